Background: an optimization exercise with open tools, aiming at small area, a short achievable clock period and few clock cycles per item. Do not read the settings as production practice.
At most, simulation tests tie the RTL to the original design; equivalence was not proved.
Runs are listed by start time; runs that overlapped did not see each other's results, and the first one shown may already differ from the original design.
Not every run is shown, and edits may drop behaviour that the tests do not exercise.
Function not checked in run 1: the RTL went through the layout flow alone.
No activity file was given, so power comes from the tool's default toggle rates.

[design/flow/config.mk]
export PLATFORM = sky130hd
export DESIGN_NAME = eq_chain
export DESIGN_NICKNAME = eq_chain
export VERILOG_FILES = /design/flow/design.v
export SDC_FILE = /design/flow/constraint.sdc
export NUM_CORES = 4
export LEC_CHECK = 0
export CAP_MARGIN = 20
export CORE_MARGIN = 2
export CORE_UTILIZATION = 40
export SLEW_MARGIN = 20
[design/flow/constraint.sdc]
create_clock -name core_clock -period 18.0 [get_ports {clk}]
set_input_delay 3.6000 -clock core_clock [delete_from_list [all_inputs] [get_ports {clk}]]
set_output_delay 3.6000 -clock core_clock [all_outputs]
set_load 0.01 [all_outputs]
[design/flow/design.v]
module eq_chain (
    input  wire        clk,
    input  wire        rst,
    input  wire        cfg_we,
    input  wire [3:0]  cfg_sec,     
    input  wire [2:0]  cfg_reg,     
    input  wire [31:0] cfg_data,
    input  wire        in_valid,
    output wire        in_ready,
    input  wire [31:0] in_data,
    output reg         out_valid,
    output reg  [31:0] out_data,
    output reg         out_over
);
    localparam NSEC = 9;
    localparam [39:0] ACC_MAX = {1'b0, {39{1'b1}}};
    localparam [39:0] ACC_MIN = {1'b1, {39{1'b0}}};
    reg [31:0] coef  [0:NSEC*5-1];
    reg        en    [0:NSEC-1];
    reg [1:0]  shift [0:NSEC-1];
    reg [39:0] sx1 [0:NSEC-1];
    reg [39:0] sx2 [0:NSEC-1];
    reg [39:0] sy1 [0:NSEC-1];
    reg [39:0] sy2 [0:NSEC-1];
    localparam S_IDLE = 1'b0;
    localparam S_RUN  = 1'b1;
    reg        state;
    reg [3:0]  sec;       
    reg [2:0]  term;      
    reg [31:0] x_cur;     
    reg [39:0] acc;
    reg        over;
    assign in_ready = (state == S_IDLE);
    wire [39:0] xa = {{4{x_cur[31]}}, x_cur, 4'b0000};
    reg [39:0] operand;
    always @(*) begin
        case (term)
            3'd0:    operand = xa;
            3'd1:    operand = sx1[sec];
            3'd2:    operand = sx2[sec];
            3'd3:    operand = sy1[sec];
            default: operand = sy2[sec];
        endcase
    end
    wire [31:0] c_cur = coef[sec*5 + term];
    wire signed [71:0] prod = $signed(c_cur) * $signed(operand);
    wire signed [71:0] prod_bias = prod + 72'sd268435455 + {71'd0, prod[29]};
    wire signed [42:0] prod_rnd  = prod_bias[71:29];
    wire signed [43:0] addend = (term >= 3'd3) ? -$signed({prod_rnd[42], prod_rnd})
                                               :  $signed({prod_rnd[42], prod_rnd});
    wire signed [43:0] acc_in = (term == 3'd0) ? 44'sd0 : $signed({{4{acc[39]}}, acc});
    wire signed [43:0] sum    = acc_in + addend;
    reg [39:0] sum_sat;
    reg        sum_ovf;
    always @(*) begin
        if (sum > $signed({{4{1'b0}}, ACC_MAX})) begin
            sum_sat = ACC_MAX;
            sum_ovf = 1'b1;
        end else if (sum < $signed({{4{1'b1}}, ACC_MIN})) begin
            sum_sat = ACC_MIN;
            sum_ovf = 1'b1;
        end else begin
            sum_sat = sum[39:0];
            sum_ovf = 1'b0;
        end
    end
    wire signed [42:0] shl = $signed({{3{sum_sat[39]}}, sum_sat}) <<< shift[sec];
    reg [39:0] shl_sat;
    reg        shl_ovf;
    always @(*) begin
        if (shl > $signed({{3{1'b0}}, ACC_MAX})) begin
            shl_sat = ACC_MAX;
            shl_ovf = 1'b1;
        end else if (shl < $signed({{3{1'b1}}, ACC_MIN})) begin
            shl_sat = ACC_MIN;
            shl_ovf = 1'b1;
        end else begin
            shl_sat = shl[39:0];
            shl_ovf = 1'b0;
        end
    end
    wire [39:0] acc_next = (term == 3'd2) ? shl_sat : sum_sat;
    wire        ovf_next = sum_ovf | ((term == 3'd2) & shl_ovf);
    wire signed [40:0] y_bias = $signed({sum_sat[39], sum_sat}) + 41'sd7 + {40'd0, sum_sat[4]};
    wire signed [36:0] y_rnd  = y_bias[40:4];
    reg [31:0] y_smp;
    reg        y_ovf;
    always @(*) begin
        if (y_rnd > 37'sh0_7FFF_FFFF) begin
            y_smp = 32'h7FFF_FFFF;
            y_ovf = 1'b1;
        end else if (y_rnd < -37'sh0_8000_0000) begin
            y_smp = 32'h8000_0000;
            y_ovf = 1'b1;
        end else begin
            y_smp = y_rnd[31:0];
            y_ovf = 1'b0;
        end
    end
    wire last_sec = (sec == NSEC - 1);
    integer i;
    always @(posedge clk) begin
        if (cfg_we && cfg_sec < NSEC && cfg_reg < 3'd5)
            coef[cfg_sec*5 + cfg_reg] <= cfg_data;
    end
    always @(posedge clk) begin
        if (rst) begin
            for (i = 0; i < NSEC; i = i + 1) begin
                en[i]    <= 1'b0;
                shift[i] <= 2'd0;
            end
        end else if (cfg_we && cfg_sec < NSEC && cfg_reg == 3'd5) begin
            en[cfg_sec]    <= cfg_data[0];
            shift[cfg_sec] <= cfg_data[2:1];
        end
    end
    always @(posedge clk) begin
        if (rst) begin
            state     <= S_IDLE;
            sec       <= 4'd0;
            term      <= 3'd0;
            acc       <= 40'd0;
            over      <= 1'b0;
            out_valid <= 1'b0;
            for (i = 0; i < NSEC; i = i + 1) begin
                sx1[i] <= 40'd0;
                sx2[i] <= 40'd0;
                sy1[i] <= 40'd0;
                sy2[i] <= 40'd0;
            end
        end else begin
            out_valid <= 1'b0;
            if (cfg_we && cfg_sec < NSEC && cfg_reg == 3'd5 && !cfg_data[0]) begin
                sx1[cfg_sec] <= 40'd0;
                sx2[cfg_sec] <= 40'd0;
                sy1[cfg_sec] <= 40'd0;
                sy2[cfg_sec] <= 40'd0;
            end
            case (state)
                S_IDLE: begin
                    if (in_valid) begin
                        x_cur <= in_data;
                        sec   <= 4'd0;
                        term  <= 3'd0;
                        over  <= 1'b0;
                        state <= S_RUN;
                    end
                end
                S_RUN: begin
                    if (!en[sec]) begin
                        if (last_sec) begin
                            out_valid <= 1'b1;
                            out_data  <= x_cur;
                            out_over  <= over;
                            state     <= S_IDLE;
                        end else begin
                            sec <= sec + 4'd1;
                        end
                    end else if (term != 3'd4) begin
                        acc  <= acc_next;
                        over <= over | ovf_next;
                        term <= term + 3'd1;
                    end else begin
                        sx2[sec] <= sx1[sec];
                        sx1[sec] <= xa;
                        sy2[sec] <= sy1[sec];
                        sy1[sec] <= sum_sat;
                        term     <= 3'd0;
                        if (last_sec) begin
                            out_valid <= 1'b1;
                            out_data  <= y_smp;
                            out_over  <= over | sum_ovf | y_ovf;
                            state     <= S_IDLE;
                        end else begin
                            x_cur <= y_smp;
                            over  <= over | sum_ovf | y_ovf;
                            sec   <= sec + 4'd1;
                        end
                    end
                end
            endcase
        end
    end
endmodule
[design/flow/run.sh]
#!/bin/bash
# synth_recipe.tcl (not shown) runs the flow's synth.tcl, then flattens the netlist and writes it again
# the make line also repeats each setting of config.mk as NAME=value (left out here)
make -C /OpenROAD-flow-scripts/flow DESIGN_CONFIG=/design/flow/config.mk WORK_HOME=/design/flow/orfs CLKGATE_MAP_FILE= SYNTH_SCRIPT=/design/flow/synth_recipe.tcl finish
==> results.cfg, run 1 <==
[cells_and_area]
layout-drive-gt1-share_pct = 19.68
num-fill-cells = 47122
stdcell_count = 23367
fin_nets = 17509
syn_to_final_growth_pct = 13.68

[logic_synthesis]
synth_commonest_cells = edfxtp_1 (3857), nor2_1 (2714), fa_1 (1326), inv_1 (1305), mux4_2 (1103)
synth.most_common_cell = edfxtp_1
yosysUniqueCellTypes = 104
synth_edf_count = 3857
synthCells = 15478
ys_ff_latch = 3911
synth_warnings = 1
synth-main-ff-cell = edfxtp_1
yosysTopAreaCell = edfxtp_1
syn_avg_cell_area_um2 = 13.87
synth_seq_area_share_pct = 54.47
ys_async_sr_fraction_pct = 0
synth.area.top_cells = edfxtp_1 (54%), fa_1 (12%), mux4_2 (12%)
synth_top_area_share_pct = 53.96
syn_area_um2 = 214600

[place]
numPortBuffers = 109
place_congestion = 0.9504
dp.cells = 22573
dpl.hpwl_um = 432200

[sta]
setup_viol = 0
relSlewSlack_pct = 22.32
clock_skew_ns = 0.1467
fin_crit_sh_pct = 96.72
hold_viol_final = 0
clock.fmax_mhz = 57.44
min_period_ns = 17.41
finalMaxSlewViolations = 0
worstMarginPinSlew_ns = 1.165

[hold_path]
hold_class = register to register
min_path_cells = 2

[setup_path]
required_ns = 18.83
crit_arrival_ns = 18.24
crit_fanout = 21
critPathMaxStageDelay_ns = 0.61
startpoint_type = register
critical_path_class = register to register
rr_worst_depth = 58
cpMostUsedCell = fa_1
crit_path_top_delay_cell = mux2i_4
crit_path_end_kind = register

[die]
pin_count = 110
die_area_um2 = 542500
core.rowCount = 269
fp.coreArea_um2 = 535500
die_h_um = 736.5
die_w_um = 736.5
start_util_pct = 40.08

[clock_network]
h-tree-depth = 5
clock-sinks = 3911
cts_root_buffer = clkbuf_16
cts_tree = done
path_clk_slew_ns = 0.06
clk_latency_ns = 1.08
cts_made_buffers = 398
hold_buffers = 0
ctsLongestPathBuffers = 4

[global_route]
grt_overflow = 0
grt_pass1_wl_um = 984400
grt_max_degree = 100
grtUsageTotal_pct = 24.89
first_global_vias = 136924
antenna_found_initial = 27

[drt]
routedWlPerCell_um = 29.26
dr.pass1.iters = 6
ant_nets = 0
wl_um = 683700
drc = 0
vias = 136171
drt-initial-drc-count = 18375
vias_per_cell = 5.827

[status]
status = finished clean

[flow_run]
cap_viol_max_count = 0
[path summary, 6_finish.rpt]
kind / to / startpoint / slack (ns)
worst max-delay path: x_cur[8] / sec[1] / 0.59
worst min-delay path: acc[1] / acc[1] / 0.46
worst max register to register: x_cur[8] / sec[1] / 0.59
worst min register to register: acc[1] / acc[1] / 0.46
[stage by stage]
stage / hold slack (ns) / area (um2) / TNS, ns / setup WS [ns] / util (%)
finish: 0.4574 / 244000 / 0 / 0.5902 / 45.56
global route: 0.5016 / 244000 / -0.03397 / -0.02296 / 45.56
CTS: 0.4582 / 242900 / 0 / 0.05741 / 45.36
detailed placement: 0.4492 / 230300 / -4.438 / -0.2361 / 43.01
global placement: 0.4483 / 230300 / -6.253 / -0.2835 / 43.01
floorplan: 0.4340 / 214800 / 0 / 0.01021 / -
[sequential cells by signal, summed over array words and instances, names as in the netlist, named ones only]
name	cells
term	3
en	16
sx2	512
out_valid	1
x_cur	32
out_over	1
shift	32
acc	40
sy2	640
sy1	640
state	1
sx1	512
out_data	32
over	1
coef	1440
sec	4
[layout by cell type, fill, tap and decap left out, drive strengths merged, types with 117 or more instances in the layout]
cell and count:
clkinv 210, nand2b 413, ha 275, mux2i 162
nor2 2714, fa 1326, and3 545, inv 1319
clkbuf 492, o21ai 268, edfxtp 3857, mux4 1103
nand3 117, buf 997, xnor2 118, nand2 605
a21oi 270
[area by class of cell]
cell class | count | area (um2) | share of cell area [%]
flip-flops and latches | 3911 | 116900 | 47.92
multi-input cells | 9101 | 90560 | 37.12
clock buffers | 488 | 10320 | 4.229
repair buffers | 1106 | 9960 | 4.082
well taps | 7181 | 8985 | 3.682
inverters | 1315 | 5004 | 2.051
clock inverters | 249 | 2200 | 0.9015
diodes | 16 | 40.04 | 0.01641
[worst max-delay path, delay by kind of cell (launching register included)]
kind                     cells  cell delay [ns]
adder cells (fa/ha/maj)     13             5.89
AND/OR/NAND/NOR             13             3.10
AO/OA/AOI/OAI               14             3.08
buffers and inverters       11             2.26
multiplexers                 4             1.78
XOR/XNOR                     3             0.61
flip-flops                   1             0.40
[repair_timing]
action,CTS,global route
gates resized for setup,8,147
pin swaps,2,23
setup buffers,5,31
setup endpoints to repair,70,603
gates cloned,1,4
[routing by layer]
layer	track usage [%]	vias up	share of wire, %
met2	39.32	7360	47
met4	7.057	6	3.2
met5	0	-	0.0042
met3	4.195	1029	10
li1	-	55680	-
met1	35.67	72096	40
[cells by family after synthesis]
kind of cell | share of synthesized area [%]
XOR/XNOR | 0.7217
multiplexers | 12.90
AND/OR/NAND/NOR | 10.32
buffers and inverters | 4.376
flip-flops | 54.47
AO/OA/AOI/OAI | 3.244
other | 0.001747
adder cells (fa/ha/maj) | 13.97
Power of run 1 is not shown: default switching activity piles up to over one toggle a cycle in this logic, so the estimate is an artifact.
==> inputs of run 2 (changes only) <==
==> design/flow/design.v (replaced) <==
module eq_sec (
    input  wire        clk,
    input  wire        rst_r,       
    input  wire [4:0]  ph,          
    input  wire        wr_coef,
    input  wire        wr_ctrl,
    input  wire [2:0]  wr_reg,
    input  wire [31:0] wr_data,
    input  wire        v_in,
    input  wire [31:0] x_in,
    input  wire        o_in,
    output reg         v_out,
    output reg  [31:0] x_out,
    output reg         o_out
);
    localparam [43:0] ACC_MAX = {5'b00000, {39{1'b1}}};
    localparam [43:0] ACC_MIN = {5'b11111, {39{1'b0}}};
    reg [31:0] b0, b1, b2, a1, a2;
    reg        en;
    reg [1:0]  sh;
    reg [31:0] x1, x2;           
    reg [39:0] y1, y2;           
    wire act = v_in & en;
    always @(posedge clk) begin
        if (wr_coef) begin
            case (wr_reg)
                3'd0: b0 <= wr_data;
                3'd1: b1 <= wr_data;
                3'd2: b2 <= wr_data;
                3'd3: a1 <= wr_data;
                default: a2 <= wr_data;
            endcase
        end
    end
    always @(posedge clk) begin
        if (rst_r) begin
            en <= 1'b0;
            sh <= 2'd0;
        end else if (wr_ctrl) begin
            en <= wr_data[0];
            sh <= wr_data[2:1];
        end
    end
    reg [31:0] c_op;
    reg [39:0] d_op;
    always @(*) begin
        c_op = ({32{ph[0]}} & b0) | ({32{ph[1]}} & a1) | ({32{ph[2]}} & a2) |
               ({32{ph[3]}} & b1) | ({32{ph[4]}} & b2);
        d_op = ({40{ph[0]}} & {{4{x_in[31]}}, x_in, 4'b0000}) |
               ({40{ph[1]}} & y1) |
               ({40{ph[2]}} & y2) |
               ({40{ph[3]}} & (act ? {{4{x_in[31]}}, x_in, 4'b0000}
                                   : {{4{x1[31]}}, x1, 4'b0000})) |
               ({40{ph[4]}} & (act ? {{4{x1[31]}}, x1, 4'b0000}
                                   : {{4{x2[31]}}, x2, 4'b0000}));
    end
    wire signed [56:0] pl_w = $signed({1'b0, c_op[15:0]}) * $signed(d_op) + 57'sd268435456;
    wire signed [55:0] ph_w = $signed(c_op[31:16]) * $signed(d_op);
    reg [56:0] pl_r;
    reg [55:0] ph_r;
    always @(posedge clk) begin
        pl_r <= pl_w;
        ph_r <= ph_w;
    end
    wire [56:0] s_hi = {ph_r[55], ph_r} + {{16{pl_r[56]}}, pl_r[56:16]};    
    wire        tie  = ~(|pl_r[15:0]) & ~(|s_hi[12:0]);
    wire [42:0] prod = {s_hi[55:14], s_hi[13] & ~tie};         
    reg  [39:0] acc;
    wire        sub   = ph[2] | ph[3];
    wire [43:0] a_in  = ph[4] ? 44'd0 : {{4{acc[39]}}, acc};
    wire [43:0] p_ext = {prod[42], prod};
    wire [43:0] sum   = sub ? (a_in - p_ext) : (a_in + p_ext);
    wire [43:0] sum_sh = ph[1] ? ($signed(sum) <<< sh) : sum;
    wire        s_hi_ovf = ($signed(sum_sh) > $signed(ACC_MAX));
    wire        s_lo_ovf = ($signed(sum_sh) < $signed(ACC_MIN));
    wire [39:0] sum_sat  = s_hi_ovf ? ACC_MAX[39:0] : s_lo_ovf ? ACC_MIN[39:0] : sum_sh[39:0];
    wire        sum_ovf  = s_hi_ovf | s_lo_ovf;
    reg ovf;
    always @(posedge clk) begin
        if (!ph[3])
            acc <= sum_sat;
        if (ph[1])
            ovf <= sum_ovf;
        else if (ph[2])
            ovf <= ovf | sum_ovf;
        else if (ph[3])
            ovf <= ovf | sum_ovf;
    end
    always @(posedge clk) begin
        if (rst_r || (wr_ctrl && !wr_data[0])) begin
            x1 <= 32'd0;
            x2 <= 32'd0;
            y1 <= 40'd0;
            y2 <= 40'd0;
        end else begin
            if (ph[3] && act) begin
                y1 <= sum_sat;
                y2 <= y1;
            end
            if (ph[4] && act) begin
                x1 <= x_in;
                x2 <= x1;
            end
        end
    end
    wire [36:0] yb  = {y1[39], y1[39:4]} + {36'd0, y1[3] & (y1[4] | (|y1[2:0]))};
    wire        yhi = ~yb[36] & (|yb[35:31]);
    wire        ylo =  yb[36] & ~(&yb[35:31]);
    wire [31:0] ys  = yhi ? 32'h7FFF_FFFF : ylo ? 32'h8000_0000 : yb[31:0];
    always @(posedge clk) begin
        if (rst_r) begin
            v_out <= 1'b0;
        end else if (ph[4]) begin
            v_out <= v_in;
            x_out <= en ? ys : x_in;
            o_out <= o_in | (en & (ovf | yhi | ylo));
        end
    end
endmodule
module eq_chain (
    input  wire        clk,
    input  wire        rst,
    input  wire        cfg_we,
    input  wire [3:0]  cfg_sec,     
    input  wire [2:0]  cfg_reg,     
    input  wire [31:0] cfg_data,
    input  wire        in_valid,
    output wire        in_ready,
    input  wire [31:0] in_data,
    output reg         out_valid,
    output reg  [31:0] out_data,
    output reg         out_over
);
    localparam NSEC = 9;
    reg        rst_r;
    reg        we_r;
    reg [3:0]  sec_r;
    reg [2:0]  reg_r;
    reg [31:0] data_r;
    always @(posedge clk) begin
        rst_r  <= rst;
        we_r   <= cfg_we & ~rst;
        sec_r  <= cfg_sec;
        reg_r  <= cfg_reg;
        data_r <= cfg_data;
    end
    reg [4:0] ph;
    always @(posedge clk) begin
        if (rst)
            ph <= 5'b00001;
        else
            ph <= {ph[3:0], ph[4]};
    end
    reg        rdy;
    reg        acc_r;
    reg [31:0] in_r;
    assign in_ready = rdy;
    always @(posedge clk) begin
        rdy   <= ph[2] & ~rst & ~cfg_we & ~we_r;
        acc_r <= in_valid & rdy & ~rst;
        in_r  <= in_data;
    end
    wire        v  [0:NSEC];
    wire [31:0] x  [0:NSEC];
    wire        o  [0:NSEC];
    reg         v0;
    reg  [31:0] x0;
    always @(posedge clk) begin
        if (rst) begin
            v0 <= 1'b0;
        end else if (ph[4]) begin
            v0 <= acc_r;
            x0 <= in_r;
        end
    end
    assign v[0] = v0;
    assign x[0] = x0;
    assign o[0] = 1'b0;
    genvar k;
    generate
        for (k = 0; k < NSEC; k = k + 1) begin : g_sec
            wire sel = we_r && (sec_r == k);
            eq_sec u_sec (
                .clk(clk), .rst_r(rst_r), .ph(ph),
                .wr_coef(sel && reg_r < 3'd5),
                .wr_ctrl(sel && reg_r == 3'd5),
                .wr_reg(reg_r), .wr_data(data_r),
                .v_in(v[k]), .x_in(x[k]), .o_in(o[k]),
                .v_out(v[k+1]), .x_out(x[k+1]), .o_out(o[k+1])
            );
        end
    endgenerate
    always @(posedge clk) begin
        if (rst | rst_r)
            out_valid <= 1'b0;
        else
            out_valid <= ph[0] & v[NSEC];
        out_data <= x[NSEC];
        out_over <= o[NSEC];
    end
endmodule
==> run 2 against run 1 <==
  * Critical path depth decreased by 22
  * Final cell count rose to 3.8 times the previous value
  * First-iteration DRC count grew to 2.7 times the previous value
  * Core utilization down 2.4 points
  * Sequential cell count grew 691
  * Setup slack better by 4.8 ns
  * Sequential share of layout area decreased by 31 points
  * Design area increased to 2.7 times the previous value
  * Global-route usage grew 3.0 points
==> results.cfg, run 2 <==
[logic_synthesis]
synth_seq_area_share_pct = 18.46
ys_ff_latch = 4602
syn_avg_cell_area_um2 = 8.907
synth-main-ff-cell = dfxtp_1
yosysUniqueCellTypes = 137
synth.most_common_cell = nand2_1
synth_edf_count = 2138
syn_area_um2 = 615100
synthCells = 69056
ys_async_sr_fraction_pct = 0
synth_commonest_cells = nand2_1 (11362), inv_1 (11237), fa_1 (10809), nor2_1 (6591), a21oi_1 (3946)
synth_top_area_share_pct = 35.18
yosysTopAreaCell = fa_1
synth_warnings = 2
synth.area.top_cells = fa_1 (35%), edfxtp_1 (10%), dfxtp_1 (8.0%)

[setup_path]
crit_path_end_kind = register
startpoint_type = register
crit_fanout = 55
required_ns = 19.07
critPathMaxStageDelay_ns = 0.78
cpMostUsedCell = fa_1
rr_worst_depth = 36
crit_arrival_ns = 13.64
critical_path_class = register to register
crit_path_top_delay_cell = nand3_1

[place]
place_congestion = 0.9481
dpl.hpwl_um = 1649000
preCtsSetupSlack_ns = 5.789
numPortBuffers = 109

[global_route]
use_met3_pct = 7.557
grt_use_met1_pct = 36.97
grtUsageMet2_pct = 42.07
grtUsageTotal_pct = 27.92
antenna_found_initial = 169
grt_max_degree = 101
busiest_layer = met2
grt_pass1_wl_um = 3247000
grt_overflow = 0
first_global_vias = 494605

[die]
die_area_um2 = 1548000
die_w_um = 1244
pin_count = 110
start_util_pct = 40.09
fp.coreArea_um2 = 1534000
die_h_um = 1244
core.rowCount = 455

[cells_and_area]
top_register = g_sec.u_sec.pl_r
top_regs = g_sec.u_sec.pl_r (513), g_sec.u_sec.ph_r (504)
layout-drive-gt1-share_pct = 5.067
syn_to_final_growth_pct = 7.600
num-fill-cells = 150104
fin_nets = 81842
largest_reg_flops = 513
layout_commonest_cell = nand2_1
mostFrequentLayoutCells = nand2_1 (11344), inv_1 (11236), fa_1 (10809), nor2_1 (6533), a21oi_1 (3916)
multi_input_area_um2 = 447500
ff_latch_area_um2 = 113700

[hold_path]
min_path_cells = 0
hold_class = register to register

[sta]
setup_viol = 0
hold_viol_final = 0
finalMaxSlewViolations = 0
setup_ws_ns = 5.424
min_period_ns = 12.58
fin_tns_setup_ns = 0
rsz0062_at_grt = no
relSlewSlack_pct = 10.59
fin_crit_sh_pct = 69.87
worstMarginPinSlew_ns = 1.341
clock.fmax_mhz = 79.52
clock_skew_ns = 0.1341

[clock_network]
clock-sinks = 4602
post-cts-setup-buffers = 0
clk_latency_ns = 1.25
cts_root_buffer = clkbuf_16
ctsLongestPathBuffers = 5
hold_buffers = 0
cts_resized = 0
h-tree-depth = 6
path_clk_slew_ns = 0.06
cts_made_buffers = 593
cts_tree = done

[drt]
wl_um = 2185000
vias_per_cell = 5.541
routedWlPerCell_um = 24.72
drt-initial-drc-count = 49129
ant_nets = 0
dr.pass1.iters = 12
drc = 0
vias = 489621

[flow_run]
cap_viol_max_count = 0

[status]
status = finished clean
run 2: cell types whose count changed after synthesis, moves of 1463 or more:
cell	before	now
nor2_1	2714	6591
a21oi_1	266	3946
clkbuf_1	985	3450
edfxtp_1	3857	2138
nand2_1	605	11362
inv_1	1305	11237
dfxtp_1	54	2464
ha_1	275	3600
xnor2_1	117	1580
fa_1	1326	10809
run 2: routing by layer:
layer / wire length [um] / vias to the layer above
li1: - / 214780
met1: 875500 / 247603
met2: 930700 / 23114
met3: 243500 / 4064
met4: 134600 / 60
met5: 486 / -
run 2: logic make-up after synthesis:
logic type                 synth area share [%]
xor gates and xnor gates                  3.390
buffers and inverters                     9.238
AOI/OAI and AO/OA                         10.45
and+or+nand+nor                           15.08
DFF                                       18.46
adders and majority gates                 42.51
muxes                                    0.8818
run 2: layout make-up:
cell class	instances	share of cell area, %
clock buffers	771	2.472
flip-flops and latches	4602	17.18
well taps	20336	3.845
multi-input cells	49339	67.61
clock inverters	316	0.5547
repair buffers	1572	1.886
diodes	183	0.06919
inverters	11250	6.383
run 2: final timing paths:
check / from / end / slack [ns]
setup reg to reg: ph[3] / g_sec[8].u_sec.ph_r[55] / 5.42
setup / recovery: ph[3] / g_sec[8].u_sec.ph_r[55] / 5.42
hold / removal: g_sec[8].u_sec.x_out[16] / out_data[16] / 0.34
hold reg to reg: g_sec[8].u_sec.x_out[16] / out_data[16] / 0.34
run 2: per-stage QoR:
| stage | hold WS [ns] | std cells | instance area (um2) | utilization, % |
|---|---|---|---|---|
| 4_1_cts | 0.3319 | 88170 | 661000 | 43.09 |
| 5_1_grt | 0.3410 | 88300 | 661600 | 43.13 |
| 3_5_place_dp | 0.3294 | 87083 | 641000 | 41.78 |
| 6_report | 0.3386 | 88369 | 661800 | 43.14 |
| 2_1_floorplan | 0.3233 | 69056 | 615100 | - |
| 3_3_place_gp | 0.3311 | 87080 | 640900 | 41.77 |
run 2: worst max-delay path: cells and delay by family (launching register included):
family	cells	cell delay, ns
xor gates and xnor gates	1	0.14
adders and majority gates	7	3.39
AOI/OAI and AO/OA	13	4.18
buffers and inverters	7	1.84
and+or+nand+nor	8	2.03
DFF	1	0.65
Testbench counts for the RTL of run 2, summed over its fixed seeds: cycles 21,928, samples 4,096.
Power of run 2 is not shown: the default activity estimate is doubtful for this run.
## Run 3: large edit since run 2, in outline
design/flow/design.v: 201 -> 2265 lines; modules unchanged: 0
  eq_sec: edited, 119 -> 134 lines
  eq_chain: edited, 82 -> 84 lines
  eq_mul: new, 2047 lines, shown in part
==> module eq_sec as of run 3 <==
module eq_sec #(
    parameter [4:0] PH0 = 5'b00001     
) (
    input  wire        clk,
    input  wire        rst,
    input  wire        rst_r,       
    input  wire        wr_coef,
    input  wire        wr_ctrl,
    input  wire [2:0]  wr_reg,
    input  wire [31:0] wr_data,
    input  wire        v_in,
    input  wire [31:0] x_in,
    input  wire        o_in,
    output reg         v_out,
    output reg  [31:0] x_out,
    output reg         o_out
);
    localparam [43:0] ACC_MAX = {5'b00000, {39{1'b1}}};
    localparam [43:0] ACC_MIN = {5'b11111, {39{1'b0}}};
    reg [31:0] b0, b1, b2, a1, a2;
    reg        en;
    reg [1:0]  sh;
    reg [31:0] x1, x2;           
    reg [39:0] y1, y2;           
    reg [4:0] ph;
    always @(posedge clk) begin
        if (rst)
            ph <= PH0;
        else
            ph <= {ph[3:0], ph[4]};
    end
    wire act = v_in & en;
    always @(posedge clk) begin
        if (wr_coef) begin
            case (wr_reg)
                3'd0: b0 <= wr_data;
                3'd1: b1 <= wr_data;
                3'd2: b2 <= wr_data;
                3'd3: a1 <= wr_data;
                default: a2 <= wr_data;
            endcase
        end
    end
    always @(posedge clk) begin
        if (rst_r) begin
            en <= 1'b0;
            sh <= 2'd0;
        end else if (wr_ctrl) begin
            en <= wr_data[0];
            sh <= wr_data[2:1];
        end
    end
    reg [31:0] c_r;
    reg [39:0] d_r;
    always @(posedge clk) begin
        c_r <= ({32{ph[0]}} & b0) | ({32{ph[1]}} & a1) | ({32{ph[2]}} & a2) |
               ({32{ph[3]}} & b1) | ({32{ph[4]}} & b2);
        d_r <= ({40{ph[0]}} & {{4{x_in[31]}}, x_in, 4'b0000}) |
               ({40{ph[1]}} & y1) |
               ({40{ph[2]}} & y2) |
               ({40{ph[3]}} & (act ? {{4{x_in[31]}}, x_in, 4'b0000}
                                   : {{4{x1[31]}}, x1, 4'b0000})) |
               ({40{ph[4]}} & (act ? {{4{x1[31]}}, x1, 4'b0000}
                                   : {{4{x2[31]}}, x2, 4'b0000}));
    end
    wire [71:0] ms, mc;
    eq_mul u_mul (.a(c_r), .b(d_r), .s(ms), .c(mc));
    reg [71:0] ms_r, mc_r;
    always @(posedge clk) begin
        ms_r <= ms;
        mc_r <= mc;
    end
    wire [71:0] p_s  = ms_r + mc_r;
    wire        tie  = ~(|p_s[28:0]);
    reg [42:0] prod;             
    always @(posedge clk)
        prod <= {p_s[71:30], p_s[29] & ~tie};
    reg  [39:0] acc;
    wire        sub   = ph[4] | ph[0];
    wire [43:0] a_in  = ph[1] ? 44'd0 : {{4{acc[39]}}, acc};
    wire [43:0] p_ext = {prod[42], prod};
    wire [43:0] sum   = a_in + (p_ext ^ {44{sub}}) + {43'd0, sub};
    wire [43:0] sum_sh = ph[3] ? ($signed(sum) <<< sh) : sum;
    wire        s_in     = (&sum_sh[43:39]) | ~(|sum_sh[43:39]);
    wire [39:0] sum_sat  = s_in ? sum_sh[39:0] : sum_sh[43] ? ACC_MIN[39:0] : ACC_MAX[39:0];
    wire        sum_ovf  = en & ~s_in;
    reg ovf;
    reg vreg;
    always @(posedge clk) begin
        if (ph[4] && !en)
            acc <= {{8{x_in[31]}}, x_in};
        else if (!ph[0])
            acc <= sum_sat;
        if (ph[3])
            ovf <= o_in | sum_ovf;
        else if (ph[4] || ph[0])
            ovf <= ovf | sum_ovf;
    end
    always @(posedge clk) begin
        if (rst_r || (wr_ctrl && !wr_data[0])) begin
            x1 <= 32'd0;
            x2 <= 32'd0;
            y1 <= 40'd0;
            y2 <= 40'd0;
        end else begin
            if (ph[0] && vreg && en) begin
                y1 <= sum_sat;
                y2 <= y1;
            end
            if (ph[4] && act) begin
                x1 <= x_in;
                x2 <= x1;
            end
        end
    end
    wire [36:0] yb  = {y1[39], y1[39:4]} + {36'd0, y1[3] & (y1[4] | (|y1[2:0]))};
    wire        yhi = ~yb[36] & (|yb[35:31]);
    wire        ylo =  yb[36] & ~(&yb[35:31]);
    wire [31:0] ys  = yhi ? 32'h7FFF_FFFF : ylo ? 32'h8000_0000 : yb[31:0];
    always @(posedge clk) begin
        if (rst_r) begin
            vreg  <= 1'b0;
            v_out <= 1'b0;
        end else begin
            if (ph[4])
                vreg <= v_in;
            if (ph[1]) begin
                v_out <= vreg;
                x_out <= en ? ys : acc[31:0];
                o_out <= ovf | (en & (yhi | ylo));
            end
        end
    end
endmodule
==> module eq_chain, changes in run 3 <==
@@ -61,8 +61,10 @@
     generate
         for (k = 0; k < NSEC; k = k + 1) begin : g_sec
             wire sel = we_r && (sec_r == k);
-            eq_sec u_sec (
-                .clk(clk), .rst_r(rst_r), .ph(ph),
+            eq_sec #(
+                .PH0(5'b00001 << ((5 - (2 * k) % 5) % 5))
+            ) u_sec (
+                .clk(clk), .rst(rst), .rst_r(rst_r),
                 .wr_coef(sel && reg_r < 3'd5),
                 .wr_ctrl(sel && reg_r == 3'd5),
                 .wr_reg(reg_r), .wr_data(data_r),
@@ -75,7 +77,7 @@
         if (rst | rst_r)
             out_valid <= 1'b0;
         else
-            out_valid <= ph[0] & v[NSEC];
+            out_valid <= ph[3] & v[NSEC];
         out_data <= x[NSEC];
         out_over <= o[NSEC];
     end
==> module eq_mul as of run 3, first 23 of 2047 lines <==
module eq_mul (
    input  wire [31:0] a,
    input  wire [39:0] b,
    output wire [71:0] s,
    output wire [71:0] c
);
    wire [15:0] neg, one, two;
    wire [39:0] bx0, bx1, bx2, bx3, bx4, bx5, bx6, bx7, bx8, bx9, bx10, bx11, bx12, bx13, bx14, bx15;
    wire n1, n2, n3, n4, n5, n6, n7, n8, n9, n10, n11, n12, n13, n14, n15, n16;
    wire n17, n18, n19, n20, n21, n22, n23, n24, n25, n26, n27, n28, n29, n30, n31, n32;
    wire n33, n34, n35, n36, n37, n38, n39, n40, n41, n42, n43, n44, n45, n46, n47, n48;
    wire n49, n50, n51, n52, n53, n54, n55, n56, n57, n58, n59, n60, n61, n62, n63, n64;
    wire n65, n66, n67, n68, n69, n70, n71, n72, n73, n74, n75, n76, n77, n78, n79, n80;
    wire n81, n82, n83, n84, n85, n86, n87, n88, n89, n90, n91, n92, n93, n94, n95, n96;
    wire n97, n98, n99, n100, n101, n102, n103, n104, n105, n106, n107, n108, n109, n110, n111, n112;
    wire n113, n114, n115, n116, n117, n118, n119, n120, n121, n122, n123, n124, n125, n126, n127, n128;
    wire n129, n130, n131, n132, n133, n134, n135, n136, n137, n138, n139, n140, n141, n142, n143, n144;
    wire n145, n146, n147, n148, n149, n150, n151, n152, n153, n154, n155, n156, n157, n158, n159, n160;
    wire n161, n162, n163, n164, n165, n166, n167, n168, n169, n170, n171, n172, n173, n174, n175, n176;
    wire n177, n178, n179, n180, n181, n182, n183, n184, n185, n186, n187, n188, n189, n190, n191, n192;
    wire n193, n194, n195, n196, n197, n198, n199, n200, n201, n202, n203, n204, n205, n206, n207, n208;
    wire n209, n210, n211, n212, n213, n214, n215, n216, n217, n218, n219, n220, n221, n222, n223, n224;
    wire n225, n226, n227, n228, n229, n230, n231, n232, n233, n234, n235, n236, n237, n238, n239, n240;
==> run 3 against run 2 <==
  * Area after synthesis fell by 20%
  * Still clean on timing, DRC and antenna
  * First-iteration DRC count rose by 7.2%
  * Clock skew fell by 0.020 ns
  * Via count fell by 16%
  * Synthesized cell count fell by 23%
  * Non-clock buffer count fell by 246
==> results.cfg, run 3 <==
[sta]
finalMaxSlewViolations = 0
fin_crit_sh_pct = 38.85
setup_viol = 0
relSlewSlack_pct = 13.30
fin_tns_setup_ns = 0
clock.fmax_mhz = 143.0
hold_viol_final = 0
clock_skew_ns = 0.1139
min_period_ns = 6.993
worstMarginPinSlew_ns = 1.289
rsz0062_at_grt = no
whs_ns = 0.3365

[setup_path]
crit_path_end_kind = register
rrSetupSlack_ns = 11.01
crit_fanout = 44
crit_chain = buf_4 > buf_4 > nor2b_1 > ha_1 > nor2b_1 > o31a_1 > o31a_1 > a31oi_1 > o41ai_1 > and2_1 > a211oi_1 > xnor2_1 > a21oi_1 > o221ai_1 > nor3_1 > a21oi_1 > or2_0 > o22a_1
crit_arrival_ns = 8.04
critical_path_class = register to register
crit_path_top_delay_cell = or2_0
required_ns = 19.04
crit_family = compound AO/OA/AOI/OAI gates
startpoint_type = register
rr_worst_depth = 18
r2r_start = g_sec[4].u_sec.ph[1]
reg2reg_to = g_sec[4].u_sec.acc[14]
critPathLaunch = g_sec[4].u_sec.ph[1]
critPathMaxStageDelay_ns = 0.85
path_buf_inv = 2

[cells_and_area]
largest_reg_flops = 639
layout-drive-gt1-share_pct = 6.607
layout_commonest_cell = nand2_1
num-fill-cells = 119715
top_register = g_sec.u_sec.ms_r
top_regs = g_sec.u_sec.ms_r (639), g_sec.u_sec.mc_r (630), g_sec.u_sec.prod (387)
fin_nets = 57714
syn_to_final_growth_pct = 8.621
mostFrequentLayoutCells = nand2_1 (5149), fa_1 (4815), a21oi_1 (4258), xnor2_1 (4045), inv_1 (4000)

[logic_synthesis]
synth_edf_count = 2138
synth-main-ff-cell = dfxtp_1
synth_warnings = 6
synthCells = 53164
yosysUniqueCellTypes = 123
syn_area_um2 = 493700
synth_commonest_cells = nand2_1 (5161), fa_1 (4815), a21oi_1 (4271), xnor2_1 (4045), inv_1 (4001)
synth.area.top_cells = fa_1 (20%), dfxtp_1 (15%), edfxtp_1 (13%)
synth_seq_area_share_pct = 28.43
ys_async_sr_fraction_pct = 0
ys_ff_latch = 5943
yosysTopAreaCell = fa_1
synth_top_area_share_pct = 19.52
synth.most_common_cell = nand2_1
syn_avg_cell_area_um2 = 9.287

[drt]
dr.pass1.iters = 22
vias_per_cell = 6.015
drt-initial-drc-count = 52684
ant_nets = 0
vias = 410002
routedWlPerCell_um = 27.99
drc = 0
wl_um = 1908000

[die]
core.rowCount = 408
start_util_pct = 40.07
die_w_um = 1115
die_area_um2 = 1243000
die_h_um = 1115
pin_count = 110
fp.coreArea_um2 = 1232000

[status]
status = finished clean

[hold_path]
hold_class = register to register
holdPathEnd = out_data[25]
hold_start = g_sec[8].u_sec.x_out[25]
min_path_cells = 0

[global_route]
grt_max_degree = 97
antenna_found_initial = 136
grt_overflow = 0
grtUsageTotal_pct = 29.59
grt_pass1_wl_um = 2756000
first_global_vias = 402412

[clock_network]
hold_buffers = 0
h-tree-depth = 6
cts_resized = 0
path_clk_slew_ns = 0.06
clock-sinks = 5943
post-cts-setup-buffers = 0
clk_latency_ns = 1.23
cts_root_buffer = clkbuf_16
ctsLongestPathBuffers = 5
cts_tree = done
cts_made_buffers = 693

[place]
place_congestion = 0.9652
numPortBuffers = 109
dpl.hpwl_um = 1340000

[power_and_ir_drop]
p_leak_nw = 209.1
ir_worst_vdd_mv = 0.1558
p_per_area_nw_per_um2 = 195.9

[flow_run]
cap_viol_max_count = 0
==> run 3: changes by cell type after synthesis, sizes merged, moves of 2098 or more <==
cell   change
fa      -5994
nor2    -3803
nand2   -6201
inv     -7216
a22oi   +2236
xor2    +2098
xnor2   +2467
==> run 3: cell type report <==
class                   count  area, um2  share of cell area, %
multi-input cells       39078     325100                  60.62
clock inverters           366       4546                 0.8476
clock buffers             924      19370                  3.611
diodes                     77      192.7                0.03593
flip-flops and latches   5943     140800                  26.25
repair buffers           1326      10610                  1.979
inverters                4054      15220                  2.838
well taps               16400      20520                  3.826
==> run 3: cell families (layout without fill, tap and decap cells) <==
kind of cell	after synthesis	in the layout	share of synthesized area [%]
xor+xnor	6943	6943	12.32
mux	496	496	1.046
fa+ha+maj	6545	6545	23.91
compound gates	13957	13957	18.17
buf+inv	8143	6670	6.214
other cells	0	77	0
flops	5943	5943	28.43
simple gates	11137	11137	9.914
==> run 3: worst max path at each step <==
stage	end	slack, ns	cells past startpoint
finish	g_sec[4].u_sec.acc[14]	11.01	18
floorplan	x0[0]	12.17	3
detailed placement	g_sec[4].u_sec.acc[14]	11.15	18
CTS	g_sec[4].u_sec.acc[14]	11.12	18
global route	g_sec[4].u_sec.acc[14]	10.64	18
global placement	g_sec[4].u_sec.acc[10]	11.18	18
==> run 3: layer usage <==
metal | GRT usage [%] | wire [um] | share of wire, % | vias up
met2 | 44.44 | 812200 | 43 | 25062
met3 | 8.129 | 224200 | 12 | 6079
met5 | 0.03430 | 591 | 0.031 | -
met4 | 16.56 | 131100 | 6.9 | 74
li1 | - | - | - | 178111
met1 | 38.52 | 740000 | 39 | 200676
==> run 3: stage by stage <==
stage	setup WS, ns	util (%)	cell area, um2	power [mW]	cells
4_1_cts	11.12	43.46	535600	104.8	68068
3_5_place_dp	11.15	41.52	511700	89.32	66778
3_3_place_gp	11.18	41.51	511600	88.80	66774
5_1_grt	10.64	43.51	536200	114.5	68111
2_1_floorplan	12.17	-	493700	67.68	53164
6_report	11.01	43.52	536300	105.1	68168
==> run 3: worst register-to-register path, cell delays in order (launching register included) <==
cell	delay [ns]
dfxtp_4	0.65
buf_4	0.64
buf_4	0.57
nor2b_1	0.12
ha_1	0.38
nor2b_1	0.19
o31a_1	0.19
o31a_1	0.25
a31oi_1	0.21
o41ai_1	0.84
and2_1	0.29
a211oi_1	0.10
xnor2_1	0.36
a21oi_1	0.13
o221ai_1	0.24
nor3_1	0.12
a21oi_1	0.45
or2_0	0.85
o22a_1	0.29
==> run 3: where the power goes <==
group,leakage (nW),internal (mW),switching (mW),total (mW)
Clock,11.6,8.53,6.37,14.9
Combinational,147,27.4,42.8,70.2
Sequential,51.0,18.0,1.94,20.0
Testbench counts for the RTL of run 3, summed over its fixed seeds: cycles 22,552, samples 4,096.
==> inputs of run 4 (changes only) <==
--- a/design/flow/design.v
+++ b/design/flow/design.v
@@ -1,3 +1,14 @@
+module eq_rnd (
+    input  wire [39:0] v,
+    output wire [31:0] x,
+    output wire        ovf
+);
+    wire [36:0] vb = {v[39], v[39:4]} + {36'd0, v[3] & (v[4] | (|v[2:0]))};
+    wire        hi = ~vb[36] & (|vb[35:31]);
+    wire        lo =  vb[36] & ~(&vb[35:31]);
+    assign x   = hi ? 32'h7FFF_FFFF : lo ? 32'h8000_0000 : vb[31:0];
+    assign ovf = hi | lo;
+endmodule
 module eq_sec #(
     parameter [4:0] PH0 = 5'b00001     
 ) (
@@ -9,14 +20,14 @@
     input  wire [2:0]  wr_reg,
     input  wire [31:0] wr_data,
     input  wire        v_in,
-    input  wire [31:0] x_in,
+    input  wire [39:0] y_in,
     input  wire        o_in,
     output reg         v_out,
-    output reg  [31:0] x_out,
+    output reg  [39:0] y_out,
     output reg         o_out
 );
-    localparam [43:0] ACC_MAX = {5'b00000, {39{1'b1}}};
-    localparam [43:0] ACC_MIN = {5'b11111, {39{1'b0}}};
+    localparam [39:0] ACC_MAX = {1'b0, {39{1'b1}}};
+    localparam [39:0] ACC_MIN = {1'b1, {39{1'b0}}};
     reg [31:0] b0, b1, b2, a1, a2;
     reg        en;
     reg [1:0]  sh;
@@ -29,6 +40,9 @@
         else
             ph <= {ph[3:0], ph[4]};
     end
+    wire [31:0] x_in;
+    wire        x_ovf;
+    eq_rnd u_rnd (.v(y_in), .x(x_in), .ovf(x_ovf));
     wire act = v_in & en;
     always @(posedge clk) begin
         if (wr_coef) begin
@@ -72,28 +86,32 @@
     end
     wire [71:0] p_s  = ms_r + mc_r;
     wire        tie  = ~(|p_s[28:0]);
+    wire        neg  = ph[3] | ph[4];
     reg [42:0] prod;             
-    always @(posedge clk)
-        prod <= {p_s[71:30], p_s[29] & ~tie};
+    reg        psub;
+    always @(posedge clk) begin
+        prod <= {p_s[71:30], p_s[29] & ~tie} ^ {43{neg}};
+        psub <= neg;
+    end
     reg  [39:0] acc;
-    wire        sub   = ph[4] | ph[0];
-    wire [43:0] a_in  = ph[1] ? 44'd0 : {{4{acc[39]}}, acc};
-    wire [43:0] p_ext = {prod[42], prod};
-    wire [43:0] sum   = a_in + (p_ext ^ {44{sub}}) + {43'd0, sub};
+    wire [43:0] sum   = {{4{acc[39]}}, acc} + {prod[42], prod} + {43'd0, psub};
     wire [43:0] sum_sh = ph[3] ? ($signed(sum) <<< sh) : sum;
     wire        s_in     = (&sum_sh[43:39]) | ~(|sum_sh[43:39]);
-    wire [39:0] sum_sat  = s_in ? sum_sh[39:0] : sum_sh[43] ? ACC_MIN[39:0] : ACC_MAX[39:0];
+    wire [39:0] sum_sat  = s_in ? sum_sh[39:0] : sum_sh[43] ? ACC_MIN : ACC_MAX;
     wire        sum_ovf  = en & ~s_in;
     reg ovf;
     reg vreg;
     always @(posedge clk) begin
         if (ph[4] && !en)
-            acc <= {{8{x_in[31]}}, x_in};
-        else if (!ph[0])
+            acc <= {{4{x_in[31]}}, x_in, 4'b0000};
+        else if (ph[0]) begin
+            if (en)
+                acc <= 40'd0;
+        end else
             acc <= sum_sat;
         if (ph[3])
-            ovf <= o_in | sum_ovf;
-        else if (ph[4] || ph[0])
+            ovf <= o_in | x_ovf | sum_ovf;
+        else if (ph[4])
             ovf <= ovf | sum_ovf;
     end
     always @(posedge clk) begin
@@ -113,10 +131,6 @@
             end
         end
     end
-    wire [36:0] yb  = {y1[39], y1[39:4]} + {36'd0, y1[3] & (y1[4] | (|y1[2:0]))};
-    wire        yhi = ~yb[36] & (|yb[35:31]);
-    wire        ylo =  yb[36] & ~(&yb[35:31]);
-    wire [31:0] ys  = yhi ? 32'h7FFF_FFFF : ylo ? 32'h8000_0000 : yb[31:0];
     always @(posedge clk) begin
         if (rst_r) begin
             vreg  <= 1'b0;
@@ -124,10 +138,10 @@
         end else begin
             if (ph[4])
                 vreg <= v_in;
-            if (ph[1]) begin
+            if (ph[0]) begin
                 v_out <= vreg;
-                x_out <= en ? ys : acc[31:0];
-                o_out <= ovf | (en & (yhi | ylo));
+                y_out <= en ? sum_sat : acc;
+                o_out <= ovf | sum_ovf;
             end
         end
     end
@@ -176,7 +190,7 @@
         in_r  <= in_data;
     end
     wire        v  [0:NSEC];
-    wire [31:0] x  [0:NSEC];
+    wire [39:0] y  [0:NSEC];
     wire        o  [0:NSEC];
     reg         v0;
     reg  [31:0] x0;
@@ -189,31 +203,34 @@
         end
     end
     assign v[0] = v0;
-    assign x[0] = x0;
+    assign y[0] = {{4{x0[31]}}, x0, 4'b0000};
     assign o[0] = 1'b0;
     genvar k;
     generate
         for (k = 0; k < NSEC; k = k + 1) begin : g_sec
             wire sel = we_r && (sec_r == k);
             eq_sec #(
-                .PH0(5'b00001 << ((5 - (2 * k) % 5) % 5))
+                .PH0(5'b00001 << ((5 - k % 5) % 5))
             ) u_sec (
                 .clk(clk), .rst(rst), .rst_r(rst_r),
                 .wr_coef(sel && reg_r < 3'd5),
                 .wr_ctrl(sel && reg_r == 3'd5),
                 .wr_reg(reg_r), .wr_data(data_r),
-                .v_in(v[k]), .x_in(x[k]), .o_in(o[k]),
-                .v_out(v[k+1]), .x_out(x[k+1]), .o_out(o[k+1])
+                .v_in(v[k]), .y_in(y[k]), .o_in(o[k]),
+                .v_out(v[k+1]), .y_out(y[k+1]), .o_out(o[k+1])
             );
         end
     endgenerate
+    wire [31:0] x_last;
+    wire        o_last;
+    eq_rnd u_rnd (.v(y[NSEC]), .x(x_last), .ovf(o_last));
     always @(posedge clk) begin
         if (rst | rst_r)
             out_valid <= 1'b0;
         else
-            out_valid <= ph[3] & v[NSEC];
-        out_data <= x[NSEC];
-        out_over <= o[NSEC];
+            out_valid <= ph[4] & v[NSEC];
+        out_data <= x_last;
+        out_over <= o[NSEC] | o_last;
     end
 endmodule
 module eq_mul (
==> run 4 against run 3 <==
  * Now fails the layout checks on antenna rules
  * Critical path depth fell by 2
  * First-iteration DRC count grew 0.86%
  * Maximum frequency is 7.4% higher
  * Non-clock buffer count grew 91
  * Synthesized cell count increased by 1.8%
  * Clock power rose by 3%
  * Combinational power increased by about 10%
  * Sequential share of layout area about the same
  * Via count up 2.3%
  * Sequential cell count up 81
==> results.cfg, run 4 <==
[status]
status = finished with violations
violatedChecks = antenna rules

[logic_synthesis]
ys_async_sr_fraction_pct = 0
yosysTopAreaCell = fa_1
ys_ff_latch = 6024
syn_area_um2 = 500300
synth_warnings = 6
synth_top_area_share_pct = 19.30
yosysUniqueCellTypes = 115
synth.most_common_cell = nand2_1
synth.area.top_cells = fa_1 (19%), dfxtp_1 (15%), edfxtp_1 (13%)
synth_edf_count = 2174
synthCells = 54110
synth_seq_area_share_pct = 28.45
syn_avg_cell_area_um2 = 9.247
synth_commonest_cells = nand2_1 (4848), fa_1 (4824), inv_1 (4204), a21oi_1 (3905), xnor2_1 (3858)
synth-main-ff-cell = dfxtp_1

[setup_path]
reg2reg_to = g_sec[0].u_sec.acc[15]
crit_arrival_ns = 7.50
critical_path_class = register to register
critPathLaunch = g_sec[0].u_sec.acc[0]
crit_path_end_kind = register
rr_worst_depth = 16
required_ns = 18.99
r2r_start = g_sec[0].u_sec.acc[0]
rrSetupSlack_ns = 11.49
startpoint_type = register
crit_fanout = 16

[hold_path]
holdPathEnd = g_sec[5].u_sec.c_r[30]
min_path_cells = 2
hold_class = register to register
hold_start = g_sec[5].u_sec.b0[30]

[cells_and_area]
multi_input_area_um2 = 328900
fin_nets = 58745
top_regs = g_sec.u_sec.ms_r (639), g_sec.u_sec.mc_r (630), g_sec.u_sec.prod (387)
mostFrequentLayoutCells = nand2_1 (4839), fa_1 (4824), inv_1 (4199), a21oi_1 (3886), xnor2_1 (3855)
num-fill-cells = 121223
stdcell_count = 69343
largest_reg_flops = 639
syn_to_final_growth_pct = 8.781
top_register = g_sec.u_sec.ms_r
layout-drive-gt1-share_pct = 6.358
ff_latch_area_um2 = 142700
layout_commonest_cell = nand2_1

[sta]
fin_crit_sh_pct = 36.19
hold_viol_final = 0
clock_skew_ns = 0.1074
fin_tns_setup_ns = 0
worstMarginPinSlew_ns = 1.378
clock.fmax_mhz = 153.5
setup_viol = 0
rsz0062_at_grt = no
relSlewSlack_pct = 7.506
min_period_ns = 6.513
finalMaxSlewViolations = 0

[clock_network]
cts_made_buffers = 717
ctsLongestPathBuffers = 5
hold_buffers = 0
h-tree-depth = 6
clock-sinks = 6024
clk_latency_ns = 1.21
cts_resized = 0
post-cts-setup-buffers = 0
cts_tree = done
path_clk_slew_ns = 0.06
cts_root_buffer = clkbuf_16

[place]
dpl.hpwl_um = 1441000
numPortBuffers = 109
dp.cells = 67868
place_congestion = 0.9930

[die]
start_util_pct = 40.14
die_area_um2 = 1260000
die_w_um = 1122
pin_count = 110
die_h_um = 1122
fp.coreArea_um2 = 1247000
core.rowCount = 410

[global_route]
antenna_found_initial = 113
first_global_vias = 408560
grt_max_degree = 96
grt_overflow = 0
grt_pass1_wl_um = 2899000
grtUsageTotal_pct = 31.02

[drt]
wl_um = 2020000
vias = 419492
drt-initial-drc-count = 53135
ant_nets = 1
routedWlPerCell_um = 29.13
drc = 0
dr.pass1.iters = 11
vias_per_cell = 6.050

[power_and_ir_drop]
switching_share_pct = 50.35
combPwrFrac_pct = 68.6
pwr-share-clk_pct = 13.6
pwr-share-seq_pct = 17.9
p_int_mw = 55.93
p_leak_nw = 212.7
ir_worst_vdd_mv = 0.2059
p_sw_mw = 56.73
p_per_area_nw_per_um2 = 207.0

[flow_run]
cap_viol_max_count = 0
==> run 4: cell types whose count changed after synthesis, sizes merged, moves of 199 or more <==
cell / change
nor2b: -318
nand2: -313
nor2: +682
a211oi: +254
o21ai: +328
nand3: -199
a21oi: -348
inv: +203
==> run 4: cells by family (layout without fill, tap and decap cells) <==
family	after synthesis	count (layout)	share of synthesized area (%)
adders and majority gates	6554	6554	23.63
muxes	434	434	0.8882
other	0	129	0
buffers and inverters	8390	7014	6.317
DFF	6024	6024	28.45
AOI/OAI and AO/OA	14560	14560	18.83
and+or+nand+nor	11201	11201	9.728
xor gates and xnor gates	6947	6947	12.16
==> run 4: worst max-delay path by stage <==
stage,end,slack [ns],cells after the start
final,g_sec[0].u_sec.acc[15],11.49,16
after global routing,g_sec[0].u_sec.acc[15],11.14,16
after CTS,in_ready,11.69,1
after detailed placement,g_sec[0].u_sec.acc[15],11.79,16
after global placement,g_sec[0].u_sec.acc[8],11.86,16
after floorplan,x0[0],12.33,2
==> run 4: power by group through the flow <==
stage / Sequential, mW / Combinational [mW] / Clock (mW)
after floorplan: 19.2 / 51.9 / 0
after global placement: 20.3 / 75.3 / 0
after detailed placement: 20.3 / 75.5 / 0
after CTS: 20.1 / 76.4 / 15.5
after global routing: 20.3 / 86.2 / 16.0
final: 20.1 / 77.2 / 15.3
==> run 4: cell type report <==
class	instances	share of cell area [%]
inverters	4262	2.940
multi-input cells	39696	60.42
clock inverters	393	0.8439
repair buffers	1417	2.061
diodes	129	0.05931
well taps	16480	3.788
clock buffers	942	3.666
flip-flops and latches	6024	26.22
==> run 4: metal layers <==
| layer | share of wire [%] | global-route usage [%] | up-vias |
|---|---|---|---|
| met5 | 0.030 | 0 | - |
| met4 | 7.3 | 18.36 | 40 |
| met3 | 12 | 8.672 | 5505 |
| met2 | 42 | 45.93 | 25703 |
| met1 | 39 | 40.44 | 205812 |
| li1 | - | - | 182432 |
==> run 4: critical path, stage by stage, from the launching register on <==
cell,delay (ns)
dfxtp_1,0.38
fa_1,0.27
inv_1,0.07
fa_1,0.44
nor2b_1,0.17
o31a_1,0.26
o21a_1,0.23
a21o_1,0.40
a21oi_1,0.24
or3_1,0.43
a21oi_1,0.35
o221ai_1,0.21
o32ai_2,0.42
and4_1,0.59
nand2b_1,0.62
nand2_1,0.74
o21ai_0,0.45
==> run 4: through the flow <==
| step | instance area (um2) | power (mW) | hold WS (ns) | setup slack, ns | utilization [%] |
|---|---|---|---|---|---|
| floorplan | 500300 | 71.14 | 0.3540 | 12.33 | - |
| global placement | 518900 | 95.68 | 0.3881 | 11.86 | 41.62 |
| detailed placement | 519100 | 95.86 | 0.3887 | 11.79 | 41.64 |
| CTS | 543700 | 112.0 | 0.4028 | 11.69 | 43.61 |
| global route | 544100 | 122.5 | 0.4099 | 11.14 | 43.65 |
| finish | 544300 | 112.7 | 0.3884 | 11.49 | 43.66 |
Testbench counts for the RTL of run 4, summed over its fixed seeds: cycles 22,240, samples 4,096.
==> inputs of run 5 (changes only) <==
--- a/design/flow/design.v
+++ b/design/flow/design.v
@@ -64,11 +64,19 @@
             sh <= wr_data[2:1];
         end
     end
-    reg [31:0] c_r;
+    wire [31:0] c_op = ({32{ph[0]}} & b0) | ({32{ph[1]}} & a1) | ({32{ph[2]}} & a2) |
+                       ({32{ph[3]}} & b1) | ({32{ph[4]}} & b2);
+    wire [32:0] c_x  = {c_op, 1'b0};
+    reg [15:0] one_r, two_r, neg_r;
     reg [39:0] d_r;
+    integer i;
     always @(posedge clk) begin
-        c_r <= ({32{ph[0]}} & b0) | ({32{ph[1]}} & a1) | ({32{ph[2]}} & a2) |
-               ({32{ph[3]}} & b1) | ({32{ph[4]}} & b2);
+        for (i = 0; i < 16; i = i + 1) begin
+            one_r[i] <= c_x[2*i+1] ^ c_x[2*i];
+            two_r[i] <= (c_x[2*i+2] & ~c_x[2*i+1] & ~c_x[2*i]) |
+                        (~c_x[2*i+2] & c_x[2*i+1] & c_x[2*i]);
+            neg_r[i] <= c_x[2*i+2] & ~(c_x[2*i+1] & c_x[2*i]);
+        end
         d_r <= ({40{ph[0]}} & {{4{x_in[31]}}, x_in, 4'b0000}) |
                ({40{ph[1]}} & y1) |
                ({40{ph[2]}} & y2) |
@@ -78,7 +86,7 @@
                                    : {{4{x2[31]}}, x2, 4'b0000}));
     end
     wire [71:0] ms, mc;
-    eq_mul u_mul (.a(c_r), .b(d_r), .s(ms), .c(mc));
+    eq_mul u_mul (.one(one_r), .two(two_r), .neg(neg_r), .b(d_r), .s(ms), .c(mc));
     reg [71:0] ms_r, mc_r;
     always @(posedge clk) begin
         ms_r <= ms;
@@ -234,12 +242,13 @@
     end
 endmodule
 module eq_mul (
-    input  wire [31:0] a,
+    input  wire [15:0] one,      
+    input  wire [15:0] two,      
+    input  wire [15:0] neg,      
     input  wire [39:0] b,
     output wire [71:0] s,
     output wire [71:0] c
 );
-    wire [15:0] neg, one, two;
     wire [39:0] bx0, bx1, bx2, bx3, bx4, bx5, bx6, bx7, bx8, bx9, bx10, bx11, bx12, bx13, bx14, bx15;
     wire n1, n2, n3, n4, n5, n6, n7, n8, n9, n10, n11, n12, n13, n14, n15, n16;
     wire n17, n18, n19, n20, n21, n22, n23, n24, n25, n26, n27, n28, n29, n30, n31, n32;
@@ -357,9 +366,6 @@
     wire n1809, n1810, n1811, n1812, n1813, n1814, n1815, n1816, n1817, n1818, n1819, n1820, n1821, n1822, n1823, n1824;
     wire n1825, n1826, n1827, n1828, n1829, n1830, n1831, n1832, n1833, n1834, n1835, n1836, n1837, n1838, n1839, n1840;
     wire n1841, n1842, n1843, n1844, n1845, n1846, n1847, n1848, n1849, n1850, n1851, n1852, n1853, n1854, n1855, n1856;
-    assign one[0] = a[0] ^ 1'b0;
-    assign two[0] = (a[1] & ~a[0] & ~1'b0) | (~a[1] & a[0] & 1'b0);
-    assign neg[0] = a[1] & ~(a[0] & 1'b0);
     assign bx0 = b ^ {40{neg[0]}};
     assign n1 = (one[0] & bx0[0]) | (two[0] & neg[0]);
     assign n2 = (one[0] & bx0[1]) | (two[0] & bx0[0]);
@@ -402,9 +408,6 @@
     assign n39 = (one[0] & bx0[38]) | (two[0] & bx0[37]);
     assign n40 = (one[0] & bx0[39]) | (two[0] & bx0[38]);
     assign n41 = ~((one[0] | two[0]) & bx0[39]);
-    assign one[1] = a[2] ^ a[1];
-    assign two[1] = (a[3] & ~a[2] & ~a[1]) | (~a[3] & a[2] & a[1]);
-    assign neg[1] = a[3] & ~(a[2] & a[1]);
     assign bx1 = b ^ {40{neg[1]}};
     assign n42 = (one[1] & bx1[0]) | (two[1] & neg[1]);
     assign n43 = (one[1] & bx1[1]) | (two[1] & bx1[0]);
@@ -447,9 +450,6 @@
     assign n80 = (one[1] & bx1[38]) | (two[1] & bx1[37]);
     assign n81 = (one[1] & bx1[39]) | (two[1] & bx1[38]);
     assign n82 = ~((one[1] | two[1]) & bx1[39]);
-    assign one[2] = a[4] ^ a[3];
-    assign two[2] = (a[5] & ~a[4] & ~a[3]) | (~a[5] & a[4] & a[3]);
-    assign neg[2] = a[5] & ~(a[4] & a[3]);
     assign bx2 = b ^ {40{neg[2]}};
     assign n83 = (one[2] & bx2[0]) | (two[2] & neg[2]);
     assign n84 = (one[2] & bx2[1]) | (two[2] & bx2[0]);
@@ -492,9 +492,6 @@
     assign n121 = (one[2] & bx2[38]) | (two[2] & bx2[37]);
     assign n122 = (one[2] & bx2[39]) | (two[2] & bx2[38]);
     assign n123 = ~((one[2] | two[2]) & bx2[39]);
-    assign one[3] = a[6] ^ a[5];
-    assign two[3] = (a[7] & ~a[6] & ~a[5]) | (~a[7] & a[6] & a[5]);
-    assign neg[3] = a[7] & ~(a[6] & a[5]);
     assign bx3 = b ^ {40{neg[3]}};
     assign n124 = (one[3] & bx3[0]) | (two[3] & neg[3]);
     assign n125 = (one[3] & bx3[1]) | (two[3] & bx3[0]);
@@ -537,9 +534,6 @@
     assign n162 = (one[3] & bx3[38]) | (two[3] & bx3[37]);
     assign n163 = (one[3] & bx3[39]) | (two[3] & bx3[38]);
     assign n164 = ~((one[3] | two[3]) & bx3[39]);
-    assign one[4] = a[8] ^ a[7];
-    assign two[4] = (a[9] & ~a[8] & ~a[7]) | (~a[9] & a[8] & a[7]);
-    assign neg[4] = a[9] & ~(a[8] & a[7]);
     assign bx4 = b ^ {40{neg[4]}};
     assign n165 = (one[4] & bx4[0]) | (two[4] & neg[4]);
     assign n166 = (one[4] & bx4[1]) | (two[4] & bx4[0]);
@@ -582,9 +576,6 @@
     assign n203 = (one[4] & bx4[38]) | (two[4] & bx4[37]);
     assign n204 = (one[4] & bx4[39]) | (two[4] & bx4[38]);
     assign n205 = ~((one[4] | two[4]) & bx4[39]);
-    assign one[5] = a[10] ^ a[9];
-    assign two[5] = (a[11] & ~a[10] & ~a[9]) | (~a[11] & a[10] & a[9]);
-    assign neg[5] = a[11] & ~(a[10] & a[9]);
     assign bx5 = b ^ {40{neg[5]}};
     assign n206 = (one[5] & bx5[0]) | (two[5] & neg[5]);
     assign n207 = (one[5] & bx5[1]) | (two[5] & bx5[0]);
@@ -627,9 +618,6 @@
     assign n244 = (one[5] & bx5[38]) | (two[5] & bx5[37]);
     assign n245 = (one[5] & bx5[39]) | (two[5] & bx5[38]);
     assign n246 = ~((one[5] | two[5]) & bx5[39]);
-    assign one[6] = a[12] ^ a[11];
-    assign two[6] = (a[13] & ~a[12] & ~a[11]) | (~a[13] & a[12] & a[11]);
-    assign neg[6] = a[13] & ~(a[12] & a[11]);
     assign bx6 = b ^ {40{neg[6]}};
     assign n247 = (one[6] & bx6[0]) | (two[6] & neg[6]);
     assign n248 = (one[6] & bx6[1]) | (two[6] & bx6[0]);
@@ -672,9 +660,6 @@
     assign n285 = (one[6] & bx6[38]) | (two[6] & bx6[37]);
     assign n286 = (one[6] & bx6[39]) | (two[6] & bx6[38]);
     assign n287 = ~((one[6] | two[6]) & bx6[39]);
-    assign one[7] = a[14] ^ a[13];
-    assign two[7] = (a[15] & ~a[14] & ~a[13]) | (~a[15] & a[14] & a[13]);
-    assign neg[7] = a[15] & ~(a[14] & a[13]);
     assign bx7 = b ^ {40{neg[7]}};
     assign n288 = (one[7] & bx7[0]) | (two[7] & neg[7]);
     assign n289 = (one[7] & bx7[1]) | (two[7] & bx7[0]);
@@ -717,9 +702,6 @@
     assign n326 = (one[7] & bx7[38]) | (two[7] & bx7[37]);
     assign n327 = (one[7] & bx7[39]) | (two[7] & bx7[38]);
     assign n328 = ~((one[7] | two[7]) & bx7[39]);
-    assign one[8] = a[16] ^ a[15];
-    assign two[8] = (a[17] & ~a[16] & ~a[15]) | (~a[17] & a[16] & a[15]);
-    assign neg[8] = a[17] & ~(a[16] & a[15]);
     assign bx8 = b ^ {40{neg[8]}};
     assign n329 = (one[8] & bx8[0]) | (two[8] & neg[8]);
     assign n330 = (one[8] & bx8[1]) | (two[8] & bx8[0]);
@@ -762,9 +744,6 @@
     assign n367 = (one[8] & bx8[38]) | (two[8] & bx8[37]);
     assign n368 = (one[8] & bx8[39]) | (two[8] & bx8[38]);
     assign n369 = ~((one[8] | two[8]) & bx8[39]);
-    assign one[9] = a[18] ^ a[17];
-    assign two[9] = (a[19] & ~a[18] & ~a[17]) | (~a[19] & a[18] & a[17]);
-    assign neg[9] = a[19] & ~(a[18] & a[17]);
     assign bx9 = b ^ {40{neg[9]}};
     assign n370 = (one[9] & bx9[0]) | (two[9] & neg[9]);
     assign n371 = (one[9] & bx9[1]) | (two[9] & bx9[0]);
@@ -807,9 +786,6 @@
     assign n408 = (one[9] & bx9[38]) | (two[9] & bx9[37]);
     assign n409 = (one[9] & bx9[39]) | (two[9] & bx9[38]);
     assign n410 = ~((one[9] | two[9]) & bx9[39]);
-    assign one[10] = a[20] ^ a[19];
-    assign two[10] = (a[21] & ~a[20] & ~a[19]) | (~a[21] & a[20] & a[19]);
-    assign neg[10] = a[21] & ~(a[20] & a[19]);
     assign bx10 = b ^ {40{neg[10]}};
     assign n411 = (one[10] & bx10[0]) | (two[10] & neg[10]);
     assign n412 = (one[10] & bx10[1]) | (two[10] & bx10[0]);
@@ -852,9 +828,6 @@
     assign n449 = (one[10] & bx10[38]) | (two[10] & bx10[37]);
     assign n450 = (one[10] & bx10[39]) | (two[10] & bx10[38]);
     assign n451 = ~((one[10] | two[10]) & bx10[39]);
-    assign one[11] = a[22] ^ a[21];
-    assign two[11] = (a[23] & ~a[22] & ~a[21]) | (~a[23] & a[22] & a[21]);
-    assign neg[11] = a[23] & ~(a[22] & a[21]);
     assign bx11 = b ^ {40{neg[11]}};
     assign n452 = (one[11] & bx11[0]) | (two[11] & neg[11]);
     assign n453 = (one[11] & bx11[1]) | (two[11] & bx11[0]);
@@ -897,9 +870,6 @@
     assign n490 = (one[11] & bx11[38]) | (two[11] & bx11[37]);
     assign n491 = (one[11] & bx11[39]) | (two[11] & bx11[38]);
     assign n492 = ~((one[11] | two[11]) & bx11[39]);
-    assign one[12] = a[24] ^ a[23];
-    assign two[12] = (a[25] & ~a[24] & ~a[23]) | (~a[25] & a[24] & a[23]);
-    assign neg[12] = a[25] & ~(a[24] & a[23]);
     assign bx12 = b ^ {40{neg[12]}};
     assign n493 = (one[12] & bx12[0]) | (two[12] & neg[12]);
     assign n494 = (one[12] & bx12[1]) | (two[12] & bx12[0]);
@@ -942,9 +912,6 @@
     assign n531 = (one[12] & bx12[38]) | (two[12] & bx12[37]);
     assign n532 = (one[12] & bx12[39]) | (two[12] & bx12[38]);
     assign n533 = ~((one[12] | two[12]) & bx12[39]);
-    assign one[13] = a[26] ^ a[25];
-    assign two[13] = (a[27] & ~a[26] & ~a[25]) | (~a[27] & a[26] & a[25]);
-    assign neg[13] = a[27] & ~(a[26] & a[25]);
     assign bx13 = b ^ {40{neg[13]}};
     assign n534 = (one[13] & bx13[0]) | (two[13] & neg[13]);
     assign n535 = (one[13] & bx13[1]) | (two[13] & bx13[0]);
@@ -987,9 +954,6 @@
     assign n572 = (one[13] & bx13[38]) | (two[13] & bx13[37]);
     assign n573 = (one[13] & bx13[39]) | (two[13] & bx13[38]);
     assign n574 = ~((one[13] | two[13]) & bx13[39]);
-    assign one[14] = a[28] ^ a[27];
-    assign two[14] = (a[29] & ~a[28] & ~a[27]) | (~a[29] & a[28] & a[27]);
-    assign neg[14] = a[29] & ~(a[28] & a[27]);
     assign bx14 = b ^ {40{neg[14]}};
     assign n575 = (one[14] & bx14[0]) | (two[14] & neg[14]);
     assign n576 = (one[14] & bx14[1]) | (two[14] & bx14[0]);
@@ -1032,9 +996,6 @@
     assign n613 = (one[14] & bx14[38]) | (two[14] & bx14[37]);
     assign n614 = (one[14] & bx14[39]) | (two[14] & bx14[38]);
     assign n615 = ~((one[14] | two[14]) & bx14[39]);
-    assign one[15] = a[30] ^ a[29];
-    assign two[15] = (a[31] & ~a[30] & ~a[29]) | (~a[31] & a[30] & a[29]);
-    assign neg[15] = a[31] & ~(a[30] & a[29]);
     assign bx15 = b ^ {40{neg[15]}};
     assign n616 = (one[15] & bx15[0]) | (two[15] & neg[15]);
     assign n617 = (one[15] & bx15[1]) | (two[15] & bx15[0]);
==> run 5 against run 4 <==
  * The run now finishes clean
  * Sequential power about the same
  * Via count increased by 1.8%
  * Clock skew decreased by 0.018 ns
  * First-iteration DRC count decreased by 2.5%
  * Clock-buffer cell count increased by 6
  * Sequential share of layout area increased by 0.13 points
  * Clock power about the same
  * Wire length decreased by 5.2%
  * Maximum frequency decreased by 7.3%
  * Synthesized cell count about the same
  * Critical path type unchanged
  * Largest cell class unchanged
  * Largest power group unchanged
==> results.cfg, run 5 <==
[clock_network]
cts_resized = 0
h-tree-depth = 6
clock-sinks = 6168
path_clk_slew_ns = 0.06
ctsLongestPathBuffers = 5
post-cts-setup-buffers = 0
clk_latency_ns = 1.22
cts_root_buffer = clkbuf_16
cts_tree = done
hold_buffers = 0
cts_made_buffers = 721

[place]
place_congestion = 0.9704
numPortBuffers = 109
dp.cells = 67428
placed_area_um2 = 528100
dpl.hpwl_um = 1308000

[logic_synthesis]
syn_avg_cell_area_um2 = 9.501
synth.most_common_cell = nand2_1
synthCells = 54123
yosysTopAreaCell = fa_1
synth.area.top_cells = fa_1 (19%), dfxtp_1 (16%), edfxtp_1 (13%)
synth-main-ff-cell = dfxtp_1
yosysUniqueCellTypes = 110
synth_seq_area_share_pct = 28.24
synth_top_area_share_pct = 18.78
synth_commonest_cells = nand2_1 (4910), fa_1 (4824), xor2_1 (4709), clkbuf_1 (4244), inv_1 (4192)
ys_async_sr_fraction_pct = 0
ys_ff_latch = 6168
synth_edf_count = 2174
synth_warnings = 6
syn_area_um2 = 514200

[drt]
wl_um = 1915000
met2_wirelength_um = 815300
dr.max_layer_used = met5
vias_per_cell = 6.205
drc = 0
ant_nets = 0
drt-initial-drc-count = 51802
vias = 427210
dr.pass1.iters = 10
routedWlPerCell_um = 27.82
wl_met3_um = 215100
wl_met1_um = 777900

[cells_and_area]
top_regs = g_sec.u_sec.ms_r (639), g_sec.u_sec.mc_r (630), g_sec.u_sec.prod (387)
layout-drive-gt1-share_pct = 7.567
stdcell_count = 68848
num-fill-cells = 124498
top_register = g_sec.u_sec.ms_r
fin_nets = 57653
fin_util_pct = 43.15
layout_commonest_cell = nand2_1
largest_reg_flops = 639
syn_to_final_growth_pct = 7.623
design_area_um2 = 553400
mostFrequentLayoutCells = nand2_1 (4903), fa_1 (4824), xor2_1 (4709), inv_1 (4146), dfxtp_1 (3634)

[global_route]
grt_pass1_wl_um = 2814000
grt_max_degree = 101
first_global_vias = 417876
grt_overflow = 0
grtUsageTotal_pct = 28.56
antenna_found_initial = 102

[die]
die_w_um = 1138
die_area_um2 = 1295000
die_h_um = 1138
core.rowCount = 416
pin_count = 110
start_util_pct = 40.10
fp.coreArea_um2 = 1283000

[setup_path]
crit_path_top_delay_cell = nor3_2
crit_fanout = 36
crit_arrival_ns = 8.12
rrSetupSlack_ns = 10.98
required_ns = 19.09
crit_chain = fa_1 > inv_1 > fa_1 > nor2b_1 > o31a_1 > o211ai_1 > and4_1 > o21ai_0 > a21bo_2 > a21o_1 > a221o_1 > xnor2_1 > o22ai_1 > a21oi_1 > a31o_2 > inv_1 > nor3_2 > buf_4 > a221o_1
crit_path_end_kind = register
startpoint_type = register
critical_path_class = register to register
critPathMaxStageDelay_ns = 0.98

[power_and_ir_drop]
p_sw_mw = 54.45
pwr-share-clk_pct = 13.9
combPwrFrac_pct = 67.8
p_int_mw = 56.74
pwr-share-seq_pct = 18.3
p_leak_nw = 229.2
switching_share_pct = 48.97
power.total_mw = 111.2
p_per_area_nw_per_um2 = 200.9
ir_worst_vdd_mv = 0.1915

[hold_path]
hold_class = register to register

[sta]
setup_viol = 0
rsz0062_at_grt = no
relSlewSlack_pct = 11.95
hold_viol_final = 0
worstMarginPinSlew_ns = 1.307
finalMaxSlewViolations = 0
clock.fmax_mhz = 142.4
fin_crit_sh_pct = 39.02
min_period_ns = 7.024
fin_tns_setup_ns = 0
clock_skew_ns = 0.08896

[status]
status = finished clean

[flow_run]
cap_viol_max_count = 0
[run 5: cell count changes in the layout (fill, tap and decap cells not counted), moves of 208 or more]
| cell | change |
|---|---|
| a221o_1 | +1016 |
| o22ai_1 | -1369 |
| o221a_2 | +529 |
| xor2_1 | +1620 |
| mux2i_1 | -208 |
| nor2_1 | -552 |
| a21oi_1 | -1135 |
| xnor2_1 | -2758 |
| a221oi_1 | +523 |
| o21ai_0 | -769 |
| a22o_1 | +1753 |
| o221ai_1 | +890 |
[run 5: per-layer routing]
layer | GRT usage (%) | vias to the layer above
li1 | - | 185318
met1 | 38.46 | 211712
met2 | 42.80 | 25034
met3 | 7.492 | 5106
met4 | 13.45 | 40
met5 | 0.09184 | -
[run 5: power groups by stage]
stage	clock [mW]	combinational [mW]	sequential (mW)
finish	15.5	75.3	20.4
global route	16.2	84.5	20.5
CTS	15.7	74.8	20.3
detailed placement	0	74.0	20.6
global placement	0	73.9	20.6
floorplan	0	51.7	19.6
[run 5: cell type report]
class                      count  area (um2)  area share [%]
clock inverter               393        4728          0.8544
timing repair buffer        1393       10970           1.982
tap                        17138       21440           3.875
inverter                    4209       15800           2.855
clock buffer                 948       20070           3.627
antenna                       66       165.2         0.02984
sequential                  6168      145800           26.34
multi-input combinational  38533      334500           60.43
[run 5: path summary, 6_finish.rpt]
path                         start                   end  cells past startpoint
max          g_sec[1].u_sec.acc[0]  g_sec[1].u_sec.y1[1]                     19
max reg2reg  g_sec[1].u_sec.acc[0]  g_sec[1].u_sec.y1[1]                     19
min reg2reg                in_r[1]                 x0[1]                      0
min                        in_r[1]                 x0[1]                      0
[run 5: stage by stage]
stage / hold slack, ns / setup WS, ns
finish: 0.4008 / 10.98
global route: 0.4062 / 10.82
CTS: 0.4003 / 11.25
detailed placement: 0.3895 / 11.29
global placement: 0.3878 / 11.40
floorplan: 0.3290 / 12.33
[run 5: kinds of logic after synthesis]
group                    share of synthesized area [%]
XOR/XNOR                                         9.897
buffers and inverters                            6.894
AO/OA/AOI/OAI                                    22.75
adder cells (fa/ha/maj)                          22.99
multiplexers                                    0.6827
AND/OR/NAND/NOR                                  8.543
flip-flops                                       28.24
[run 5: critical path, delay by kind of cell, from the launching register on]
family	cells	cell delay [ns]
buffers and inverters	3	0.96
adder cells (fa/ha/maj)	2	0.69
AND/OR/NAND/NOR	3	1.37
flip-flops	1	0.34
AO/OA/AOI/OAI	10	3.33
XOR/XNOR	1	0.23
Testbench counts for the RTL of run 5, summed over its fixed seeds: cycles 22,240, samples 4,096.

## port drivers added, routing unchanged
In the flow no input, the clock included, has a driving cell. The finished layouts below were timed again as built, in two steps.
Step 1 (the two cells are an assumption about what drives the block):
set clk [get_ports {clk}]
set_driving_cell -lib_cell sky130_fd_sc_hd__clkbuf_16 $clk
set_driving_cell -lib_cell sky130_fd_sc_hd__buf_2 [delete_from_list [all_inputs] $clk]
Step 2 times the ports against the registers' clock, not the clock port: input delays grow and output delays shrink by t, the midpoint of the rising clock arrivals with the driver on.
Slacks: ideal / step 1 / step 2; pairs: ideal / step 1.
| run | t, ns | slack for setup (ns) | latest minus earliest clock arrival (ns) | pins driven straight from the clock port |
|---|---|---|---|---|
| run 1 | 1.119 | 0.590 / 0.590 / 0.590 | 0.152 / 0.153 | 1 |
| run 2 | 1.374 | 5.424 / 5.424 / 5.424 | 0.139 / 0.140 | 1 |
| run 3 | 1.343 | 11.007 / 11.007 / 11.007 | 0.122 / 0.122 | 1 |
| run 4 | 1.323 | 11.487 / 11.487 / 11.487 | 0.129 / 0.129 | 1 |
| run 5 | 1.353 | 10.976 / 10.976 / 10.976 | 0.098 / 0.099 | 1 |
